This design comes from an exercise in tuning for small area on the open sky130 flow, not from production work. RTL that was checked went through simulation tests only; none was proved equivalent to the original. Runs are listed by start time; runs that overlapped did not see each other's results, and the first one shown may already differ from the original design. Some runs may be left out. An edit can pass the tests and still lose a function that they never use. Only the layout flow was run in run 1; the RTL was not checked for function there. Power figures rest on the tool's default switching activity, not on a simulated workload.

**design/flow/design.v**
```verilog
module row_pwm (
    input  wire        clk,
    input  wire        rst,
    input  wire        tick,         
    input  wire        row_a,        
    input  wire [16:0] cfg_period,   
    input  wire        gstart,       
    input  wire        wr_duty,
    input  wire        wr_phase,
    input  wire [2:0]  wr_ch,
    input  wire [16:0] wr_data,      
    output reg  [7:0]  out,
    output reg  [16:0] cnt,
    output reg         wrap
);
    reg  [16:0] per;
    wire [16:0] pmin    = row_a ? 17'd2500 : 17'd500;
    wire [16:0] tmin    = row_a ? 17'd100  : 17'd20;
    wire [16:0] cfg_cl  = (cfg_period < pmin) ? pmin :
                          (cfg_period > 17'd100000) ? 17'd100000 : cfg_period;
    wire        at_end  = (cnt >= per - 17'd1);
    wire        do_wrap = gstart || (tick && at_end);
    wire [16:0] cnt_nx  = do_wrap ? 17'd0 : (tick ? cnt + 17'd1 : cnt);
    wire [16:0] per_nx  = do_wrap ? cfg_cl : per;
    reg  [16:0] duty_w  [0:7];
    reg  [7:0]  phase_w [0:7];
    reg  [16:0] duty_a  [0:7];
    reg  [7:0]  phase_a [0:7];
    reg  [16:0] rem     [0:7];
    integer i;
    reg  [16:0] duty_n  [0:7];
    reg  [7:0]  phase_n [0:7];
    reg  [24:0] st_prod [0:7];
    reg  [33:0] on_prod [0:7];
    reg  [16:0] st      [0:7];
    reg  [16:0] ton_raw [0:7];
    reg  [16:0] ton     [0:7];
    always @(*) begin
        for (i = 0; i < 8; i = i + 1) begin
            duty_n[i]  = do_wrap ? duty_w[i]  : duty_a[i];
            phase_n[i] = do_wrap ? phase_w[i] : phase_a[i];
            st_prod[i] = phase_n[i] * per_nx;
            on_prod[i] = duty_n[i] * per_nx;
            st[i]      = st_prod[i][24:8];
            ton_raw[i] = on_prod[i][32:16];
            if (ton_raw[i] < tmin)
                ton[i] = tmin;
            else if (per_nx - ton_raw[i] < tmin)
                ton[i] = per_nx - tmin;
            else
                ton[i] = ton_raw[i];
        end
    end
    always @(posedge clk) begin
        if (rst) begin
            cnt     <= 17'd0;
            per     <= 17'd5000;
            wrap    <= 1'b0;
            out     <= 8'd0;
            for (i = 0; i < 8; i = i + 1) begin
                duty_w[i]  <= 17'd0;
                duty_a[i]  <= 17'd0;
                phase_w[i] <= 8'd32 * i[7:0];
                phase_a[i] <= 8'd32 * i[7:0];
                rem[i]     <= 17'd0;
            end
        end else begin
            cnt  <= cnt_nx;
            per  <= per_nx;
            wrap <= do_wrap;
            for (i = 0; i < 8; i = i + 1) begin
                if (do_wrap) begin
                    duty_a[i]  <= duty_w[i];
                    phase_a[i] <= phase_w[i];
                end
                if (duty_n[i] == 17'd0) begin
                    rem[i] <= 17'd0;
                    out[i] <= 1'b0;
                end else if (duty_n[i] >= 17'h10000) begin
                    rem[i] <= 17'd0;
                    out[i] <= 1'b1;
                end else if ((tick || do_wrap) && cnt_nx == st[i]) begin
                    rem[i] <= ton[i] - 17'd1;
                    out[i] <= 1'b1;
                end else if (tick && rem[i] != 17'd0) begin
                    rem[i] <= rem[i] - 17'd1;
                end else if (tick) begin
                    out[i] <= 1'b0;
                end
            end
            if (wr_duty)
                duty_w[wr_ch] <= (wr_data > 17'h10000) ? 17'h10000 : wr_data;
            if (wr_phase)
                phase_w[wr_ch] <= wr_data[7:0];
        end
    end
endmodule
```
**design/flow/run.sh**
```bash
#!/bin/bash
# synth_recipe.tcl (not shown) runs the flow's synth.tcl, then flattens the netlist and writes it again
# the make line also repeats each setting of config.mk as NAME=value (left out here)
make -C /OpenROAD-flow-scripts/flow DESIGN_CONFIG=/design/flow/config.mk WORK_HOME=/design/flow/orfs CLKGATE_MAP_FILE= SYNTH_SCRIPT=/design/flow/synth_recipe.tcl finish
```
**design/flow/config.mk**
```make
export PLATFORM = sky130hd
export DESIGN_NAME = row_pwm
export DESIGN_NICKNAME = row_pwm
export VERILOG_FILES = /design/flow/design.v
export SDC_FILE = /design/flow/constraint.sdc
export NUM_CORES = 4
export LEC_CHECK = 0
export CAP_MARGIN = 20
export CORE_MARGIN = 2
export CORE_UTILIZATION = 25
export PLACE_DENSITY = 0.45
export SLEW_MARGIN = 20
```
**design/flow/constraint.sdc**
```tcl
create_clock -name core_clock -period 20.0 [get_ports {clk}]
set_input_delay 4.0000 -clock core_clock [delete_from_list [all_inputs] [get_ports {clk}]]
set_output_delay 4.0000 -clock core_clock [all_outputs]
set_load 0.01 [all_outputs]
```
==> run_results.csv, run 1 <==
group,metric,value,unit
yosys,ys_types,128,
placed_design,hpwl,470,mm
critical_path,cpMostUsedCell,"fa_1",
final_layout,syn2layout_area_growth,10.2,%
yosys,synthSimpleGateAreaFrac,19.5,%
final_layout,final_area,163000,um^2
grt,grt_pass1_vias,131064,
floorplanning,die_y,773,um
critical_path,crit_family,"compound AO/OA/AOI/OAI gates",
timing,rsz0062_at_grt,"false",
critical_path,cp.required,20750,ps
final_layout,nets,21902,
critical_path,reg2reg_slack,2420,ps
yosys,synth_comb_area_leader,"adder cells",
yosys,synth_compound_area_share,9.71,%
yosys,ys_seq_area_share,9.19,%
route,firstDrtPassIters,6,
route,avgViaCountPerCell,4.94,
critical_path,critPathBufInv,9,
power,peakVddDrop,0.243,mV
floorplanning,core-area,590000,um^2
clock_tree,cts_buffers,85,
route,drc_errors,0,
yosys,yosysTopAreaCell,"fa_1",
clock_tree,cts_tree,"built",
floorplanning,pin_count,70,
grt,antenna_found_initial,76,
floorplanning,die_width,773,um
power,p_per_area,173,nW/um^2
yosys,syn-num-nets,22117,
power,p_leak,76.2,nW
hold_path,whs_path_depth,2,
timing,drv_slew,0,
yosys,synth_top_area_share,33.6,%
route,antenna_left,0,
hold_path,hold_start,"rem[7][14]",
final_layout,multi_input_area,119000,um^2
clock_tree,clock-root-buffer,"clkbuf_16",
timing,fmax,53.7,MHz
yosys,yosys.area_share.adder,44.8,%
hold_path,hp-class,"reg -> reg",
critical_path,cp.arrival,19380,ps
route,wirelength,620,mm
timing,tns,0,ps
grt,grtUsageTotal,20.4,%
clock_tree,cts_max_level,3,
job,maxCapViolCount,0,
critical_path,r2r_cells,55,
floorplanning,die_area,598000,um^2
yosys,yosys_warnings,11,
critical_path,max_stage_delay,800,ps
critical_path,crit_slowest_cell,"clkdlybuf4s50_1",
timing,finalClockSkew,75.5,ps
timing,setup_viol,0,
clock_tree,clk_latency,850,ps
final_layout,fillers,63947,
clock_tree,hold_buffers,0,
placed_design,port_buffers,69,
final_layout,layout-drive-gt1-share,5.36,%
final_layout,ff_latch_area,13600,um^2
yosys,synth.mux.area_fraction,2.89,%
hold_path,holdPathEnd,"rem[7][14]",
yosys,synth.area.top_cells,"fa_1, ha_1, inv_1, nand2_1, nor2_1",
grt,grt_overflow,0,
critical_path,crit_path_end_kind,"flip-flop",
critical_path,cp_max_fo,17,
final_layout,finish.utilization,27.6,%
placed_design,placed_area,160000,um^2
timing,slew_headroom,16.5,%
timing,timing.final.crit_share,93.2,%
critical_path,reg2reg_from,"per[2]",
yosys,synthFlopType,"dfxtp_1",
critical_path,critPathLaunchType,"input port",
yosys,synth.avg_cell_area,8.09,um^2
grt,grt_pass1_wl,907,mm
floorplanning,rows,282,
route,drt_iter0_markers,10987,
yosys,synthCells,18279,
clock_tree,clk_pin_slew_worst_paths,60,ps
clock_tree,post_cts_buffers,0,
power,p_total,28.2,mW
yosys,synth_enable_flop_cells,200,
clock_tree,clockBufferDepth,4,
timing,tightest_slew,1250,ps
yosys,synthXorXnorAreaFrac,3.22,%
clock_tree,cts_sinks,579,
floorplanning,initial_utilization,25.1,%
critical_path,r2r_end,"rem[2][12]",
route,vias,128594,
route,drt-wirelength-per-cell,23.8,um
clock_tree,cts_resized,0,
outcome,run_status,"complete, no violations",
timing,min_period,18630,ps
yosys,synth_area,148000,um^2
timing,hold_viol_final,0,
yosys,async_flop_share,0,%
final_layout,final_common_cell,"inv_1",
yosys,synth_seq_cells,579,
grt,grt_max_degree,83,
critical_path,critPathKind,"in -> reg",
placed_design,place_congestion,0.924,
final_layout,layout_common_cells,"inv_1, nand2_1, nor2_1",
state kept, by name, indices dropped and copies added, names as in the netlist:
name     cells
cnt         17
duty_a     136
duty_w     136
out          8
per         17
phase_a     64
phase_w     64
rem        136
wrap         1
cell type report:
class                   instances  area share, %
multi-input cells           13522           73.2
flip-flops and latches        579           8.34
inverters                    3314           7.67
well taps                    7810           6.00
repair buffers                562           2.87
clock buffers                 111           1.47
clock inverters                42          0.301
diodes                         78          0.120
worst reg2reg max path, delay by kind of cell (launching register included):
family                     cells  cell delay (ps)
AOI/OAI and AO/OA             14             4930
xor gates and xnor gates       4              630
adders and majority gates     11             4850
buffers and inverters          8             1160
DFF                            1              490
muxes                          2             1040
and+or+nand+nor               16             4420
stage by stage:
step / hold slack (ps) / worst slack [ps] / std cells
floorplan: 438 / 786 / 18279
global route: 507 / 850 / 25969
finish: 480 / 1370 / 26018
detailed placement: 467 / 889 / 25786
CTS: 482 / 1740 / 25939
global placement: 459 / 964 / 25785
layer usage:
| layer | vias to the layer above | part of all wire [%] | track usage [%] |
|---|---|---|---|
| met5 | - | 0.014 | 0 |
| met4 | 12 | 4.1 | 7.62 |
| met3 | 794 | 7.2 | 3.30 |
| met2 | 4478 | 45 | 32.6 |
| met1 | 65884 | 44 | 27.6 |
| li1 | 57426 | - | - |
synthesized netlist by cell type (45+ instances only):
cell type	instances
xnor2_1	374
and2_1	243
clkbuf_1	772
or2_2	96
nor4_1	121
nand3_1	218
a31oi_1	103
o21bai_1	79
edfxtp_1	200
or4_1	45
o21a_1	72
mux2i_1	384
a21oi_1	530
o21ai_0	361
a211oi_1	123
or3_1	68
nor2b_1	75
inv_1	3307
nor2_1	2488
ha_1	1314
o211ai_1	75
nand2_1	2534
nand2b_1	94
fa_1	2480
a21o_1	217
and3_1	94
nor3_1	244
nand4_1	138
xor2_1	154
dfxtp_1	379
worst max-delay path by stage:
stage / start / to / slack [ps] / cells after the start
after floorplan: tick / rem[0][12] / 790 / 67
after global placement: cfg_period[4] / rem[2][12] / 960 / 49
after detailed placement: cfg_period[4] / rem[2][12] / 890 / 49
after CTS: cfg_period[4] / rem[2][12] / 1740 / 49
after global routing: cfg_period[5] / rem[2][12] / 850 / 49
final: cfg_period[5] / rem[2][12] / 1370 / 49
where the power goes:
| group | total, mW | switching, mW | leakage [nW] | internal [mW] |
|---|---|---|---|---|
| Clock | 1.64 | 0.688 | 1.42 | 0.953 |
| Sequential | 1.55 | 0.156 | 5.04 | 1.40 |
| Combinational | 25.0 | 15.6 | 69.8 | 9.41 |
| Total | 28.2 | 16.5 | 76.2 | 11.8 |
kinds of logic after synthesis:
family                   after synthesis
buffers and inverters               4178
adder cells (fa/ha/maj)             3807
XOR/XNOR                             535
AND/OR/NAND/NOR                     6635
multiplexers                         422
AO/OA/AOI/OAI                       2123
flip-flops                           579
==> inputs of run 2 (changes only) <==
==> design/flow/design.v (replaced) <==
module row_pwm (
    input  wire        clk,
    input  wire        rst,
    input  wire        tick,         
    input  wire        row_a,        
    input  wire [16:0] cfg_period,   
    input  wire        gstart,       
    input  wire        wr_duty,
    input  wire        wr_phase,
    input  wire [2:0]  wr_ch,
    input  wire [16:0] wr_data,      
    output reg  [7:0]  out,
    output reg  [16:0] cnt,
    output reg         wrap
);
    reg  [16:0] per;
    wire [16:0] pmin    = row_a ? 17'd2500 : 17'd500;
    wire [16:0] cfg_cl  = (cfg_period < pmin) ? pmin :
                          (cfg_period > 17'd100000) ? 17'd100000 : cfg_period;
    wire [16:0] cnt_inc = cnt + 17'd1;
    wire        at_end  = (cnt_inc >= per);
    wire        do_wrap = gstart || (tick && at_end);
    wire [16:0] cnt_nx  = do_wrap ? 17'd0 : (tick ? cnt_inc : cnt);
    wire [16:0] per_nx  = do_wrap ? cfg_cl : per;
    reg  [8:0]  gap;
    reg  [7:0]  frac;
    reg  [7:0]  m;
    wire        hit     = tick && !do_wrap && (gap == 9'd1);
    wire [8:0]  fsum    = {1'b0, frac} + {1'b0, per[7:0]};
    always @(posedge clk) begin
        if (rst) begin
            m    <= 8'd1;
            gap <= 9'd19;           
            frac <= 8'd136;          
        end else if (do_wrap) begin
            m    <= 8'd1;
            gap <= per_nx[16:8];
            frac <= per_nx[7:0];
        end else if (tick) begin
            if (gap == 9'd1) begin
                m    <= m + 8'd1;
                gap <= per[16:8] + {8'd0, fsum[8]};
                frac <= fsum[7:0];
            end else begin
                gap <= gap - 9'd1;
            end
        end
    end
    always @(posedge clk) begin
        if (rst) begin
            cnt  <= 17'd0;
            per  <= 17'd5000;
            wrap <= 1'b0;
        end else begin
            cnt  <= cnt_nx;
            per  <= per_nx;
            wrap <= do_wrap;
        end
    end
    reg  [16:0] duty_w  [0:7];
    reg  [7:0]  phase_w [0:7];
    reg  [16:0] duty_a  [0:7];
    reg  [7:0]  phase_a [0:7];
    reg  [16:0] rem     [0:7];
    reg  [16:0] mq      [0:7];   
    reg  [16:0] mp      [0:7];   
    reg  [4:0]  ecnt    [0:7];   
    reg         ra      [0:7];   
    integer i;
    reg  [16:0] dn;
    reg         st;
    reg  [17:0] sum;
    reg  [16:0] tr, tminv, tc;
    always @(posedge clk) begin
        if (rst) begin
            out <= 8'd0;
            for (i = 0; i < 8; i = i + 1) begin
                duty_w[i]  <= 17'd0;
                duty_a[i]  <= 17'd0;
                phase_w[i] <= 8'd32 * i[7:0];
                phase_a[i] <= 8'd32 * i[7:0];
                rem[i]     <= 17'd0;
                mq[i]      <= 17'd0;
            end
        end else begin
            for (i = 0; i < 8; i = i + 1) begin
                if (do_wrap) begin
                    duty_a[i]  <= duty_w[i];
                    phase_a[i] <= phase_w[i];
                end
                dn = do_wrap ? duty_w[i] : duty_a[i];
                st = do_wrap ? (phase_w[i] == 8'd0) : (hit && phase_a[i] == m);
                sum = {1'b0, rem[i]} + (mq[i][0] ? {1'b0, mp[i]} : 18'd0);
                tr = sum[17:1];
                tminv = ra[i] ? 17'd100 : 17'd20;
                if (tr < tminv)
                    tc = tminv;
                else if (mp[i] - tr < tminv)
                    tc = mp[i] - tminv;
                else
                    tc = tr;
                if (dn == 17'd0) begin
                    rem[i] <= 17'd0;
                    mq[i]  <= 17'd0;
                    out[i] <= 1'b0;
                end else if (dn[16]) begin
                    rem[i] <= 17'd0;
                    mq[i]  <= 17'd0;
                    out[i] <= 1'b1;
                end else if (st) begin
                    rem[i]  <= 17'd0;
                    mq[i]   <= {1'b1, dn[15:0]};
                    mp[i]   <= per_nx;
                    ecnt[i] <= 5'd0;
                    ra[i]   <= row_a;
                    out[i]  <= 1'b1;
                end else if (mq[i] != 17'd0) begin
                    if (mq[i][16:1] == 16'd1) begin
                        rem[i] <= tc - 17'd1 - {12'd0, ecnt[i]} - {16'd0, tick};
                        mq[i]  <= 17'd0;
                    end else begin
                        rem[i]  <= tr;
                        mq[i]   <= mq[i] >> 1;
                        ecnt[i] <= ecnt[i] + {4'd0, tick};
                    end
                end else if (tick && rem[i] != 17'd0) begin
                    rem[i] <= rem[i] - 17'd1;
                end else if (tick) begin
                    out[i] <= 1'b0;
                end
            end
            if (wr_duty)
                duty_w[wr_ch] <= wr_data;
            if (wr_phase)
                phase_w[wr_ch] <= wr_data[7:0];
        end
    end
endmodule
==> run 2 against run 1 <==
Die area down 56%. Total power decreased by 64%. Largest power group unchanged. Combinational power decreased by 77%. Final area is 55% lower. Non-clock buffer count fell by 392. Cell count fell by 57%. Clock power grew about 30%. Synthesized cell count down 58%. Maximum frequency is 94% higher. Critical endpoint is now rem[2][8]. Via count down 56%. Area after synthesis is 56% lower. Sequential cell count rose by 345. Still clean on timing, DRC and antenna.
==> run_results.csv, run 2 <==
group,metric,value,unit
floorplanning,die_y,513,um
timing,setup_slack,10370,ps
yosys,synthTopCellsByCount,"nand2_1, a21oi_1, nor2_1",
power,peakVddDrop,0.111,mV
power,power_switching,4.68,mW
critical_path,critPathLaunchType,"flip-flop",
route,vias,56601,
route,drt-wirelength-per-cell,19.9,um
floorplanning,core-area,257000,um^2
final_layout,layout_common_cells,"nand2_1, a21oi_1, nor2_1",
power,p_seq_share,23.0,%
yosys,synth.avg_cell_area,8.41,um^2
timing,finalClockSkew,72.1,ps
floorplanning,die_width,513,um
outcome,run_status,"complete, no violations",
hold_path,hp-class,"reg -> reg",
timing,drv_slew,0,
yosys,synthFlopType,"dfxtp_1",
timing,rsz0062_at_grt,"false",
route,drt_iter0_markers,4452,
clock_tree,clockBufferDepth,3,
grt,grtUsageTotal,16.3,%
yosys,synth.area.top_cells,"edfxtp_1, dfxtp_1, ha_1, a21oi_1, nand2_1",
final_layout,nets,8109,
yosys,synth_enable_flop_cells,384,
yosys,yosysTopAreaCell,"edfxtp_1",
power,switching_share,45.5,%
power,p_total,10.3,mW
critical_path,cp.arrival,10230,ps
final_layout,multi_input_area,40100,um^2
floorplanning,pin_count,70,
yosys,synth_area,64800,um^2
critical_path,crit_path_end_kind,"flip-flop",
yosys,ys_types,121,
clock_tree,post_cts_buffers,0,
critical_path,max_stage_delay,930,ps
power,clkPwrFrac,20.8,%
route,drc_errors,0,
timing,slew_headroom,21.5,%
timing,hold_viol_final,0,
timing,min_period,9630,ps
critical_path,crit_slowest_cell,"nor4_2",
yosys,synthCells,7697,
grt,grt_max_degree,152,
clock_tree,cts_tree,"built",
final_layout,finish.utilization,28.5,%
grt,grt_overflow,0,
placed_design,place_ws,10490,ps
timing,timing.final.crit_share,48.1,%
timing,holdWs,443,ps
route,avgViaCountPerCell,5.08,
timing,fmax,104,MHz
placed_design,port_buffers,69,
floorplanning,rows,186,
route,antenna_left,0,
power,p_per_area,140,nW/um^2
final_layout,final_common_cell,"nand2_1",
clock_tree,clk_pin_slew_worst_paths,60,ps
grt,antenna_found_initial,36,
clock_tree,cts_max_level,3,
critical_path,cp.required,20600,ps
yosys,yosysMostFrequentCell,"nand2_1",
yosys,yosys_warnings,8,
yosys,synth_seq_cells,924,
final_layout,layout-drive-gt1-share,5.76,%
timing,tns,0,ps
route,firstDrtPassIters,6,
placed_design,place_congestion,0.876,
job,maxCapViolCount,0,
final_layout,syn2layout_area_growth,13.0,%
clock_tree,clock-root-buffer,"clkbuf_16",
power,p_leak,28.0,nW
yosys,async_flop_share,0,%
floorplanning,die_area,263000,um^2
timing,setup_viol,0,
floorplanning,initial_utilization,25.2,%
final_layout,ff_latch_area,22300,um^2
clock_tree,cts_buffers,114,
clock_tree,cts_resized,0,
yosys,ys_seq_area_share,34.5,%
grt,grt_pass1_vias,54608,
clock_tree,hold_buffers,0,
final_layout,fillers,27250,
placed_design,hpwl,163,mm
critical_path,cp_max_fo,31,
clock_tree,clk_latency,780,ps
yosys,syn-num-nets,8176,
power,intPower,5.60,mW
grt,grt_pass1_wl,337,mm
yosys,synth_top_area_share,17.8,%
route,wirelength,221,mm
clock_tree,cts_sinks,924,
critical_path,critPathKind,"reg -> reg",
power,combinationalPowerShare,56.2,%
timing,tightest_slew,1170,ps
[run 2: cell count changes in the layout (fill, tap and decap cells not counted), moves of 171 or more]
cell      delta
a21oi_1    +171
inv_1     -3010
nor2_1    -1801
edfxtp_1   +184
buf_4      -368
fa_1      -2463
mux2i_1    -272
ha_1       -896
nand2_1   -1685
[run 2: metal layers]
metal / vias up / part of all wire (%) / track usage, %
met2: 1243 / 48 / 27.9
met4: 4 / 2.3 / 4.59
met5: - / 0.0063 / 0
met3: 254 / 4.2 / 1.50
li1: 27761 / - / -
met1: 27339 / 46 / 21.7
[run 2: cell type report]
| class | instances | share of cell area, % |
|---|---|---|
| Clock buffer | 147 | 4.25 |
| Tap cell | 3384 | 5.79 |
| Timing Repair Buffer | 170 | 1.98 |
| Antenna cell | 20 | 0.0684 |
| Inverter | 295 | 1.51 |
| Clock inverter | 70 | 1.04 |
| Sequential cell | 924 | 30.5 |
| Multi-Input combinational cell | 6125 | 54.8 |
[run 2: worst paths after layout]
path,start,endpoint,slack (ps),cells after the start
max,mq[2][0],rem[2][8],10370,35
min,mq[5][12],mq[5][11],440,2
max reg2reg,mq[2][0],rem[2][8],10370,35
min reg2reg,mq[5][12],mq[5][11],440,2
[run 2: power by group through the flow]
stage | clock [mW] | sequential [mW] | combinational [mW]
after CTS | 2.19 | 2.36 | 5.75
after global routing | 2.26 | 2.38 | 6.44
final | 2.13 | 2.36 | 5.78
after detailed placement | 0 | 2.40 | 5.70
after floorplan | 0 | 2.31 | 4.36
after global placement | 0 | 2.40 | 5.68
[run 2: critical path, delay by kind of cell, from the launching register on]
kind	cells	cell delay (ps)
AOI/OAI and AO/OA	11	2480
xor gates and xnor gates	2	440
adders and majority gates	5	1710
buffers and inverters	3	480
DFF	1	760
muxes	1	260
and+or+nand+nor	13	3330
[run 2: cells by family after synthesis]
| kind of cell | after synthesis | synth area share [%] |
|---|---|---|
| AND/OR/NAND/NOR | 3016 | 23.0 |
| flip-flops | 924 | 34.5 |
| AO/OA/AOI/OAI | 1920 | 19.2 |
| XOR/XNOR | 601 | 8.45 |
| adder cells (fa/ha/maj) | 462 | 9.02 |
| buffers and inverters | 648 | 3.79 |
| multiplexers | 126 | 1.99 |
[run 2: metrics by stage]
stage	cells	cell area, um^2
final	11135	73200
after global routing	11117	73100
after floorplan	7697	64800
after CTS	11114	73100
after global placement	10896	69200
after detailed placement	10897	69200
==> inputs of run 3 (changes only) <==
==> design/flow/design.v (replaced) <==
module row_pwm (
    input  wire        clk,
    input  wire        rst,
    input  wire        tick,         
    input  wire        row_a,        
    input  wire [16:0] cfg_period,   
    input  wire        gstart,       
    input  wire        wr_duty,
    input  wire        wr_phase,
    input  wire [2:0]  wr_ch,
    input  wire [16:0] wr_data,      
    output reg  [7:0]  out,
    output reg  [16:0] cnt,
    output reg         wrap
);
    function [17:0] add17;           
        input [16:0] a, b;
        input        ci;
        integer k;
        reg c;
        begin
            c = ci;
            for (k = 0; k < 17; k = k + 1) begin
                add17[k] = a[k] ^ b[k] ^ c;
                c = (a[k] & b[k]) | (a[k] & c) | (b[k] & c);
            end
            add17[17] = c;
        end
    endfunction
    function [16:0] inc17;           
        input [16:0] a;
        integer k;
        reg c;
        begin
            c = 1'b1;
            for (k = 0; k < 17; k = k + 1) begin
                inc17[k] = a[k] ^ c;
                c = a[k] & c;
            end
        end
    endfunction
    function [16:0] dec17;           
        input [16:0] a;
        integer k;
        reg b;
        begin
            b = 1'b1;
            for (k = 0; k < 17; k = k + 1) begin
                dec17[k] = a[k] ^ b;
                b = ~a[k] & b;
            end
        end
    endfunction
    function lt17;                   
        input [16:0] a, b;
        integer k;
        reg c;
        begin
            c = 1'b0;
            for (k = 0; k < 17; k = k + 1)
                c = (~a[k] & b[k]) | (~(a[k] ^ b[k]) & c);
            lt17 = c;
        end
    endfunction
    reg  [16:0] per;
    wire [16:0] pmin    = row_a ? 17'd2500 : 17'd500;
    wire [16:0] cfg_cl  = lt17(cfg_period, pmin) ? pmin :
                          lt17(17'd100000, cfg_period) ? 17'd100000 : cfg_period;
    wire [16:0] cnt_inc = inc17(cnt);
    wire        at_end  = (cnt_inc == per);
    wire        do_wrap = gstart || (tick && at_end);
    wire [16:0] per_nx  = do_wrap ? cfg_cl : per;
    reg  [8:0]  gap;
    reg  [7:0]  frac;
    reg  [7:0]  m;
    wire        gap1    = (gap == 9'd1);
    wire        hit     = tick && !do_wrap && gap1;
    wire [17:0] fsum    = add17({9'd0, frac}, {9'd0, per[7:0]}, 1'b0);
    wire [17:0] gnext   = add17({8'd0, per[16:8]}, 17'd0, fsum[8]);
    wire [16:0] gdec    = dec17({8'd0, gap});
    wire [16:0] minc    = inc17({9'd0, m});
    always @(posedge clk) begin
        if (rst) begin
            m    <= 8'd1;
            gap  <= 9'd19;           
            frac <= 8'd136;          
        end else if (do_wrap) begin
            m    <= 8'd1;
            gap  <= per_nx[16:8];
            frac <= per_nx[7:0];
        end else if (tick) begin
            if (gap1) begin
                m    <= minc[7:0];
                gap  <= gnext[8:0];
                frac <= fsum[7:0];
            end else begin
                gap  <= gdec[8:0];
            end
        end
    end
    always @(posedge clk) begin
        if (rst) begin
            cnt  <= 17'd0;
            per  <= 17'd5000;
            wrap <= 1'b0;
        end else begin
            cnt  <= do_wrap ? 17'd0 : (tick ? cnt_inc : cnt);
            per  <= per_nx;
            wrap <= do_wrap;
        end
    end
    reg  [16:0] duty_w  [0:7];
    reg  [7:0]  phase_w [0:7];
    reg  [16:0] duty_a  [0:7];
    reg  [7:0]  phase_a [0:7];
    reg  [16:0] rem     [0:7];   
    reg  [16:0] mq      [0:7];   
    reg  [16:0] mp      [0:7];   
    reg         ra      [0:7];   
    reg         hc      [0:7];   
    integer i;
    reg  [16:0] dn, tminv, kend;
    reg         st, q, step, fin, lo, hi;
    reg  [17:0] sum;
    reg  [16:0] rdec;
    always @(posedge clk) begin
        if (rst) begin
            out <= 8'd0;
            for (i = 0; i < 8; i = i + 1) begin
                duty_w[i]  <= 17'd0;
                duty_a[i]  <= 17'd0;
                phase_w[i] <= 8'd32 * i[7:0];
                phase_a[i] <= 8'd32 * i[7:0];
                rem[i]     <= 17'd18;
                mq[i]      <= 17'd0;
                hc[i]      <= 1'b0;
            end
        end else begin
            for (i = 0; i < 8; i = i + 1) begin
                if (do_wrap) begin
                    duty_a[i]  <= duty_w[i];
                    phase_a[i] <= phase_w[i];
                end
                dn    = do_wrap ? duty_w[i] : duty_a[i];
                st    = do_wrap ? (phase_w[i] == 8'd0) : (hit && phase_a[i] == m);
                q     = mq[i][0];
                step  = (mq[i][16:1] != 16'd0);
                fin   = (mq[i] == 17'd1);
                sum   = add17(rem[i], q ? mp[i] : 17'd0, 1'b0);
                tminv = ra[i] ? 17'd100 : 17'd20;
                lo    = (rem[i][16:7] == 10'd0) && (rem[i][6:0] < tminv[6:0]);
                hi    = lt17(mp[i], add17(rem[i], tminv, 1'b0));
                kend  = hc[i] ? (ra[i] ? 17'd118 : 17'd38) : 17'd18;
                rdec  = dec17(rem[i]);
                if (dn == 17'd0) begin
                    rem[i] <= 17'd18;
                    hc[i]  <= 1'b0;
                    mq[i]  <= 17'd0;
                    out[i] <= 1'b0;
                end else if (dn[16]) begin
                    rem[i] <= 17'd18;
                    hc[i]  <= 1'b0;
                    mq[i]  <= 17'd0;
                    out[i] <= 1'b1;
                end else if (st) begin
                    rem[i] <= 17'd0;
                    hc[i]  <= 1'b0;
                    mq[i]  <= {1'b1, dn[15:0]};
                    mp[i]  <= per_nx;
                    ra[i]  <= row_a;
                    out[i] <= 1'b1;
                end else if (tick) begin
                    if (step) begin
                        rem[i] <= sum[17:1];
                        mq[i]  <= mq[i] >> 1;
                    end else if (fin) begin
                        if (lo)
                            rem[i] <= tminv;
                        else if (hi) begin
                            rem[i] <= mp[i];
                            hc[i]  <= 1'b1;
                        end
                        mq[i] <= 17'd0;
                    end else if (rem[i] != kend) begin
                        rem[i] <= rdec;
                    end else begin
                        out[i] <= 1'b0;
                    end
                end
            end
            if (wr_duty)
                duty_w[wr_ch] <= wr_data;
            if (wr_phase)
                phase_w[wr_ch] <= wr_data[7:0];
        end
    end
endmodule
==> run 3 against run 2 <==
Final area shrank 22%. Sequential power shrank 11%. Hold slack gained 33 ps. Register-to-register slack gained 1100 ps. Still clean. Count of clock-buffer cells in the layout grew 10. Critical path type is now in -> reg. First-iteration DRC count shrank 52%. Area after synthesis shrank 23%. Non-clock buffer count shrank 17.
==> run_results.csv, run 3 <==
group,metric,value,unit
timing,rsz0062_at_grt,"false",
critical_path,critPathBufInv,5,
yosys,async_flop_share,0,%
clock_tree,clockBufferDepth,3,
power,peakVddDrop,0.0713,mV
clock_tree,clk_latency,730,ps
timing,fmax,117,MHz
clock_tree,cts_resized,0,
yosys,syn-num-nets,5567,
timing,finalClockSkew,43.4,ps
timing,setup_viol,0,
critical_path,r2r_end,"rem[3][15]",
hold_path,holdPathEnd,"hc[7]",
final_layout,fillers,20937,
clock_tree,hold_buffers,0,
hold_path,whs_path_depth,2,
hold_path,hp-class,"reg -> reg",
placed_design,place_congestion,0.826,
critical_path,reg2reg_slack,11510,ps
floorplanning,pin_count,70,
clock_tree,cts_buffers,105,
timing,tightest_slew,1110,ps
floorplanning,initial_utilization,25.1,%
floorplanning,die_width,451,um
critical_path,cpMostUsedCell,"buf_4",
clock_tree,cts_max_level,3,
timing,slew_headroom,25.7,%
clock_tree,clock-root-buffer,"clkbuf_16",
route,wirelength,144,mm
floorplanning,rows,164,
power,p_total,5.14,mW
route,antenna_left,0,
clock_tree,clk_pin_slew_worst_paths,70,ps
critical_path,reg2reg_from,"cnt[0]",
critical_path,cp.required,20540,ps
yosys,yosys_warnings,8,
final_layout,final_common_cell,"nor2_1",
critical_path,r2r_cells,27,
yosys,synth_area,49900,um^2
critical_path,cp_cell_sequence,"clkdlybuf4s50_1 > a41oi_4 > buf_4 > buf_12 > buf_4 > mux2i_1 > o21bai_1 > buf_4 > or2_1 > nor2_1",
final_layout,nets,5554,
timing,drv_slew,0,
critical_path,critPathKind,"in -> reg",
yosys,yosysMostFrequentCell,"nor2_1",
job,maxCapViolCount,0,
yosys,synthCells,4955,
clock_tree,cts_tree,"built",
route,drt_iter0_markers,2151,
critical_path,max_stage_delay,940,ps
grt,grtUsageTotal,14.1,%
yosys,yosysTopAreaCell,"dfxtp_1",
timing,hold_viol_final,0,
final_layout,syn2layout_area_growth,14.4,%
final_layout,layout_common_cells,"nor2_1, dfxtp_1, ha_1",
timing,min_period,8530,ps
floorplanning,die_y,451,um
route,vias,35448,
route,drt-wirelength-per-cell,18.7,um
yosys,ys_types,72,
yosys,ys_seq_area_share,42.7,%
route,avgViaCountPerCell,4.61,
timing,tns,0,ps
clock_tree,post_cts_buffers,0,
critical_path,crit_slowest_cell,"a41oi_4",
grt,grt_pass1_vias,35492,
yosys,synth_seq_cells,892,
floorplanning,core-area,199000,um^2
outcome,run_status,"complete, no violations",
grt,antenna_found_initial,14,
placed_design,port_buffers,69,
critical_path,cp.arrival,9070,ps
yosys,synth.area.top_cells,"dfxtp_1, edfxtp_1, ha_1, fa_1, mux2i_1",
floorplanning,die_area,203000,um^2
power,p_leak,23.5,nW
power,p_per_area,90.0,nW/um^2
yosys,synth_enable_flop_cells,344,
route,drc_errors,0,
grt,grt_overflow,0,
grt,grt_pass1_wl,223,mm
yosys,synth.avg_cell_area,10.1,um^2
critical_path,critPathLaunchType,"input port",
grt,grt_max_degree,121,
hold_path,hold_start,"hc[7]",
critical_path,crit_path_end_kind,"flip-flop",
critical_path,cp_max_fo,120,
critical_path,crit_family,"buffers and inverters",
yosys,synthTopCellsByCount,"nor2_1, dfxtp_1, ha_1",
placed_design,hpwl,101,mm
yosys,synthFlopType,"dfxtp_1",
yosys,synth_top_area_share,22.0,%
timing,timing.final.crit_share,42.6,%
clock_tree,cts_sinks,892,
route,firstDrtPassIters,5,
final_layout,layout-drive-gt1-share,7.33,%
-- run 3: cell count changes after synthesis, sizes merged, moves of 83 or more --
cell,previous run,this run
xnor2,324,38
o21ai,301,117
nor3,216,53
xor2,264,65
clkbuf,312,198
fa,17,159
a21oi,698,216
a21o,143,28
mux2i,102,299
and2,414,234
nand2,848,235
inv,292,375
-- run 3: cell families after synthesis --
| logic type | count (synthesis) | synth area share, % |
|---|---|---|
| xor gates and xnor gates | 103 | 1.81 |
| AOI/OAI and AO/OA | 843 | 11.5 |
| muxes | 359 | 7.35 |
| DFF | 892 | 42.7 |
| adders and majority gates | 568 | 16.6 |
| buffers and inverters | 654 | 5.17 |
| and+or+nand+nor | 1536 | 14.9 |
-- run 3: how the worst max path moves through the flow --
stage | start | to | slack [ps] | depth (start not counted)
final | gstart | rem[3][15] | 11470 | 10
after global routing | cnt[0] | rem[3][3] | 10890 | 27
after CTS | cnt[0] | rem[3][15] | 11280 | 27
after detailed placement | gstart | rem[3][3] | 10670 | 10
after global placement | gstart | rem[3][15] | 10710 | 10
after floorplan | mq[7][0] | rem[7][15] | 12200 | 24
-- run 3: worst register-to-register path: stages, from the launching register on --
cell      delay (ps)
dfxtp_1          350
ha_1             220
ha_1             190
ha_1             180
ha_1             180
ha_1             180
ha_1             180
ha_1             180
ha_1             180
ha_1             170
ha_1             180
ha_1             180
ha_1             180
ha_1             170
ha_1             180
ha_1             200
xnor2_1          140
xnor2_1          460
nor4_2           150
a41oi_4          940
buf_4            570
buf_12           570
buf_4            790
mux2i_1          360
o21bai_1         140
buf_4            290
or2_1            720
nor2_1           130
-- run 3: layout make-up --
| class | instances | area [um^2] | share of cell area (%) |
|---|---|---|---|
| Tap cell | 2656 | 3320 | 5.82 |
| Multi-Input combinational cell | 3409 | 26200 | 45.8 |
| Inverter | 381 | 1430 | 2.50 |
| Sequential cell | 892 | 21300 | 37.3 |
| Antenna cell | 4 | 10.0 | 0.0175 |
| Clock buffer | 157 | 3080 | 5.39 |
| Timing Repair Buffer | 153 | 1320 | 2.31 |
| Clock inverter | 43 | 510 | 0.894 |
-- run 3: per-layer routing --
layer | vias up | track usage, % | part of all wire (%)
met1 | 17206 | 19.4 | 47
met4 | 4 | 3.68 | 2.2
met3 | 170 | 1.63 | 3.5
met5 | - | 0 | 0.019
met2 | 562 | 23.2 | 47
li1 | 17506 | - | -
-- run 3: report_power, final --
group | total [mW] | switching, mW | leakage, nW | internal [mW]
logic | 1.07 | 0.665 | 14.1 | 0.403
clock network | 1.99 | 0.826 | 1.73 | 1.16
registers | 2.09 | 0.0999 | 7.70 | 1.99
-- run 3: stage by stage --
| step | hold slack [ps] | util, % | cells | cell area [um^2] | worst slack (ps) |
|---|---|---|---|---|---|
| 2_1_floorplan | 434 | - | 4955 | 49900 | 12200 |
| 3_3_place_gp | 455 | 26.9 | 7491 | 53500 | 10710 |
| 3_5_place_dp | 462 | 26.9 | 7491 | 53500 | 10670 |
| 4_1_cts | 475 | 28.7 | 7691 | 57100 | 11280 |
| 5_1_grt | 498 | 28.7 | 7692 | 57100 | 10890 |
| 6_report | 476 | 28.7 | 7695 | 57100 | 11470 |
==> inputs of run 4 (changes only) <==
--- a/design/flow/design.v
+++ b/design/flow/design.v
@@ -124,3 +124,2 @@
     reg  [17:0] sum;
-    reg  [16:0] rdec;
     always @(posedge clk) begin
@@ -148,8 +147,8 @@
                 fin   = (mq[i] == 17'd1);
-                sum   = add17(rem[i], q ? mp[i] : 17'd0, 1'b0);
+                sum   = add17(rem[i], step ? (q ? mp[i] : 17'd0) :
+                                      fin ? ~mp[i] : 17'h1ffff, 1'b0);
                 tminv = ra[i] ? 17'd100 : 17'd20;
                 lo    = (rem[i][16:7] == 10'd0) && (rem[i][6:0] < tminv[6:0]);
-                hi    = lt17(mp[i], add17(rem[i], tminv, 1'b0));
+                hi    = (sum[16:7] == 10'h3ff) && (~sum[6:0] < tminv[6:0]);
                 kend  = hc[i] ? (ra[i] ? 17'd118 : 17'd38) : 17'd18;
-                rdec  = dec17(rem[i]);
                 if (dn == 17'd0) begin
@@ -184,3 +183,3 @@
                     end else if (rem[i] != kend) begin
-                        rem[i] <= rdec;
+                        rem[i] <= sum[16:0];
                     end else begin
==> run 4 against run 3 <==
Maximum frequency fell by 19%. Critical path depth rose by 21. Largest power group unchanged. Worst setup slack got worse by 2000 ps. Largest cell class unchanged. Utilization rose by 0.098 points. Die area fell by 8.8%.
==> run_results.csv, run 4 <==
group,metric,value,unit
outcome,run_status,"complete, no violations",
placed_design,place_ws,9430,ps
yosys,synth_enable_flop_cells,344,
critical_path,cpMostUsedCell,"fa_1",
critical_path,max_stage_delay,860,ps
critical_path,crit_slowest_cell,"and2_1",
final_layout,final_common_cell,"dfxtp_1",
yosys,synth.area.top_cells,"dfxtp_1, edfxtp_1, fa_1, mux2i_1, nand2_1",
timing,min_period,10540,ps
clock_tree,cts_buffers,104,
critical_path,cp.arrival,11130,ps
yosys,yosysMostFrequentCell,"dfxtp_1",
grt,grt.met2_usage,23.8,%
clock_tree,cts_max_level,3,
route,wirelength,142,mm
grt,grt_max_degree,111,
timing,setup_slack,9460,ps
route,drt_iter0_markers,2737,
grt,grt_pass1_vias,33083,
timing,drv_slew,0,
final_layout,nets,4741,
grt,grt_overflow,0,
timing,setup_viol,0,
floorplanning,initial_utilization,25.2,%
clock_tree,cts_tree,"built",
timing,slew_headroom,22.8,%
floorplanning,die_area,185000,um^2
yosys,async_flop_share,0,%
route,avgViaCountPerCell,4.87,
hold_path,hp-class,"reg -> reg",
yosys,synth_seq_cells,892,
clock_tree,post_cts_buffers,0,
yosys,synthFlopType,"dfxtp_1",
yosys,synth_top_area_share,24.1,%
timing,hold_viol_final,0,
placed_design,placed_area,48500,um^2
critical_path,cp.required,20590,ps
critical_path,crit_path_end_kind,"flip-flop",
route,antenna_left,0,
yosys,yosys_warnings,8,
yosys,synthCells,4516,
clock_tree,clock-root-buffer,"clkbuf_16",
grt,grtUsageMet3,1.76,%
grt,grt_pass1_wl,213,mm
grt,gr-max-usage-layer,"met2",
floorplanning,pin_count,70,
clock_tree,clk_latency,750,ps
yosys,ys_seq_area_share,46.8,%
critical_path,critPathLaunchType,"flip-flop",
route,drc_errors,0,
clock_tree,clk_pin_slew_worst_paths,60,ps
floorplanning,rows,156,
timing,timing.final.crit_share,52.7,%
power,p_leak,18.7,nW
final_layout,final_area,52100,um^2
timing,fmax,94.9,MHz
critical_path,critPathKind,"reg -> reg",
yosys,ys_types,84,
final_layout,final_cell_count_no_fill,6933,
yosys,yosysTopAreaCell,"dfxtp_1",
placed_design,port_buffers,69,
final_layout,syn2layout_area_growth,14.4,%
grt,grtUsageTotal,15.0,%
timing,tightest_slew,1150,ps
route,vias,33741,
placed_design,place_congestion,0.804,
timing,tns,0,ps
clock_tree,hold_buffers,0,
route,firstDrtPassIters,6,
floorplanning,die_y,431,um
clock_tree,clockBufferDepth,3,
grt,gr-usage-met1,21.0,%
route,drt-wirelength-per-cell,20.4,um
job,maxCapViolCount,0,
placed_design,placed_cells,6729,
critical_path,cp_max_fo,40,
timing,rsz0062_at_grt,"false",
floorplanning,core-area,181000,um^2
yosys,synth.avg_cell_area,10.1,um^2
placed_design,hpwl,95.2,mm
yosys,synthTopCellsByCount,"dfxtp_1, nand2_1, nor2_1",
timing,finalClockSkew,55.5,ps
power,peakVddDrop,0.0734,mV
grt,antenna_found_initial,14,
floorplanning,die_width,431,um
clock_tree,cts_sinks,892,
power,p_per_area,103,nW/um^2
clock_tree,cts_resized,0,
final_layout,layout_common_cells,"dfxtp_1, nand2_1, nor2_1",
yosys,syn-num-nets,4792,
yosys,synth_area,45500,um^2
final_layout,layout-drive-gt1-share,8.14,%
## run 4: area by class of cell
type	instances	area (um^2)
fill	18856	129000
multi-input combinational	3128	22200
sequential	892	21300
clock buffer	162	3110
tap	2370	2970
timing repair buffer	158	1360
inverter	181	679
clock inverter	35	412
antenna	7	17.5
## run 4: final timing paths
check                           startpoint         end  slack (ps)  cells after the start
worst max-delay path              mq[1][4]   rem[1][9]        9460                     31
worst min-delay path            rem[7][11]  rem[7][11]         450                      2
worst min register to register  rem[7][11]  rem[7][11]         450                      2
worst max register to register    mq[1][4]   rem[1][9]        9460                     31
## run 4: layer usage
layer	up-vias	part of all wire [%]
met5	-	0
met2	776	45
li1	16180	-
met4	0	3.5
met3	202	4.2
met1	16583	47
## run 4: cells by family after synthesis
kind of cell / Yosys count / share of synthesized area (%)
and+or+nand+nor: 1514 / 16.1
AOI/OAI and AO/OA: 937 / 14.6
muxes: 222 / 4.94
xor gates and xnor gates: 223 / 4.29
buffers and inverters: 496 / 4.68
DFF: 892 / 46.8
adders and majority gates: 232 / 8.61
## run 4: power by group
part           internal, mW  leakage, nW  switching (mW)
registers              2.00         7.70          0.0951
logic                 0.505         9.26           0.804
clock network          1.14         1.71           0.822
## run 4: stage by stage
| stage | util [%] | power [mW] | hold WS, ps |
|---|---|---|---|
| global route | 28.8 | 5.66 | 477 |
| global placement | 26.8 | 3.44 | 444 |
| finish | 28.8 | 5.36 | 453 |
| detailed placement | 26.8 | 3.44 | 448 |
| CTS | 28.8 | 5.43 | 455 |
| floorplan | - | 3.05 | 436 |
## run 4: worst max-delay path, delay by kind of cell (launching register included)
kind            cells  cell delay [ps]
compound gates      1              300
fa+ha+maj          17             6730
simple gates        7             2060
flops               1              320
xor+xnor            1              180
buf+inv             4              490
mux                 1              280
==> inputs of run 5 (changes only) <==
--- a/design/flow/design.v
+++ b/design/flow/design.v
@@ -82,7 +82,3 @@
     always @(posedge clk) begin
-        if (rst) begin
-            m    <= 8'd1;
-            gap  <= 9'd19;           
-            frac <= 8'd136;          
-        end else if (do_wrap) begin
+        if (do_wrap) begin
             m    <= 8'd1;
@@ -125,14 +121,3 @@
     always @(posedge clk) begin
-        if (rst) begin
-            out <= 8'd0;
-            for (i = 0; i < 8; i = i + 1) begin
-                duty_w[i]  <= 17'd0;
-                duty_a[i]  <= 17'd0;
-                phase_w[i] <= 8'd32 * i[7:0];
-                phase_a[i] <= 8'd32 * i[7:0];
-                rem[i]     <= 17'd18;
-                mq[i]      <= 17'd0;
-                hc[i]      <= 1'b0;
-            end
-        end else begin
+        begin
             for (i = 0; i < 8; i = i + 1) begin
@@ -165,3 +150,2 @@
                     rem[i] <= 17'd0;
-                    hc[i]  <= 1'b0;
                     mq[i]  <= {1'b1, dn[15:0]};
@@ -175,8 +159,7 @@
                     end else if (fin) begin
+                        hc[i] <= hi && !lo;
                         if (lo)
                             rem[i] <= tminv;
-                        else if (hi) begin
+                        else if (hi)
                             rem[i] <= mp[i];
-                            hc[i]  <= 1'b1;
-                        end
                         mq[i] <= 17'd0;
@@ -194,2 +177,10 @@
         end
+        if (rst) begin
+            out <= 8'd0;
+            for (i = 0; i < 8; i = i + 1) begin
+                duty_w[i]  <= 17'd0;
+                duty_a[i]  <= 17'd0;
+                phase_w[i] <= 8'd32 * i[7:0];
+            end
+        end
     end
==> run 5 against run 4 <==
Count of clock-buffer cells in the layout is 13 lower. Worst setup slack worse by 94 ps. Via count is 0.39% higher. Clock power is 5% lower. Sequential power is 3% lower. Area after synthesis is 3.1% lower. Final area is 2.7% lower. Global-route usage is 0.14 points higher. Largest power group unchanged.
==> run_results.csv, run 5 <==
group,metric,value,unit
critical_path,cp.required,20580,ps
timing,fmax,94.0,MHz
grt,grtUsageTotal,15.2,%
route,drt-wirelength-per-cell,19.7,um
power,p_leak,17.8,nW
floorplanning,pin_count,70,
yosys,synth_top_area_share,30.3,%
grt,grt_overflow,0,
hold_path,whs_path_depth,0,
placed_design,place_congestion,0.831,
final_layout,layout_common_cells,"nand2_1, dfxtp_1, nor2_1",
route,wirelength,139,mm
job,maxCapViolCount,0,
critical_path,cp_max_fo,23,
clock_tree,clock-root-buffer,"clkbuf_16",
timing,rsz0062_at_grt,"false",
yosys,ys_seq_area_share,45.6,%
critical_path,reg2reg_from,"mq[2][3]",
clock_tree,cts_tree,"built",
critical_path,max_stage_delay,820,ps
clock_tree,clk_latency,710,ps
critical_path,r2r_cells,34,
critical_path,cp.arrival,11210,ps
route,vias,33873,
outcome,run_status,"complete, no violations",
grt,grt_max_degree,90,
timing,timing.final.crit_share,53.2,%
grt,antenna_found_initial,9,
clock_tree,cts_buffers,99,
yosys,synthTopCellsByCount,"nand2_1, dfxtp_1, nor2_1",
final_layout,finish.utilization,28.8,%
placed_design,placed_cells,6846,
yosys,yosysMostFrequentCell,"nand2_1",
timing,min_period,10630,ps
clock_tree,hold_buffers,0,
hold_path,hold_start,"phase_w[7][7]",
critical_path,critPathKind,"reg -> reg",
final_layout,syn2layout_area_growth,14.9,%
critical_path,critPathBufInv,7,
floorplanning,initial_utilization,25.1,%
route,firstDrtPassIters,5,
timing,setup_viol,0,
yosys,synth_enable_flop_cells,225,
final_layout,final_cell_count_no_fill,7036,
hold_path,holdPathEnd,"phase_a[7][7]",
placed_design,hpwl,93.9,mm
critical_path,reg2reg_slack,9370,ps
yosys,synthCells,4668,
critical_path,r2r_end,"rem[2][16]",
placed_design,port_buffers,69,
yosys,yosysTopAreaCell,"dfxtp_1",
timing,tns,0,ps
final_layout,nets,4885,
power,p_per_area,112,nW/um^2
hold_path,hp-class,"reg -> reg",
timing,slew_headroom,16.2,%
floorplanning,die_area,180000,um^2
yosys,synth_seq_cells,892,
floorplanning,die_y,424,um
timing,tightest_slew,1250,ps
yosys,synthFlopType,"dfxtp_1",
yosys,synth.avg_cell_area,9.45,um^2
yosys,async_flop_share,0,%
yosys,ys_types,74,
grt,grt_pass1_vias,33066,
critical_path,crit_slowest_cell,"nor3_2",
grt,grt_pass1_wl,211,mm
timing,hold_viol_final,0,
critical_path,cpMostUsedCell,"fa_1",
critical_path,critPathLaunchType,"flip-flop",
clock_tree,post_cts_buffers,0,
yosys,syn-num-nets,4944,
critical_path,crit_family,"adder cells",
clock_tree,clk_pin_slew_worst_paths,60,ps
yosys,synth.area.top_cells,"dfxtp_1, edfxtp_1, nand2_1, fa_1, mux2i_1",
yosys,yosys_warnings,8,
power,peakVddDrop,0.0628,mV
route,avgViaCountPerCell,4.81,
clock_tree,cts_max_level,3,
route,antenna_left,0,
route,drc_errors,0,
route,drt_iter0_markers,2244,
clock_tree,clockBufferDepth,3,
critical_path,crit_path_end_kind,"flip-flop",
floorplanning,rows,154,
clock_tree,cts_sinks,892,
final_layout,final_common_cell,"nand2_1",
floorplanning,die_width,424,um
critical_path,critical_path_cell_count,34,
timing,finalClockSkew,21.9,ps
final_layout,layout-drive-gt1-share,7.44,%
yosys,synth_area,44100,um^2
clock_tree,cts_resized,0,
floorplanning,core-area,176000,um^2
timing,drv_slew,0,
[run 5: worst max-delay path by stage]
stage	startpoint	endpoint	slack [ps]
after floorplan	mq[2][11]	rem[2][12]	9960
after global placement	mq[2][3]	rem[2][14]	9410
after detailed placement	mq[2][3]	rem[2][16]	9310
after CTS	mq[2][3]	rem[2][16]	9240
after global routing	mq[2][3]	rem[2][7]	8700
final	mq[2][3]	rem[2][16]	9370
[run 5: cells by family (layout without fill, tap and decap cells)]
| group | Yosys count | in the layout | share of synthesized area [%] |
|---|---|---|---|
| AND/OR/NAND/NOR | 1599 | 1599 | 16.3 |
| AO/OA/AOI/OAI | 970 | 970 | 14.6 |
| flip-flops | 892 | 892 | 45.6 |
| buffers and inverters | 500 | 526 | 4.49 |
| multiplexers | 251 | 251 | 5.76 |
| adder cells (fa/ha/maj) | 232 | 232 | 8.88 |
| XOR/XNOR | 224 | 224 | 4.45 |
| other | 0 | 2 | 0 |
[run 5: metrics by stage]
step	hold slack (ps)	setup WS, ps	power, mW	instance area (um^2)
after global routing	462	8700	6.03	50700
final	449	9370	5.67	50700
after CTS	450	9240	5.74	50600
after floorplan	421	9960	3.36	44100
after detailed placement	436	9310	3.85	47300
after global placement	437	9410	3.85	47300
[run 5: final cells by class]
cell class,instances,area (um^2)
diodes,2,5.00
repair buffers,167,1440
multi-input cells,3276,22200
inverters,173,654
fillers,18454,125000
clock buffers,149,2970
well taps,2340,2930
clock inverters,37,317
flip-flops and latches,892,20100
[run 5: per-layer routing]
metal / share of wire, % / GRT usage, %
met5: 0.0065 / 0
met4: 2.3 / 4.15
met3: 4.1 / 1.99
met2: 46 / 24.8
met1: 47 / 20.9
[run 5: power breakdown]
group	switching (mW)	internal, mW
logic	1.05	0.737
registers	0.0829	1.94
clock network	0.795	1.07
total	1.93	3.74
[run 5: worst register-to-register path: cells and delay by family (launching register included)]
kind,cells,cell delay [ps]
and+or+nand+nor,7,2180
buffers and inverters,7,1010
adders and majority gates,17,6490
muxes,1,210
xor gates and xnor gates,1,130
AOI/OAI and AO/OA,1,160
DFF,1,320
==> inputs of run 6 (changes only) <==
--- a/design/flow/config.mk
+++ b/design/flow/config.mk
@@ -9,4 +9,7 @@
 export CORE_MARGIN = 2
-export CORE_UTILIZATION = 25
-export PLACE_DENSITY = 0.45
+export CORE_UTILIZATION = 50
+export CTS_BUF_LIST = sky130_fd_sc_hd__clkbuf_16
+export CTS_CLUSTER_DIAMETER = 60
+export CTS_CLUSTER_SIZE = 24
+export PLACE_DENSITY = 0.65
 export SLEW_MARGIN = 20
==> run 6 against run 5 <==
Still clean on timing, DRC and antenna. Sequential cell count is the same. Hold slack gained 4.3 ps. Sequential share of layout area grew 1.8 points. Final area shrank 4.4%. Sequential power is essentially flat. Clock power shrank 16%. Die area shrank 50%.
==> run_results.csv, run 6 <==
group,metric,value,unit
yosys,async_flop_share,0,%
clock_tree,clk_latency,670,ps
yosys,synthXorXnorAreaFrac,4.45,%
route,drc_errors,0,
route,firstDrtPassIters,5,
power,switching_share,35.8,%
timing,setup_viol,0,
hold_path,whs_path_depth,0,
route,wirelength,120,mm
timing,hold_viol_final,0,
critical_path,crit_path_end_kind,"flip-flop",
power,p_seq_share,37.7,%
timing,tightest_slew,1080,ps
yosys,yosysMostFrequentCell,"nand2_1",
clock_tree,cts_sinks,892,
clock_tree,cts_tree,"built",
yosys,synth_area,44100,um^2
critical_path,reg2reg_slack,9620,ps
clock_tree,clk_pin_slew_worst_paths,80,ps
critical_path,reg2reg_from,"mq[0][4]",
critical_path,cp.required,20530,ps
timing,timing.final.crit_share,51.9,%
yosys,synthFlopType,"dfxtp_1",
yosys,synth.mux.area_fraction,5.76,%
clock_tree,hold_buffers,0,
power,combinationalPowerShare,33.0,%
power,p_per_area,110,nW/um^2
timing,drv_slew,0,
timing,slew_headroom,28.1,%
timing,rsz0062_at_grt,"false",
grt,grt_pass1_wl,186,mm
yosys,yosys.area_share.adder,8.88,%
floorplanning,core-area,87200,um^2
grt,grt_overflow,0,
timing,finalClockSkew,46.5,ps
floorplanning,die_y,301,um
yosys,synth.avg_cell_area,9.45,um^2
floorplanning,initial_utilization,50.6,%
floorplanning,die_width,301,um
clock_tree,post_cts_buffers,0,
outcome,run_status,"complete, no violations",
route,drt-wirelength-per-cell,20.6,um
critical_path,cpMostUsedCell,"fa_1",
clock_tree,clockBufferDepth,3,
final_layout,final_area,48400,um^2
timing,tns,0,ps
yosys,synthCells,4668,
yosys,synth_seq_cells,892,
floorplanning,die_area,90600,um^2
hold_path,holdPathEnd,"phase_a[7][3]",
critical_path,r2r_cells,32,
critical_path,max_stage_delay,850,ps
floorplanning,rows,108,
power,clkPwrFrac,29.3,%
yosys,ys_types,74,
final_layout,layout_common_cells,"nand2_1, dfxtp_1, nor2_1",
yosys,synth_compound_area_share,14.6,%
yosys,syn-num-nets,4944,
route,vias,34167,
floorplanning,pin_count,70,
critical_path,critPathLaunchType,"flip-flop",
timing,min_period,10380,ps
grt,antenna_found_initial,3,
yosys,synth.area.top_cells,"dfxtp_1, edfxtp_1, nand2_1, fa_1, mux2i_1",
yosys,ys_seq_area_share,45.6,%
yosys,synthTopCellsByCount,"nand2_1, dfxtp_1, nor2_1",
clock_tree,cts_max_level,3,
critical_path,r2r_end,"rem[0][1]",
clock_tree,cts_resized,0,
timing,fmax,96.3,MHz
route,avgViaCountPerCell,5.90,
grt,grt_pass1_vias,31740,
yosys,synth_comb_area_leader,"simple AND/OR/NAND/NOR gates",
hold_path,hp-class,"reg -> reg",
placed_design,place_congestion,0.889,
critical_path,cp.arrival,10910,ps
grt,grt_max_degree,180,
final_layout,final_common_cell,"nand2_1",
yosys,synth_enable_flop_cells,225,
yosys,synth_top_area_share,30.3,%
route,antenna_left,0,
critical_path,cp_max_fo,20,
power,intPower,3.43,mW
yosys,synthSimpleGateAreaFrac,16.3,%
critical_path,crit_slowest_cell,"and2_1",
power,power_switching,1.91,mW
power,p_leak,17.4,nW
critical_path,critPathKind,"reg -> reg",
power,p_total,5.34,mW
route,drt_iter0_markers,3082,
placed_design,placed_area,45800,um^2
power,peakVddDrop,0.0719,mV
grt,grtUsageTotal,26.1,%
final_layout,layout-drive-gt1-share,6.66,%
placed_design,port_buffers,69,
hold_path,hold_start,"phase_w[7][3]",
final_layout,syn2layout_area_growth,9.83,%
final_layout,nets,4852,
clock_tree,clock-root-buffer,"clkbuf_16",
yosys,yosysTopAreaCell,"dfxtp_1",
clock_tree,cts_buffers,74,
placed_design,hpwl,79.9,mm
yosys,yosys_warnings,8,
job,maxCapViolCount,0,
==> run 6: cell type report <==
cell class,instances,area [um^2]
well taps,1155,1450
fillers,7739,38700
inverters,173,652
diodes,1,2.50
clock buffers,75,1880
multi-input cells,3276,22200
clock inverters,63,753
flip-flops and latches,892,20100
repair buffers,159,1400
==> run 6: how the worst max path moves through the flow <==
| stage | cells after the start | endpoint | slack, ps | start |
|---|---|---|---|---|
| global route | 32 | rem[0][2] | 9080 | mq[0][9] |
| global placement | 32 | rem[0][4] | 9800 | mq[0][4] |
| floorplan | 35 | rem[2][12] | 9960 | mq[2][11] |
| CTS | 32 | rem[0][1] | 9590 | mq[0][4] |
| finish | 32 | rem[0][1] | 9620 | mq[0][4] |
| detailed placement | 32 | rem[0][1] | 9590 | mq[0][4] |
==> run 6: power by group through the flow <==
| stage | registers [mW] | logic [mW] | clock network, mW |
|---|---|---|---|
| finish | 2.01 | 1.76 | 1.57 |
| global route | 2.03 | 1.97 | 1.66 |
| CTS | 2.01 | 1.75 | 1.60 |
| detailed placement | 2.05 | 1.74 | 0 |
| global placement | 2.05 | 1.72 | 0 |
| floorplan | 2.03 | 1.33 | 0 |
==> run 6: per-stage QoR <==
| stage | worst slack, ps | cells | util, % | hold WS [ps] |
|---|---|---|---|---|
| CTS | 9590 | 5793 | 55.5 | 455 |
| global placement | 9800 | 5655 | 52.5 | 433 |
| floorplan | 9960 | 4668 | - | 421 |
| global route | 9080 | 5793 | 55.6 | 465 |
| finish | 9620 | 5794 | 55.6 | 454 |
| detailed placement | 9590 | 5655 | 52.5 | 434 |
==> run 6: cells by family after synthesis <==
kind of cell,Yosys count
AO/OA/AOI/OAI,970
XOR/XNOR,224
adder cells (fa/ha/maj),232
buffers and inverters,500
flip-flops,892
multiplexers,251
AND/OR/NAND/NOR,1599
==> run 6: layer usage <==
metal,global-route usage (%),routed length [um],vias to the layer above
met5,0,0,-
met4,7.92,3260,0
met3,3.90,7950,164
met2,40.0,53200,969
met1,38.1,55100,16610
li1,-,-,16424
==> run 6: worst max-delay path: cells and delay by family, from the launching register on <==
| family | cells | cell delay [ps] |
|---|---|---|
| DFF | 1 | 320 |
| AOI/OAI and AO/OA | 3 | 610 |
| adders and majority gates | 17 | 6440 |
| and+or+nand+nor | 4 | 1830 |
| xor gates and xnor gates | 1 | 120 |
| muxes | 1 | 300 |
| buffers and inverters | 6 | 620 |
==> inputs of run 7 (changes only) <==
--- a/design/flow/config.mk
+++ b/design/flow/config.mk
@@ -10,5 +10,5 @@
 export CORE_UTILIZATION = 50
-export CTS_BUF_LIST = sky130_fd_sc_hd__clkbuf_16
-export CTS_CLUSTER_DIAMETER = 60
-export CTS_CLUSTER_SIZE = 24
+export CTS_BUF_LIST = sky130_fd_sc_hd__clkbuf_4
+export CTS_CLUSTER_DIAMETER = 40
+export CTS_CLUSTER_SIZE = 10
 export PLACE_DENSITY = 0.65
==> run 7 against run 6 <==
Non-clock buffer count unchanged. Total power decreased by 4.4%. Synthesized cell count unchanged. Combinational power about the same. Clock skew increased by 51 ps. Area after synthesis unchanged. Sequential cell count unchanged. Cell count increased by 2.0%. Via count increased by 0.72%. Register-to-register slack got worse by 90 ps. Sequential power about the same. First-iteration DRC count decreased by 6.0%. Critical path type unchanged. Highest routed layer unchanged.
==> run_results.csv, run 7 <==
group,metric,value,unit
clock_tree,hold_buffers,0,
timing,rsz0062_at_grt,"false",
floorplanning,die_width,301,um
power,intPower,3.29,mW
timing,fmax,95.5,MHz
clock_tree,clk_latency,1070,ps
clock_tree,post_cts_buffers,0,
grt,grtUsageTotal,26.4,%
yosys,synth_enable_flop_cells,225,
final_layout,nets,4915,
yosys,synth_area,44100,um^2
critical_path,critPathKind,"reg -> reg",
placed_design,place_congestion,0.889,
timing,timing.final.crit_share,52.4,%
timing,finalClockSkew,97.6,ps
grt,grt_max_degree,180,
timing,setup_slack,9530,ps
critical_path,max_stage_delay,860,ps
hold_path,hp-class,"reg -> reg",
final_layout,final_cell_count_no_fill,5909,
clock_tree,clk_pin_slew_worst_paths,110,ps
floorplanning,pin_count,70,
clock_tree,clock-root-buffer,"clkbuf_4",
yosys,ys_seq_area_share,45.6,%
final_layout,multi_input_area,22200,um^2
power,combinationalPowerShare,34.4,%
final_layout,finish.utilization,55.0,%
final_layout,ff_latch_area,20100,um^2
route,drt_iter0_markers,2896,
route,wirelength,120,mm
outcome,run_status,"complete, no violations",
placed_design,port_buffers,69,
yosys,async_flop_share,0,%
critical_path,crit_family,"adder cells",
critical_path,critPathBufInv,6,
critical_path,critPathLaunchType,"flip-flop",
timing,slew_headroom,27.3,%
yosys,synth_top_area_share,30.3,%
final_layout,final_common_cell,"nand2_1",
route,firstDrtPassIters,5,
timing,tightest_slew,1090,ps
clock_tree,cts_sinks,892,
floorplanning,rows,108,
yosys,synth.area.top_cells,"dfxtp_1, edfxtp_1, nand2_1, fa_1, mux2i_1",
yosys,synthFlopType,"dfxtp_1",
placed_design,place_ws,9590,ps
yosys,ys_types,74,
final_layout,layout_common_cells,"nand2_1, dfxtp_1, nor2_1",
clock_tree,cts_buffers,137,
placed_design,hpwl,79.9,mm
yosys,yosysTopAreaCell,"dfxtp_1",
floorplanning,core-area,87200,um^2
yosys,synthTopCellsByCount,"nand2_1, dfxtp_1, nor2_1",
yosys,yosys_warnings,8,
route,drc_errors,0,
clock_tree,cts_resized,0,
power,p_seq_share,39.5,%
critical_path,crit_slowest_cell,"and2_1",
power,p_total,5.10,mW
route,vias,34412,
power,clkPwrFrac,26.1,%
yosys,yosysMostFrequentCell,"nand2_1",
floorplanning,die_area,90600,um^2
floorplanning,initial_utilization,50.6,%
power,p_leak,17.3,nW
clock_tree,cts_max_level,4,
grt,antenna_found_initial,6,
timing,drv_slew,0,
route,antenna_left,0,
power,power_switching,1.81,mW
clock_tree,clockBufferDepth,3,
power,peakVddDrop,0.0732,mV
yosys,syn-num-nets,4944,
grt,grt_overflow,0,
floorplanning,die_y,301,um
yosys,synthCells,4668,
job,maxCapViolCount,0,
yosys,synth.avg_cell_area,9.45,um^2
critical_path,crit_path_end_kind,"flip-flop",
timing,hold_viol_final,0,
timing,min_period,10470,ps
grt,grt_pass1_wl,187,mm
power,p_per_area,107,nW/um^2
critical_path,cp.arrival,11350,ps
yosys,synth_seq_cells,892,
clock_tree,cts_tree,"built",
final_layout,fillers,7926,
placed_design,placed_cells,5655,
timing,tns,0,ps
critical_path,cp_max_fo,20,
critical_path,cp.required,20880,ps
grt,grt_pass1_vias,32191,
route,avgViaCountPerCell,5.82,
final_layout,syn2layout_area_growth,8.65,%
power,switching_share,35.5,%
route,drt-wirelength-per-cell,20.3,um
final_layout,layout-drive-gt1-share,8.49,%
critical_path,cpMostUsedCell,"fa_1",
timing,setup_viol,0,
run 7: changes by cell type in the layout (fill, tap and decap cells not counted), moves of 11 or more:
cell       previous run  this run
bufinv_16             1        16
inv_8                13         0
clkinv_8             11         0
clkbuf_16            75         0
clkbuf_4              0       169
clkinv_1              5        22
run 7: worst paths after layout:
path                            cells past startpoint       endpoint          start  slack (ps)
worst min-delay path                                0  phase_a[5][1]  phase_w[5][1]         450
worst max-delay path                               32      rem[0][4]       mq[0][4]        9530
worst max register to register                     32      rem[0][4]       mq[0][4]        9530
worst min register to register                      0  phase_a[5][1]  phase_w[5][1]         450
run 7: logic make-up after synthesis:
kind of cell | count (synthesis) | share of synthesized area [%]
AND/OR/NAND/NOR | 1599 | 16.3
AO/OA/AOI/OAI | 970 | 14.6
flip-flops | 892 | 45.6
buffers and inverters | 500 | 4.49
multiplexers | 251 | 5.76
adder cells (fa/ha/maj) | 232 | 8.88
XOR/XNOR | 224 | 4.45
run 7: layer usage:
metal / GRT usage, % / part of all wire (%) / wire length (um)
met3: 4.79 / 7.3 / 8780
met4: 8.85 / 2.7 / 3290
met1: 38.1 / 46 / 54800
met5: 0 / 0 / 0
met2: 39.8 / 44 / 53000
run 7: power groups by stage:
stage	Combinational [mW]	Sequential, mW	Clock, mW
2_1_floorplan	1.33	2.03	0
3_3_place_gp	1.72	2.05	0
3_5_place_dp	1.74	2.05	0
4_1_cts	1.75	2.01	1.37
5_1_grt	1.97	2.03	1.44
6_report	1.76	2.01	1.33
run 7: stage by stage:
step           cell area, um^2  hold slack, ps
2_1_floorplan            44100             421
3_3_place_gp             45800             433
3_5_place_dp             45800             434
4_1_cts                  47900             439
5_1_grt                  47900             464
6_report                 47900             450
run 7: worst register-to-register path: cells and delay by family (launching register included):
kind	cells	cell delay, ps
AO/OA/AOI/OAI	4	920
XOR/XNOR	1	130
adder cells (fa/ha/maj)	17	6460
buffers and inverters	6	630
flip-flops	1	330
AND/OR/NAND/NOR	4	1830
run 7: final cells by class:
cell class | instances | area share [%]
diodes | 9 | 0.0470
repair buffers | 159 | 2.92
inverters | 173 | 1.36
flip-flops and latches | 892 | 42.0
well taps | 1155 | 3.02
multi-input cells | 3276 | 46.3
clock buffers | 169 | 2.65
clock inverters | 76 | 1.72
==> inputs of run 8 (changes only) <==
--- a/design/flow/config.mk
+++ b/design/flow/config.mk
@@ -10,5 +10,5 @@
 export CORE_UTILIZATION = 50
-export CTS_BUF_LIST = sky130_fd_sc_hd__clkbuf_4
-export CTS_CLUSTER_DIAMETER = 40
-export CTS_CLUSTER_SIZE = 10
+export CTS_BUF_LIST = sky130_fd_sc_hd__clkbuf_8
+export CTS_CLUSTER_DIAMETER = 50
+export CTS_CLUSTER_SIZE = 16
 export PLACE_DENSITY = 0.65
==> run 8 against run 7 <==
Sequential cell count unchanged. Count of clock-buffer cells in the layout down 67. Combinational power about the same. Final area up 0.39%.
==> run_results.csv, run 8 <==
group,metric,value,unit
yosys,yosysTopAreaCell,"dfxtp_1",
yosys,synthTopCellsByCount,"nand2_1, dfxtp_1, nor2_1",
timing,drv_slew,0,
critical_path,crit_slowest_cell,"and2_1",
final_layout,nets,4877,
placed_design,place_congestion,0.889,
yosys,synth_seq_cells,892,
yosys,async_flop_share,0,%
final_layout,ff_latch_area,20100,um^2
clock_tree,clock-root-buffer,"clkbuf_8",
timing,finalClockSkew,44.9,ps
hold_path,hp-class,"reg -> reg",
floorplanning,die_width,301,um
yosys,yosys_warnings,8,
job,maxCapViolCount,0,
clock_tree,cts_buffers,99,
route,drt_iter0_markers,2821,
yosys,syn-num-nets,4944,
timing,tightest_slew,1120,ps
critical_path,critPathLaunchType,"flip-flop",
critical_path,cp_max_fo,20,
clock_tree,hold_buffers,0,
grt,antenna_found_initial,7,
timing,setup_viol,0,
final_layout,layout-drive-gt1-share,7.56,%
timing,min_period,10380,ps
grt,grt_max_degree,180,
outcome,run_status,"complete, no violations",
timing,rsz0062_at_grt,"false",
critical_path,cp.required,20630,ps
grt,grt_pass1_wl,186,mm
yosys,synthFlopType,"dfxtp_1",
power,p_per_area,108,nW/um^2
route,avgViaCountPerCell,5.85,
hold_path,whs_path_depth,0,
power,p_total,5.17,mW
route,firstDrtPassIters,5,
yosys,yosysMostFrequentCell,"nand2_1",
floorplanning,core-area,87200,um^2
final_layout,layout_common_cells,"nand2_1, dfxtp_1, nor2_1",
yosys,synth.avg_cell_area,9.45,um^2
placed_design,hpwl,79.9,mm
placed_design,port_buffers,69,
final_layout,fillers,7789,
critical_path,cp.arrival,11010,ps
yosys,ys_types,74,
floorplanning,rows,108,
route,wirelength,120,mm
timing,tns,0,ps
clock_tree,clk_pin_slew_worst_paths,100,ps
yosys,synth_enable_flop_cells,225,
yosys,synth.area.top_cells,"dfxtp_1, edfxtp_1, nand2_1, fa_1, mux2i_1",
yosys,ys_seq_area_share,45.6,%
timing,slew_headroom,25.4,%
route,drt-wirelength-per-cell,20.5,um
timing,hold_viol_final,0,
power,p_leak,17.3,nW
clock_tree,post_cts_buffers,0,
clock_tree,clk_latency,770,ps
route,antenna_left,0,
floorplanning,die_y,301,um
timing,timing.final.crit_share,51.9,%
floorplanning,pin_count,70,
clock_tree,cts_resized,0,
final_layout,final_common_cell,"nand2_1",
timing,fmax,96.3,MHz
final_layout,multi_input_area,22200,um^2
grt,grtUsageTotal,26.1,%
clock_tree,clockBufferDepth,3,
critical_path,crit_path_end_kind,"flip-flop",
grt,grt_pass1_vias,31819,
floorplanning,initial_utilization,50.6,%
power,peakVddDrop,0.0726,mV
route,vias,34170,
route,drc_errors,0,
clock_tree,cts_max_level,3,
clock_tree,cts_tree,"built",
clock_tree,cts_sinks,892,
critical_path,max_stage_delay,850,ps
yosys,synth_area,44100,um^2
final_layout,syn2layout_area_growth,9.08,%
critical_path,critPathKind,"reg -> reg",
critical_path,r2r_cells,32,
yosys,synthCells,4668,
critical_path,cpMostUsedCell,"fa_1",
grt,grt_overflow,0,
floorplanning,die_area,90600,um^2
yosys,synth_top_area_share,30.3,%
==> run 8: cell counts after synthesis <==
No cell type changed its count.
==> run 8: metrics by stage <==
step | setup slack (ps) | instances | hold slack [ps] | instance area [um^2] | util, %
after CTS | 9580 | 5837 | 439 | 48100 | 55.2
after global placement | 9800 | 5655 | 433 | 45800 | 52.5
after floorplan | 9960 | 4668 | 421 | 44100 | -
final | 9620 | 5841 | 437 | 48100 | 55.2
after global routing | 9090 | 5838 | 451 | 48100 | 55.2
after detailed placement | 9590 | 5655 | 434 | 45800 | 52.5
==> run 8: final timing paths <==
path	startpoint	endpoint	slack [ps]
worst max register to register	mq[0][4]	rem[0][1]	9620
worst max-delay path	mq[0][4]	rem[0][1]	9620
worst min register to register	phase_w[0][3]	phase_a[0][3]	440
worst min-delay path	phase_w[0][3]	phase_a[0][3]	440
==> run 8: logic make-up (layout without fill, tap and decap cells) <==
logic type | Yosys count | after routing | synth area share [%]
AO/OA/AOI/OAI | 970 | 970 | 14.6
XOR/XNOR | 224 | 224 | 4.45
adder cells (fa/ha/maj) | 232 | 232 | 8.88
buffers and inverters | 500 | 514 | 4.49
flip-flops | 892 | 892 | 45.6
multiplexers | 251 | 251 | 5.76
other | 0 | 4 | 0
AND/OR/NAND/NOR | 1599 | 1599 | 16.3
==> run 8: final cells by class <==
cell class | count | share of cell area (%)
diodes | 4 | 0.0208
clock buffers | 102 | 2.92
clock inverters | 80 | 1.85
inverters | 173 | 1.35
multi-input cells | 3276 | 46.2
flip-flops and latches | 892 | 41.8
well taps | 1155 | 3.00
repair buffers | 159 | 2.90
==> run 8: critical path, delay by kind of cell, from the launching register on <==
family / cells / cell delay [ps]
AO/OA/AOI/OAI: 3 / 610
XOR/XNOR: 1 / 120
AND/OR/NAND/NOR: 4 / 1830
multiplexers: 1 / 290
flip-flops: 1 / 330
buffers and inverters: 6 / 630
adder cells (fa/ha/maj): 17 / 6440
==> run 8: routing by layer <==
metal  wire length, um  GRT usage (%)  share of wire, %  vias up
li1                  -              -                 -    16472
met1             55200           38.0                46    16551
met2             53000           39.7                44      972
met3              8160           4.29               6.8      173
met4              3190           8.48               2.7        2
met5                13              0             0.011        -
==> run 8: power by group <==
group / leakage [nW] / total, mW / internal, mW / switching (mW)
Sequential: 7.50 / 2.01 / 1.93 / 0.0814
Clock: 1.16 / 1.40 / 0.620 / 0.781
Combinational: 8.62 / 1.76 / 0.734 / 1.02
==> inputs of run 9 (changes only) <==
==> design/flow/flow/run.sh (new file) <==
#!/bin/bash
# The standard layout, with clock tree synthesis told not to add dummy
# loads (and the buffer and clustering choices of config.mk).
set -euo pipefail
export CTS_ARGS="-sink_clustering_enable -repair_clock_nets -dont_use_dummy_load -buf_list sky130_fd_sc_hd__clkbuf_8 -sink_clustering_size 16 -sink_clustering_max_diameter 50"
bash standard.sh > standard.log 2>&1
==> design/flow/standard.sh (new file) <==
#!/bin/bash
# synth_recipe.tcl (not shown) runs the flow's synth.tcl, then flattens the netlist and writes it again
# the make line also repeats each setting of config.mk as NAME=value (left out here)
make -C /OpenROAD-flow-scripts/flow DESIGN_CONFIG=/design/flow/config.mk WORK_HOME=/design/flow/orfs CLKGATE_MAP_FILE= SYNTH_SCRIPT=/design/flow/synth_recipe.tcl "${@:-finish}"
removed: design/flow/run.sh
==> run 9 against run 8 <==
Area after synthesis unchanged. Sequential share of layout area increased by 0.81 points. Combinational power about the same. Critical endpoint unchanged. Highest routed layer is now met4. Clock power decreased by 25%. Non-clock buffer count unchanged. Total power decreased by 6.9%. Wire length decreased by 0.29%. Clock skew increased by 39 ps. Sequential power about the same. Critical path depth unchanged. Sequential cell count unchanged.
==> run_results.csv, run 9 <==
group,metric,value,unit
timing,timing.final.crit_share,51.9,%
power,combinationalPowerShare,36.5,%
yosys,synth_top_area_share,30.3,%
critical_path,critPathLaunchType,"flip-flop",
timing,fmax,96.3,MHz
critical_path,worstSetupEndpoint,"rem[0][1]",
timing,finalClockSkew,83.8,ps
clock_tree,hold_buffers,0,
placed_design,place_ws,9590,ps
route,antenna_left,0,
power,p_per_area,102,nW/um^2
final_layout,nets,4877,
floorplanning,die_width,301,um
job,maxCapViolCount,0,
clock_tree,cts_resized,0,
final_layout,final_common_cell,"nand2_1",
final_layout,fillers,7883,
power,switching_share,35.6,%
floorplanning,die_y,301,um
floorplanning,rows,108,
yosys,synth.area.top_cells,"dfxtp_1, edfxtp_1, nand2_1, fa_1, mux2i_1",
critical_path,crit_path_end_kind,"flip-flop",
yosys,async_flop_share,0,%
placed_design,hpwl,79.9,mm
floorplanning,die_area,90600,um^2
critical_path,reg2reg_from,"mq[0][4]",
hold_path,hp-class,"reg -> reg",
critical_path,cpMostUsedCell,"fa_1",
clock_tree,post_cts_buffers,0,
yosys,ys_types,74,
critical_path,r2r_cells,32,
clock_tree,clock-root-buffer,"clkbuf_8",
route,wirelength,119,mm
route,drc_errors,0,
yosys,syn-num-nets,4944,
clock_tree,cts_tree,"built",
clock_tree,clk_latency,760,ps
route,drt_iter0_markers,2919,
power,p_leak,16.8,nW
power,clkPwrFrac,21.7,%
yosys,ys_seq_area_share,45.6,%
power,p_seq_share,41.8,%
route,firstDrtPassIters,6,
power,p_total,4.82,mW
yosys,yosysMostFrequentCell,"nand2_1",
timing,min_period,10390,ps
clock_tree,cts_buffers,99,
critical_path,crit_start,"mq[0][4]",
yosys,synth_enable_flop_cells,225,
final_layout,layout_common_cells,"nand2_1, dfxtp_1, nor2_1",
critical_path,cp.arrival,11000,ps
yosys,synth.avg_cell_area,9.45,um^2
clock_tree,clk_pin_slew_worst_paths,100,ps
yosys,yosysTopAreaCell,"dfxtp_1",
final_layout,layout-drive-gt1-share,6.02,%
final_layout,multi_input_area,22200,um^2
placed_design,place_congestion,0.889,
grt,grt_pass1_vias,31735,
floorplanning,pin_count,70,
critical_path,r2r_end,"rem[0][1]",
route,avgViaCountPerCell,5.90,
final_layout,ff_latch_area,20100,um^2
critical_path,critPathKind,"reg -> reg",
final_layout,syn2layout_area_growth,7.01,%
yosys,synth_seq_cells,892,
grt,antenna_found_initial,5,
grt,grt_max_degree,180,
critical_path,max_stage_delay,850,ps
route,drt-wirelength-per-cell,20.7,um
critical_path,crit_slowest_cell,"and2_1",
timing,tns,0,ps
yosys,yosys_warnings,8,
power,power_switching,1.71,mW
yosys,synthTopCellsByCount,"nand2_1, dfxtp_1, nor2_1",
timing,rsz0062_at_grt,"false",
clock_tree,cts_sinks,892,
yosys,synthFlopType,"dfxtp_1",
clock_tree,cts_max_level,3,
timing,slew_headroom,25.0,%
critical_path,reg2reg_slack,9610,ps
clock_tree,clockBufferDepth,3,
grt,grt_overflow,0,
floorplanning,initial_utilization,50.6,%
timing,hold_viol_final,0,
power,peakVddDrop,0.0720,mV
grt,grt_pass1_wl,185,mm
timing,setup_slack,9610,ps
route,vias,34015,
grt,grtUsageTotal,26.1,%
critical_path,cp.required,20610,ps
critical_path,cp_max_fo,20,
timing,drv_slew,0,
yosys,synth_area,44100,um^2
floorplanning,core-area,87200,um^2
placed_design,port_buffers,69,
power,intPower,3.10,mW
yosys,synthCells,4668,
timing,setup_viol,0,
outcome,run_status,"complete, no violations",
timing,tightest_slew,1120,ps
## run 9: changes by cell type in the layout (fill, tap and decap cells not counted), sizes merged
cell / change
bufinv: -7
clkbuf: -3
clkinv: -26
clkinvlp: -8
diode: +6
inv: -39
## run 9: power groups by stage
stage	clock network, mW	logic, mW	registers (mW)
floorplan	0	1.33	2.03
global placement	0	1.72	2.05
detailed placement	0	1.74	2.05
CTS	1.07	1.75	2.01
global route	1.14	1.97	2.03
finish	1.05	1.76	2.01
## run 9: cells by family after synthesis
family / Yosys count / share of synthesized area, %
XOR/XNOR: 224 / 4.45
multiplexers: 251 / 5.76
buffers and inverters: 500 / 4.49
AO/OA/AOI/OAI: 970 / 14.6
adder cells (fa/ha/maj): 232 / 8.88
AND/OR/NAND/NOR: 1599 / 16.3
flip-flops: 892 / 45.6
## run 9: area by class of cell
cell class                 instances  area share [%]
antenna                           10          0.0530
clock buffer                      99            2.89
inverter                         173            1.38
multi-input combinational       3276            47.1
sequential                       892            42.6
tap                             1155            3.06
timing repair buffer             159            2.96
## run 9: per-stage QoR
step | instance area [um^2] | hold slack (ps) | std cells | utilization [%]
2_1_floorplan | 44100 | 421 | 4668 | -
3_3_place_gp | 45800 | 433 | 5655 | 52.5
3_5_place_dp | 45800 | 434 | 5655 | 52.5
4_1_cts | 47100 | 384 | 5754 | 54.1
5_1_grt | 47200 | 395 | 5759 | 54.1
6_report | 47200 | 385 | 5764 | 54.2
## run 9: how the worst min path moves through the flow
stage	start	end	slack, ps	depth (start not counted)
2_1_floorplan	phase_w[6][3]	phase_a[6][3]	420	0
3_3_place_gp	phase_w[6][4]	phase_a[6][4]	430	0
3_5_place_dp	phase_w[7][3]	phase_a[7][3]	430	0
4_1_cts	phase_w[0][3]	phase_a[0][3]	380	0
5_1_grt	phase_w[0][3]	phase_a[0][3]	390	0
6_report	phase_w[0][3]	phase_a[0][3]	390	0
## run 9: critical path, delay by kind of cell (launching register included)
family,cells,cell delay (ps)
adders and majority gates,17,6440
and+or+nand+nor,4,1830
buffers and inverters,6,630
AOI/OAI and AO/OA,3,600
DFF,1,320
muxes,1,300
xor gates and xnor gates,1,120
## run 9: per-layer routing
metal  wire length, um  share of wire (%)  vias up  track usage, %
li1                  -                  -    16364               -
met1             55600                 47    16529            38.1
met2             52900                 44      958            39.7
met3              7630                6.4      164            4.00
met4              3110                2.6        0            8.02
met5                 0                  0        -               0
==> inputs of run 10 (changes only) <==
==> design/flow/flow/run.sh (replaced) <==
#!/bin/bash
# The standard layout, with clock tree synthesis told not to add dummy
# loads (and the buffer and clustering choices of config.mk).
set -euo pipefail
export CTS_ARGS="-sink_clustering_enable -repair_clock_nets -dont_use_dummy_load -buf_list sky130_fd_sc_hd__clkbuf_4 -sink_clustering_size 10 -sink_clustering_max_diameter 40"
bash standard.sh > standard.log 2>&1
==> design/flow/config.mk (replaced) <==
export PLATFORM = sky130hd
export DESIGN_NAME = row_pwm
export DESIGN_NICKNAME = row_pwm
export VERILOG_FILES = /design/flow/design.v
export SDC_FILE = /design/flow/constraint.sdc
export NUM_CORES = 4
export LEC_CHECK = 0
export CAP_MARGIN = 10
export CORE_MARGIN = 2
export CORE_UTILIZATION = 60
export PLACE_DENSITY = 0.7
export SLEW_MARGIN = 10
==> run 10 against run 9 <==
Still clean. Critical path depth stayed put. Utilization increased by 9.9 points. Sequential share of layout area is 0.52 points higher. Sequential cell count unchanged. First-iteration DRC count is 9.9% higher. Critical endpoint unchanged. Largest cell class unchanged. Highest routed layer is now met5.
==> run_results.csv, run 10 <==
group,metric,value,unit
yosys,synthFlopType,"dfxtp_1",
timing,rsz0062_at_grt,"false",
clock_tree,cts_sinks,892,
floorplanning,initial_utilization,60.6,%
timing,hold_viol_final,0,
floorplanning,rows,99,
yosys,synthCells,4668,
yosys,synthTopCellsByCount,"nand2_1, dfxtp_1, nor2_1",
critical_path,cp.arrival,11440,ps
route,vias,34505,
route,wirelength,118,mm
clock_tree,hold_buffers,0,
clock_tree,cts_buffers,142,
final_layout,layout-drive-gt1-share,6.87,%
floorplanning,die_y,275,um
timing,tightest_slew,1300,ps
timing,min_period,10550,ps
final_layout,nets,4922,
route,drt_iter0_markers,3209,
yosys,synth_top_area_share,30.3,%
floorplanning,die_area,75700,um^2
clock_tree,cts_resized,0,
critical_path,r2r_cells,32,
outcome,run_status,"complete, no violations",
critical_path,critPathKind,"reg -> reg",
placed_design,port_buffers,69,
final_layout,final_cell_count_no_fill,5611,
timing,finalClockSkew,114,ps
power,p_leak,16.8,nW
power,peakVddDrop,0.127,mV
yosys,synth_enable_flop_cells,225,
yosys,ys_types,74,
yosys,syn-num-nets,4944,
route,antenna_left,0,
hold_path,hp-class,"reg -> reg",
yosys,yosys_warnings,8,
placed_design,placed_cells,5461,
critical_path,crit_slowest_cell,"and2_1",
clock_tree,clock-root-buffer,"clkbuf_4",
grt,grt_max_degree,141,
grt,grtUsageTotal,31.1,%
critical_path,crit_path_end_kind,"flip-flop",
grt,grt_overflow,0,
floorplanning,core-area,72800,um^2
critical_path,cp_max_fo,20,
placed_design,place_congestion,0.889,
clock_tree,post_cts_buffers,0,
yosys,yosysMostFrequentCell,"nand2_1",
clock_tree,clk_pin_slew_worst_paths,100,ps
yosys,synth_seq_cells,892,
clock_tree,cts_tree,"built",
final_layout,finish.utilization,64.0,%
yosys,async_flop_share,0,%
power,p_per_area,101,nW/um^2
route,avgViaCountPerCell,6.15,
critical_path,cp.required,20890,ps
clock_tree,clk_latency,1060,ps
final_layout,fillers,6150,
clock_tree,clockBufferDepth,3,
placed_design,hpwl,77.2,mm
grt,antenna_found_initial,7,
grt,grt_pass1_vias,32621,
grt,grt_pass1_wl,184,mm
yosys,synth.area.top_cells,"dfxtp_1, edfxtp_1, nand2_1, fa_1, mux2i_1",
critical_path,cpMostUsedCell,"fa_1",
yosys,ys_seq_area_share,45.6,%
floorplanning,pin_count,70,
yosys,synth_area,44100,um^2
yosys,yosysTopAreaCell,"dfxtp_1",
timing,tns,0,ps
timing,slew_headroom,12.5,%
route,drt-wirelength-per-cell,20.9,um
hold_path,whs_path_depth,0,
yosys,synth.avg_cell_area,9.45,um^2
final_layout,syn2layout_area_growth,5.72,%
job,maxCapViolCount,0,
critical_path,critPathLaunchType,"flip-flop",
final_layout,final_common_cell,"nand2_1",
timing,timing.final.crit_share,52.8,%
timing,drv_slew,0,
timing,setup_viol,0,
clock_tree,cts_max_level,4,
route,drc_errors,0,
timing,fmax,94.8,MHz
critical_path,max_stage_delay,870,ps
route,firstDrtPassIters,7,
final_layout,layout_common_cells,"nand2_1, dfxtp_1, nor2_1",
floorplanning,die_width,275,um
-- run 10: logic make-up after synthesis --
group           after synthesis  share of synthesized area (%)
fa+ha+maj                   232                           8.88
buf+inv                     500                           4.49
flops                       892                           45.6
mux                         251                           5.76
xor+xnor                    224                           4.45
simple gates               1599                           16.3
compound gates              970                           14.6
-- run 10: report_power, final --
| group | internal, mW | switching (mW) | total (mW) |
|---|---|---|---|
| registers | 1.93 | 0.0794 | 2.01 |
| clock network | 0.325 | 0.602 | 0.927 |
| logic | 0.732 | 1.02 | 1.75 |
-- run 10: area by class of cell --
cell class | instances | area (um^2) | area share [%]
Sequential cell | 892 | 20100 | 43.1
Antenna cell | 8 | 20.0 | 0.0429
Timing Repair Buffer | 161 | 1400 | 2.99
Multi-Input combinational cell | 3276 | 22200 | 47.6
Clock buffer | 142 | 1070 | 2.29
Tap cell | 959 | 1200 | 2.57
Inverter | 173 | 652 | 1.40
-- run 10: critical path: cells and delay by family (launching register included) --
kind,cells,cell delay [ps]
xor gates and xnor gates,1,120
buffers and inverters,6,650
and+or+nand+nor,4,1860
AOI/OAI and AO/OA,3,650
DFF,1,340
muxes,1,280
adders and majority gates,17,6470
-- run 10: final timing paths --
| check | slack [ps] | start | to |
|---|---|---|---|
| worst min register to register | 420 | phase_w[3][3] | phase_a[3][3] |
| worst max-delay path | 9450 | mq[0][4] | rem[0][1] |
| worst max register to register | 9450 | mq[0][4] | rem[0][1] |
| worst min-delay path | 420 | phase_w[3][3] | phase_a[3][3] |
-- run 10: through the flow --
step | hold slack, ps | area, um^2 | power (mW) | setup WS [ps]
4_1_cts | 414 | 46600 | 4.71 | 9480
3_3_place_gp | 434 | 45500 | 3.76 | 9770
5_1_grt | 437 | 46600 | 4.99 | 8870
2_1_floorplan | 421 | 44100 | 3.36 | 9960
6_report | 421 | 46600 | 4.69 | 9450
3_5_place_dp | 436 | 45500 | 3.79 | 9510
-- run 10: layer usage --
metal / GRT usage, % / vias to the layer above / share of wire [%]
li1: - / 16494 / -
met1: 43.9 / 16658 / 45
met2: 49.1 / 1112 / 45
met3: 5.08 / 237 / 7.0
met4: 10.2 / 4 / 2.9
met5: 0 / - / 0.020
==> inputs of run 11 (changes only) <==
==> design/flow/flow/run.sh (replaced) <==
#!/bin/bash
# The standard layout, with clock tree synthesis told not to add dummy
# loads, built from clkbuf_8 with small sink clusters.
set -euo pipefail
export CTS_ARGS="-sink_clustering_enable -repair_clock_nets -dont_use_dummy_load -buf_list sky130_fd_sc_hd__clkbuf_8 -sink_clustering_size 16 -sink_clustering_max_diameter 50"
bash standard.sh > standard.log 2>&1
--- a/design/flow/config.mk
+++ b/design/flow/config.mk
@@ -7,6 +7,9 @@
 export LEC_CHECK = 0
-export CAP_MARGIN = 10
+export CAP_MARGIN = 20
 export CORE_MARGIN = 2
-export CORE_UTILIZATION = 60
-export PLACE_DENSITY = 0.7
-export SLEW_MARGIN = 10
+export CORE_UTILIZATION = 50
+export CTS_BUF_LIST = sky130_fd_sc_hd__clkbuf_8
+export CTS_CLUSTER_DIAMETER = 50
+export CTS_CLUSTER_SIZE = 16
+export PLACE_DENSITY = 0.65
+export SLEW_MARGIN = 20
==> run 11 against run 10 <==
Largest power group unchanged. Utilization decreased by 9.9 points. Via count is 1.4% lower. Critical path type unchanged. Highest routed layer is now met4. Non-clock buffer count shrank 2.
==> run_results.csv, run 11 <==
group,metric,value,unit
timing,rsz0062_at_grt,"false",
final_layout,layout_common_cells,"nand2_1, dfxtp_1, nor2_1",
yosys,ys_seq_area_share,45.6,%
power,p_per_area,102,nW/um^2
yosys,syn-num-nets,4944,
yosys,synth_enable_flop_cells,225,
floorplanning,rows,108,
route,drt-wirelength-per-cell,20.7,um
critical_path,cp_max_fo,20,
yosys,async_flop_share,0,%
timing,timing.final.crit_share,51.9,%
critical_path,max_stage_delay,850,ps
timing,tightest_slew,1120,ps
grt,grtUsageTotal,26.1,%
clock_tree,clk_latency,760,ps
grt,grt_pass1_vias,31735,
critical_path,cp.arrival,11000,ps
yosys,synth.avg_cell_area,9.45,um^2
floorplanning,core-area,87200,um^2
clock_tree,clockBufferDepth,3,
critical_path,cp.required,20610,ps
clock_tree,cts_resized,0,
yosys,yosysMostFrequentCell,"nand2_1",
route,antenna_left,0,
critical_path,crit_path_end_kind,"flip-flop",
outcome,run_status,"complete, no violations",
timing,hold_viol_final,0,
timing,setup_viol,0,
clock_tree,hold_buffers,0,
clock_tree,cts_buffers,99,
grt,grt_max_degree,180,
yosys,yosysTopAreaCell,"dfxtp_1",
final_layout,syn2layout_area_growth,7.01,%
clock_tree,cts_max_level,3,
timing,fmax,96.3,MHz
critical_path,cpMostUsedCell,"fa_1",
floorplanning,initial_utilization,50.6,%
route,drc_errors,0,
route,vias,34015,
route,firstDrtPassIters,6,
clock_tree,post_cts_buffers,0,
critical_path,crit_slowest_cell,"and2_1",
power,peakVddDrop,0.0720,mV
clock_tree,cts_sinks,892,
clock_tree,clock-root-buffer,"clkbuf_8",
route,wirelength,119,mm
route,drt_iter0_markers,2919,
placed_design,place_congestion,0.889,
floorplanning,die_width,301,um
job,maxCapViolCount,0,
final_layout,nets,4877,
yosys,synthCells,4668,
grt,grt_overflow,0,
yosys,synth_seq_cells,892,
yosys,synthTopCellsByCount,"nand2_1, dfxtp_1, nor2_1",
final_layout,layout-drive-gt1-share,6.02,%
power,p_leak,16.8,nW
yosys,synth_top_area_share,30.3,%
timing,holdWs,385,ps
route,avgViaCountPerCell,5.90,
floorplanning,pin_count,70,
timing,finalClockSkew,83.8,ps
placed_design,hpwl,79.9,mm
timing,drv_slew,0,
floorplanning,die_y,301,um
grt,grt_pass1_wl,185,mm
timing,tns,0,ps
yosys,synthFlopType,"dfxtp_1",
timing,slew_headroom,25.0,%
yosys,synth.area.top_cells,"dfxtp_1, edfxtp_1, nand2_1, fa_1, mux2i_1",
grt,antenna_found_initial,5,
critical_path,critPathLaunchType,"flip-flop",
final_layout,final_common_cell,"nand2_1",
clock_tree,clk_pin_slew_worst_paths,100,ps
yosys,ys_types,74,
hold_path,hp-class,"reg -> reg",
timing,min_period,10390,ps
yosys,synth_area,44100,um^2
clock_tree,cts_tree,"built",
yosys,yosys_warnings,8,
placed_design,port_buffers,69,
critical_path,critPathKind,"reg -> reg",
floorplanning,die_area,90600,um^2
==> run 11: cell counts after synthesis <==
No cell type changed its count.
==> run 11: report_power, final <==
part	internal [mW]	leakage, nW	switching, mW
clock network	0.437	0.712	0.609
logic	0.734	8.62	1.02
registers	1.93	7.50	0.0811
==> run 11: critical path: cells and delay by family (launching register included) <==
family          cells  cell delay (ps)
fa+ha+maj          17             6440
mux                 1              300
compound gates      3              600
buf+inv             6              630
simple gates        4             1830
xor+xnor            1              120
flops               1              320
==> run 11: kinds of logic after synthesis <==
group / count (synthesis) / synth area share [%]
DFF: 892 / 45.6
adders and majority gates: 232 / 8.88
buffers and inverters: 500 / 4.49
xor gates and xnor gates: 224 / 4.45
muxes: 251 / 5.76
AOI/OAI and AO/OA: 970 / 14.6
and+or+nand+nor: 1599 / 16.3
==> run 11: area by class of cell <==
class | instances | area, um^2
sequential | 892 | 20100
multi-input combinational | 3276 | 22200
fill | 7883 | 40000
inverter | 173 | 652
clock buffer | 99 | 1360
tap | 1155 | 1450
antenna | 10 | 25.0
timing repair buffer | 159 | 1400
==> run 11: worst paths after layout <==
check | cells after the start | end | from | slack (ps)
max | 32 | rem[0][1] | mq[0][4] | 9610
min | 0 | phase_a[0][3] | phase_w[0][3] | 390
max reg2reg | 32 | rem[0][1] | mq[0][4] | 9610
min reg2reg | 0 | phase_a[0][3] | phase_w[0][3] | 390
==> run 11: per-stage QoR <==
step           instances  setup slack (ps)  util [%]  cell area (um^2)  total power [mW]
2_1_floorplan       4668              9960         -             44100              3.36
3_3_place_gp        5655              9800      52.5             45800              3.78
3_5_place_dp        5655              9590      52.5             45800              3.79
4_1_cts             5754              9590      54.1             47100              4.84
5_1_grt             5759              9100      54.1             47200              5.13
6_report            5764              9610      54.2             47200              4.82
==> run 11: layer usage <==
metal | up-vias | track usage (%) | part of all wire [%]
met5 | - | 0 | 0
met4 | 0 | 8.02 | 2.6
met3 | 164 | 4.00 | 6.4
met2 | 958 | 39.7 | 44
met1 | 16529 | 38.1 | 47
li1 | 16364 | - | -
==> inputs of run 12 (changes only) <==
==> design/flow/flow/run.sh (replaced) <==
#!/bin/bash
# The standard layout, with clock tree synthesis told not to add dummy
# loads, built from clkbuf_4 with small sink clusters.
set -euo pipefail
export CTS_ARGS="-sink_clustering_enable -repair_clock_nets -dont_use_dummy_load -buf_list sky130_fd_sc_hd__clkbuf_4 -sink_clustering_size 10 -sink_clustering_max_diameter 40"
bash standard.sh > standard.log 2>&1
==> design/flow/config.mk (replaced) <==
export PLATFORM = sky130hd
export DESIGN_NAME = row_pwm
export DESIGN_NICKNAME = row_pwm
export VERILOG_FILES = /design/flow/design.v
export SDC_FILE = /design/flow/constraint.sdc
export NUM_CORES = 4
export LEC_CHECK = 0
export CAP_MARGIN = 10
export CORE_MARGIN = 2
export CORE_UTILIZATION = 60
export PLACE_DENSITY = 0.7
export SLEW_MARGIN = 10
==> run 12 against run 11 <==
Largest power group unchanged. Global-route usage is 5.1 points higher. Worst setup slack worse by 160 ps. Sequential power hardly changed. Critical path depth stayed put. Sequential cell count stayed put. Utilization is 9.9 points higher. Combinational power hardly changed. Die area is 16% lower. Final area is 1.2% lower. First-iteration DRC count is 9.9% higher.
==> run_results.csv, run 12 <==
group,metric,value,unit
outcome,run_status,"complete, no violations",
floorplanning,die_y,275,um
job,maxCapViolCount,0,
yosys,synth.avg_cell_area,9.45,um^2
floorplanning,die_area,75700,um^2
final_layout,final_cell_count_no_fill,5611,
critical_path,critPathKind,"reg -> reg",
timing,drv_slew,0,
timing,setup_viol,0,
placed_design,place_congestion,0.889,
yosys,synth.mux.area_fraction,5.76,%
timing,finalClockSkew,114,ps
yosys,yosysTopAreaCell,"dfxtp_1",
final_layout,nets,4922,
final_layout,multi_input_area,22200,um^2
timing,timing.final.crit_share,52.8,%
yosys,synth_compound_area_share,14.6,%
floorplanning,core-area,72800,um^2
yosys,async_flop_share,0,%
clock_tree,cts_tree,"built",
yosys,yosys.area_share.adder,8.88,%
power,p_leak,16.8,nW
yosys,synth_seq_cells,892,
route,drt-wirelength-per-cell,20.9,um
grt,grt_pass1_wl,184,mm
final_layout,layout-drive-gt1-share,6.87,%
route,antenna_left,0,
critical_path,worstSetupEndpoint,"rem[0][1]",
clock_tree,post_cts_buffers,0,
floorplanning,pin_count,70,
timing,hold_viol_final,0,
yosys,synthTopCellsByCount,"nand2_1, dfxtp_1, nor2_1",
route,vias,34505,
yosys,synth_comb_area_leader,"simple AND/OR/NAND/NOR gates",
final_layout,ff_latch_area,20100,um^2
critical_path,max_stage_delay,870,ps
yosys,yosysMostFrequentCell,"nand2_1",
timing,slew_headroom,12.5,%
timing,fmax,94.8,MHz
power,p_per_area,101,nW/um^2
route,drc_errors,0,
yosys,synth_enable_flop_cells,225,
critical_path,reg2reg_from,"mq[0][4]",
yosys,ys_types,74,
floorplanning,initial_utilization,60.6,%
timing,tns,0,ps
placed_design,port_buffers,69,
final_layout,layout_common_cells,"nand2_1, dfxtp_1, nor2_1",
critical_path,r2r_cells,32,
critical_path,crit_path_end_kind,"flip-flop",
clock_tree,cts_resized,0,
critical_path,reg2reg_slack,9450,ps
clock_tree,clock-root-buffer,"clkbuf_4",
clock_tree,cts_sinks,892,
timing,tightest_slew,1300,ps
final_layout,final_common_cell,"nand2_1",
yosys,synthCells,4668,
grt,grt_overflow,0,
yosys,synth_area,44100,um^2
yosys,yosys_warnings,8,
route,drt_iter0_markers,3209,
grt,grt_pass1_vias,32621,
clock_tree,cts_buffers,142,
critical_path,r2r_end,"rem[0][1]",
yosys,synthFlopType,"dfxtp_1",
route,avgViaCountPerCell,6.15,
critical_path,cp.required,20890,ps
placed_design,hpwl,77.2,mm
critical_path,crit_slowest_cell,"and2_1",
floorplanning,die_width,275,um
yosys,synth_top_area_share,30.3,%
timing,rsz0062_at_grt,"false",
critical_path,critPathLaunchType,"flip-flop",
clock_tree,clockBufferDepth,3,
route,wirelength,118,mm
yosys,synth.area.top_cells,"dfxtp_1, edfxtp_1, nand2_1, fa_1, mux2i_1",
yosys,syn-num-nets,4944,
power,peakVddDrop,0.127,mV
clock_tree,hold_buffers,0,
floorplanning,rows,99,
grt,grt_max_degree,141,
clock_tree,clk_pin_slew_worst_paths,100,ps
clock_tree,clk_latency,1060,ps
clock_tree,cts_max_level,4,
final_layout,fillers,6150,
final_layout,syn2layout_area_growth,5.72,%
critical_path,cp_max_fo,20,
yosys,ys_seq_area_share,45.6,%
yosys,synthSimpleGateAreaFrac,16.3,%
critical_path,crit_start,"mq[0][4]",
placed_design,placed_cells,5461,
timing,min_period,10550,ps
grt,antenna_found_initial,7,
grt,grtUsageTotal,31.1,%
hold_path,hp-class,"reg -> reg",
critical_path,cp.arrival,11440,ps
critical_path,cpMostUsedCell,"fa_1",
route,firstDrtPassIters,7,
yosys,synthXorXnorAreaFrac,4.45,%
run 12: cell counts after synthesis:
Identical to the previous run, type by type.
run 12: cell families after synthesis:
logic type,count (synthesis)
and+or+nand+nor,1599
buffers and inverters,500
xor gates and xnor gates,224
adders and majority gates,232
DFF,892
AOI/OAI and AO/OA,970
muxes,251
run 12: through the flow:
step	total power, mW	setup WS [ps]	hold WS, ps	cell area, um^2	utilization [%]
final	4.69	9450	421	46600	64.0
after CTS	4.71	9480	414	46600	64.0
after detailed placement	3.79	9510	436	45500	62.5
after floorplan	3.36	9960	421	44100	-
after global placement	3.76	9770	434	45500	62.5
after global routing	4.99	8870	437	46600	64.0
run 12: where the power goes:
part	internal, mW	switching [mW]
clock	0.325	0.602
combinational	0.732	1.02
sequential	1.93	0.0794
total	2.99	1.70
run 12: worst max-delay path: cells and delay by family, from the launching register on:
kind	cells	cell delay, ps
fa+ha+maj	17	6470
flops	1	340
compound gates	3	650
simple gates	4	1860
mux	1	280
xor+xnor	1	120
buf+inv	6	650
run 12: final cells by class:
type / instances / area share, %
antenna: 8 / 0.0429
clock buffer: 142 / 2.29
inverter: 173 / 1.40
multi-input combinational: 3276 / 47.6
sequential: 892 / 43.1
tap: 959 / 2.57
timing repair buffer: 161 / 2.99
run 12: how the worst min path moves through the flow:
| stage | from | slack [ps] | end | cells past startpoint |
|---|---|---|---|---|
| floorplan | phase_w[6][3] | 420 | phase_a[6][3] | 0 |
| global placement | phase_w[6][7] | 430 | phase_a[6][7] | 0 |
| detailed placement | phase_w[6][7] | 440 | phase_a[6][7] | 0 |
| CTS | phase_w[0][5] | 410 | phase_a[0][5] | 0 |
| global route | phase_w[7][6] | 440 | phase_a[7][6] | 0 |
| finish | phase_w[3][3] | 420 | phase_a[3][3] | 0 |
run 12: metal layers:
metal | up-vias | wire length, um | global-route usage (%)
met5 | - | 24 | 0
met4 | 4 | 3430 | 10.2
met3 | 237 | 8250 | 5.08
met2 | 1112 | 53200 | 49.1
met1 | 16658 | 52600 | 43.9
li1 | 16494 | - | -
==> inputs of run 13 (changes only) <==
--- a/design/flow/config.mk
+++ b/design/flow/config.mk
@@ -9,4 +9,4 @@
 export CORE_MARGIN = 2
-export CORE_UTILIZATION = 60
-export PLACE_DENSITY = 0.7
+export CORE_UTILIZATION = 70
+export PLACE_DENSITY = 0.8
 export SLEW_MARGIN = 10
==> run 13 against run 12 <==
Still clean. Clock power down 4.3%. Non-clock buffer count down 15. Worst setup slack worse by 74 ps. Combinational power about the same. Utilization up 9.8 points. Hold slack better by 25 ps. Synthesized cell count unchanged. Wire length down 2.8%. Critical path depth up 2. Die area down 14%.
==> run_results.csv, run 13 <==
group,metric,value,unit
outcome,run_status,"complete, no violations",
timing,setup_slack,9370,ps
clock_tree,cts_sinks,892,
route,avgViaCountPerCell,6.37,
critical_path,critPathLaunchType,"flip-flop",
clock_tree,clk_pin_slew_worst_paths,100,ps
grt,grt_pass1_vias,32367,
floorplanning,initial_utilization,70.3,%
yosys,synthCells,4668,
critical_path,reg2reg_from,"mq[2][11]",
clock_tree,cts_tree,"built",
yosys,ys_types,74,
critical_path,cpMostUsedCell,"fa_1",
critical_path,crit_start,"mq[2][11]",
clock_tree,hold_buffers,0,
yosys,yosys.area_share.adder,8.88,%
route,antenna_left,0,
critical_path,critPathKind,"reg -> reg",
yosys,synthTopCellsByCount,"nand2_1, dfxtp_1, nor2_1",
timing,fmax,94.1,MHz
yosys,synth_compound_area_share,14.6,%
final_layout,layout-drive-gt1-share,6.24,%
timing,timing.final.crit_share,53.1,%
route,drt_iter0_markers,3659,
power,peakVddDrop,0.0684,mV
grt,grt_max_degree,212,
timing,rsz0062_at_grt,"false",
clock_tree,cts_resized,0,
route,vias,34965,
timing,drv_slew,0,
critical_path,cp.required,20850,ps
final_layout,final_area,46300,um^2
timing,hold_viol_final,0,
timing,setup_viol,0,
placed_design,place_congestion,0.904,
yosys,synth.avg_cell_area,9.45,um^2
clock_tree,cts_max_level,4,
yosys,ys_seq_area_share,45.6,%
yosys,synth.mux.area_fraction,5.76,%
timing,min_period,10630,ps
yosys,synthSimpleGateAreaFrac,16.3,%
yosys,synth_area,44100,um^2
placed_design,placed_cells,5332,
placed_design,place_ws,9380,ps
clock_tree,cts_buffers,130,
power,p_leak,16.7,nW
grt,grt_pass1_wl,178,mm
final_layout,nets,4895,
critical_path,crit_slowest_cell,"nor3_2",
clock_tree,clockBufferDepth,3,
final_layout,finish.utilization,73.9,%
yosys,yosysTopAreaCell,"dfxtp_1",
job,maxCapViolCount,0,
final_layout,layout_common_cells,"nand2_1, dfxtp_1, nor2_1",
route,drc_errors,0,
grt,antenna_found_initial,12,
yosys,synthXorXnorAreaFrac,4.45,%
final_layout,syn2layout_area_growth,5.06,%
yosys,synth.area.top_cells,"dfxtp_1, edfxtp_1, nand2_1, fa_1, mux2i_1",
final_layout,fillers,4688,
yosys,synthFlopType,"dfxtp_1",
route,wirelength,114,mm
grt,grtUsageTotal,35.2,%
critical_path,max_stage_delay,700,ps
critical_path,worstSetupEndpoint,"rem[2][8]",
timing,slew_headroom,15.6,%
critical_path,crit_path_end_kind,"flip-flop",
floorplanning,die_width,255,um
clock_tree,clock-root-buffer,"clkbuf_4",
floorplanning,core-area,62700,um^2
placed_design,placed_area,45300,um^2
floorplanning,rows,92,
floorplanning,die_area,65000,um^2
placed_design,port_buffers,69,
floorplanning,die_y,255,um
yosys,syn-num-nets,4944,
yosys,yosys_warnings,8,
final_layout,final_common_cell,"nand2_1",
critical_path,r2r_end,"rem[2][8]",
route,drt-wirelength-per-cell,20.8,um
hold_path,hp-class,"reg -> reg",
timing,tightest_slew,1260,ps
yosys,yosysMostFrequentCell,"nand2_1",
timing,finalClockSkew,97.1,ps
power,p_per_area,101,nW/um^2
route,firstDrtPassIters,6,
critical_path,cp.arrival,11470,ps
clock_tree,post_cts_buffers,0,
timing,holdWs,446,ps
clock_tree,clk_latency,1050,ps
power,p_total,4.67,mW
floorplanning,pin_count,70,
timing,tns,0,ps
critical_path,cp_max_fo,23,
yosys,synth_comb_area_leader,"simple AND/OR/NAND/NOR gates",
final_layout,final_cell_count_no_fill,5486,
placed_design,hpwl,75.1,mm
critical_path,r2r_cells,34,
yosys,async_flop_share,0,%
yosys,synth_seq_cells,892,
critical_path,reg2reg_slack,9370,ps
yosys,synth_top_area_share,30.3,%
grt,grt_overflow,0,
yosys,synth_enable_flop_cells,225,
[run 13: final cells by class]
cell class              count  area (um^2)  area share [%]
well taps                 846         1060            2.28
repair buffers            146         1310            2.82
inverters                 173          652            1.41
multi-input cells        3276        22200            47.9
flip-flops and latches    892        20100            43.4
clock buffers             130          976            2.11
diodes                     23         57.6           0.124
[run 13: worst min-delay path by stage]
stage	startpoint	endpoint	slack [ps]	cells past startpoint
after global placement	phase_w[6][4]	phase_a[6][4]	430	0
after floorplan	phase_w[6][3]	phase_a[6][3]	420	0
after CTS	phase_w[2][7]	phase_a[2][7]	450	0
final	phase_w[2][7]	phase_a[2][7]	450	0
after detailed placement	phase_w[6][4]	phase_a[6][4]	440	0
after global routing	phase_w[2][1]	phase_a[2][1]	460	0
[run 13: cell families after synthesis]
family	count (synthesis)
simple gates	1599
compound gates	970
flops	892
buf+inv	500
mux	251
fa+ha+maj	232
xor+xnor	224
[run 13: report_power, final]
part           switching [mW]  total [mW]  internal [mW]
combinational            1.03        1.77          0.738
sequential             0.0816        2.01           1.93
clock                   0.588       0.887          0.299
[run 13: metal layers]
layer / wire length (um) / up-vias / GRT usage [%]
li1: - / 16461 / -
met1: 48600 / 16770 / 50.1
met2: 51000 / 1471 / 53.5
met3: 10600 / 255 / 6.97
met4: 3870 / 8 / 13.2
met5: 49 / - / 0
[run 13: worst max-delay path, delay by kind of cell, from the launching register on]
family	cells	cell delay, ps
DFF	1	330
buffers and inverters	7	1030
AOI/OAI and AO/OA	1	150
and+or+nand+nor	7	2100
xor gates and xnor gates	1	130
muxes	1	220
adders and majority gates	17	6520
==> inputs of run 14 (changes only) <==
==> design/flow/flow/run.sh (replaced) <==
#!/bin/bash
# The standard layout, with clock tree synthesis told not to add dummy
# loads, built from clkbuf_4 with small sink clusters, and the port
# buffers made with buf_1.
set -euo pipefail
export CTS_ARGS="-sink_clustering_enable -repair_clock_nets -dont_use_dummy_load -buf_list sky130_fd_sc_hd__clkbuf_4 -sink_clustering_size 10 -sink_clustering_max_diameter 40"
export BUFFER_PORTS_ARGS="-buffer_cell sky130_fd_sc_hd__buf_1"
bash standard.sh > standard.log 2>&1
--- a/design/flow/config.mk
+++ b/design/flow/config.mk
@@ -9,4 +9,4 @@
 export CORE_MARGIN = 2
-export CORE_UTILIZATION = 70
-export PLACE_DENSITY = 0.8
+export CORE_UTILIZATION = 60
+export PLACE_DENSITY = 0.7
 export SLEW_MARGIN = 10
==> run 14 against run 13 <==
Still clean. Die area up 16%. Clock power up 2.5%. Combinational power about the same. Register-to-register slack better by 240 ps. Count of clock-buffer cells in the layout up 7. Critical endpoint is now rem[0][1]. Largest cell class unchanged.
==> run_results.csv, run 14 <==
group,metric,value,unit
timing,rsz0062_at_grt,"false",
grt,grt_overflow,0,
critical_path,crit_path_end_kind,"flip-flop",
floorplanning,pin_count,70,
yosys,async_flop_share,0,%
yosys,synth_enable_flop_cells,225,
power,peakVddDrop,0.0923,mV
grt,grtUsageTotal,30.9,%
timing,hold_viol_final,0,
clock_tree,cts_resized,0,
placed_design,place_ws,9620,ps
timing,fmax,96.3,MHz
floorplanning,die_y,275,um
clock_tree,cts_sinks,892,
yosys,synth_area,44100,um^2
yosys,synth.area.top_cells,"dfxtp_1, edfxtp_1, nand2_1, fa_1, mux2i_1",
timing,slew_headroom,12.1,%
route,drt_iter0_markers,3157,
timing,finalClockSkew,97.9,ps
final_layout,layout_common_cells,"nand2_1, dfxtp_1, nor2_1",
clock_tree,clk_pin_slew_worst_paths,100,ps
hold_path,hold_start,"phase_w[1][4]",
critical_path,cp.arrival,11240,ps
hold_path,holdPathEnd,"phase_a[1][4]",
final_layout,layout-drive-gt1-share,6.77,%
critical_path,max_stage_delay,840,ps
yosys,yosysMostFrequentCell,"nand2_1",
critical_path,cp.required,20860,ps
clock_tree,clockBufferDepth,3,
critical_path,critPathKind,"reg -> reg",
clock_tree,post_cts_buffers,0,
hold_path,hp-class,"reg -> reg",
yosys,synth_top_area_share,30.3,%
route,wirelength,117,mm
clock_tree,clk_latency,1050,ps
route,avgViaCountPerCell,6.14,
final_layout,multi_input_area,22200,um^2
clock_tree,cts_tree,"built",
critical_path,cp_max_fo,20,
clock_tree,clock-root-buffer,"clkbuf_4",
grt,antenna_found_initial,5,
yosys,ys_types,74,
final_layout,finish.utilization,63.4,%
route,drt-wirelength-per-cell,20.9,um
yosys,synthFlopType,"dfxtp_1",
placed_design,place_congestion,0.891,
timing,min_period,10380,ps
yosys,synth.avg_cell_area,9.45,um^2
critical_path,r2r_end,"rem[0][1]",
final_layout,syn2layout_area_growth,4.67,%
clock_tree,hold_buffers,0,
critical_path,critPathLaunchType,"flip-flop",
grt,grt_pass1_wl,183,mm
final_layout,final_common_cell,"nand2_1",
clock_tree,cts_max_level,4,
job,maxCapViolCount,0,
critical_path,cpMostUsedCell,"fa_1",
grt,grt_max_degree,109,
power,p_leak,16.6,nW
floorplanning,rows,99,
final_layout,fillers,6259,
yosys,synth_seq_cells,892,
route,firstDrtPassIters,5,
floorplanning,die_area,75700,um^2
clock_tree,cts_buffers,137,
timing,holdWs,452,ps
final_layout,nets,4917,
floorplanning,die_width,275,um
yosys,synthTopCellsByCount,"nand2_1, dfxtp_1, nor2_1",
placed_design,port_buffers,69,
yosys,syn-num-nets,4944,
final_layout,ff_latch_area,20100,um^2
critical_path,reg2reg_from,"mq[0][13]",
yosys,ys_seq_area_share,45.6,%
route,antenna_left,0,
placed_design,hpwl,77.4,mm
grt,grt_pass1_vias,32517,
yosys,synthCells,4668,
yosys,yosysTopAreaCell,"dfxtp_1",
critical_path,r2r_cells,32,
outcome,run_status,"complete, no violations",
timing,drv_slew,0,
floorplanning,initial_utilization,60.6,%
timing,timing.final.crit_share,51.9,%
yosys,yosys_warnings,8,
route,vias,34418,
floorplanning,core-area,72800,um^2
route,drc_errors,0,
power,p_per_area,101,nW/um^2
timing,tightest_slew,1320,ps
timing,setup_slack,9620,ps
timing,setup_viol,0,
timing,tns,0,ps
critical_path,reg2reg_slack,9620,ps
hold_path,whs_path_depth,0,
critical_path,crit_slowest_cell,"and2_1",
## run 14: changes by cell type in the layout (fill, tap and decap cells not counted), sizes merged
cell / previous run / this run
buf: 79 / 158
clkdlybuf4s50: 67 / 0
diode: 23 / 7
clkbuf: 130 / 140
## run 14: critical path: cells and delay by family (launching register included)
kind                       cells  cell delay (ps)
AOI/OAI and AO/OA              3              620
xor gates and xnor gates       1              120
adders and majority gates     17             6410
buffers and inverters          6              640
DFF                            1              340
muxes                          1              270
and+or+nand+nor                4             1780
## run 14: worst max-delay path by stage
stage | from | depth (start not counted) | slack [ps] | end
2_1_floorplan | mq[2][11] | 35 | 9960 | rem[2][12]
3_3_place_gp | mq[0][13] | 32 | 9740 | rem[0][1]
3_5_place_dp | mq[0][13] | 32 | 9620 | rem[0][1]
4_1_cts | mq[0][13] | 32 | 9560 | rem[0][1]
5_1_grt | mq[0][13] | 32 | 8980 | rem[0][1]
6_report | mq[0][13] | 32 | 9620 | rem[0][1]
## run 14: metal layers
layer  up-vias  wire length (um)  global-route usage (%)
li1      16476                 -                       -
met2      1128             52700                    48.0
met1     16594             52300                    43.8
met3       220              8370                    4.69
met4         0              3960                    11.9
met5         -                 0                       0
## run 14: cells by family (layout without fill, tap and decap cells)
| logic type | count (synthesis) | in the layout | synth area share, % |
|---|---|---|---|
| flip-flops | 892 | 892 | 45.6 |
| other | 0 | 7 | 0 |
| buffers and inverters | 500 | 471 | 4.49 |
| XOR/XNOR | 224 | 224 | 4.45 |
| adder cells (fa/ha/maj) | 232 | 232 | 8.88 |
| AO/OA/AOI/OAI | 970 | 970 | 14.6 |
| AND/OR/NAND/NOR | 1599 | 1599 | 16.3 |
| multiplexers | 251 | 251 | 5.76 |
## run 14: power breakdown
group | leakage, nW | internal [mW] | switching [mW]
clock network | 0.630 | 0.314 | 0.595
logic | 8.45 | 0.729 | 1.03
registers | 7.50 | 1.93 | 0.0812
total | 16.6 | 2.98 | 1.70
## run 14: metrics by stage
step | instance area (um^2) | power, mW | cells
finish | 46200 | 4.68 | 5605
global route | 46200 | 4.99 | 5602
CTS | 46100 | 4.69 | 5597
detailed placement | 45100 | 3.79 | 5460
global placement | 45100 | 3.76 | 5460
floorplan | 44100 | 3.36 | 4668
## run 14: final cells by class
type | count | share of cell area (%)
Sequential cell | 892 | 43.6
Clock buffer | 137 | 2.23
Inverter | 173 | 1.41
Tap cell | 959 | 2.60
Antenna cell | 7 | 0.0379
Multi-Input combinational cell | 3276 | 48.1
Timing Repair Buffer | 161 | 2.10
==> inputs of run 15 (changes only) <==
--- a/design/flow/config.mk
+++ b/design/flow/config.mk
@@ -9,4 +9,4 @@
 export CORE_MARGIN = 2
-export CORE_UTILIZATION = 60
-export PLACE_DENSITY = 0.7
+export CORE_UTILIZATION = 70
+export PLACE_DENSITY = 0.8
 export SLEW_MARGIN = 10
==> run 15 against run 14 <==
Sequential cell count is the same. Critical path depth grew 2. Largest power group unchanged. Utilization grew 9.9 points. Still clean on timing, DRC and antenna. Combinational power is essentially flat.
==> run_results.csv, run 15 <==
group,metric,value,unit
outcome,run_status,"complete, no violations",
timing,timing.final.crit_share,53.3,%
clock_tree,clockBufferDepth,3,
yosys,async_flop_share,0,%
timing,rsz0062_at_grt,"false",
route,avgViaCountPerCell,6.37,
grt,antenna_found_initial,8,
yosys,synth_area,44100,um^2
yosys,ys_types,74,
timing,tns,0,ps
floorplanning,die_area,65000,um^2
clock_tree,clk_pin_slew_worst_paths,100,ps
final_layout,layout_common_cells,"nand2_1, dfxtp_1, nor2_1",
final_layout,finish.utilization,73.3,%
timing,finalClockSkew,110,ps
power,intPower,2.97,mW
yosys,synthTopCellsByCount,"nand2_1, dfxtp_1, nor2_1",
clock_tree,cts_max_level,4,
placed_design,place_congestion,0.898,
floorplanning,initial_utilization,70.3,%
yosys,yosys.area_share.adder,8.88,%
yosys,yosys_warnings,8,
power,p_total,4.67,mW
critical_path,critPathLaunchType,"flip-flop",
clock_tree,cts_sinks,892,
route,antenna_left,0,
grt,grt_pass1_wl,178,mm
power,p_leak,16.5,nW
final_layout,layout-drive-gt1-share,6.58,%
power,peakVddDrop,0.0655,mV
floorplanning,pin_count,70,
grt,grt_overflow,0,
placed_design,place_ws,9410,ps
timing,holdWs,446,ps
clock_tree,cts_tree,"built",
grt,grt.met2_usage,52.2,%
critical_path,critPathKind,"reg -> reg",
critical_path,crit_slowest_cell,"nor3_2",
route,drt_iter0_markers,3745,
yosys,synth.avg_cell_area,9.45,um^2
yosys,synth.mux.area_fraction,5.76,%
final_layout,fillers,4691,
clock_tree,post_cts_buffers,0,
grt,gr-max-usage-layer,"met2",
placed_design,hpwl,74.9,mm
critical_path,crit_path_end_kind,"flip-flop",
yosys,syn-num-nets,4944,
critical_path,cp.required,20800,ps
timing,setup_slack,9330,ps
placed_design,port_buffers,69,
critical_path,cp_max_fo,23,
yosys,synthCells,4668,
grt,grt_max_degree,239,
timing,slew_headroom,12.3,%
route,drt-wirelength-per-cell,20.8,um
grt,gr-usage-met1,48.9,%
yosys,synth_compound_area_share,14.6,%
final_layout,syn2layout_area_growth,4.23,%
critical_path,cpMostUsedCell,"fa_1",
floorplanning,die_width,255,um
grt,grtUsageMet3,8.55,%
yosys,yosysTopAreaCell,"dfxtp_1",
timing,setup_viol,0,
timing,fmax,93.8,MHz
critical_path,max_stage_delay,680,ps
final_layout,nets,4910,
placed_design,placed_cells,5344,
yosys,synth_comb_area_leader,"simple AND/OR/NAND/NOR gates",
timing,drv_slew,0,
yosys,synthSimpleGateAreaFrac,16.3,%
job,maxCapViolCount,0,
power,p_per_area,102,nW/um^2
power,p_seq_share,43.1,%
floorplanning,rows,92,
route,vias,34938,
critical_path,cp.arrival,11470,ps
final_layout,multi_input_area,22200,um^2
yosys,synthXorXnorAreaFrac,4.45,%
hold_path,hp-class,"reg -> reg",
final_layout,final_common_cell,"nand2_1",
final_layout,final_cell_count_no_fill,5488,
floorplanning,core-area,62700,um^2
timing,tightest_slew,1320,ps
yosys,synth_seq_cells,892,
timing,hold_viol_final,0,
power,combinationalPowerShare,37.8,%
clock_tree,hold_buffers,0,
clock_tree,clk_latency,1020,ps
power,power_switching,1.71,mW
route,drc_errors,0,
final_layout,final_area,46000,um^2
power,clkPwrFrac,19.1,%
placed_design,placed_area,44900,um^2
yosys,ys_seq_area_share,45.6,%
yosys,synthFlopType,"dfxtp_1",
route,firstDrtPassIters,6,
grt,grt_pass1_vias,32654,
route,wirelength,114,mm
final_layout,ff_latch_area,20100,um^2
yosys,synth_top_area_share,30.3,%
grt,grtUsageTotal,35.2,%
yosys,yosysMostFrequentCell,"nand2_1",
clock_tree,clock-root-buffer,"clkbuf_4",
timing,min_period,10670,ps
clock_tree,cts_buffers,132,
floorplanning,die_y,255,um
clock_tree,cts_resized,0,
power,switching_share,36.5,%
yosys,synth.area.top_cells,"dfxtp_1, edfxtp_1, nand2_1, fa_1, mux2i_1",
yosys,synth_enable_flop_cells,225,
run 15: cell counts after synthesis:
No cell type changed its count.
run 15: path summary, 6_finish.rpt:
check                                    from            end  slack (ps)  depth (start not counted)
worst max-delay path                mq[2][11]     rem[2][12]        9330                         34
worst min-delay path            phase_w[2][4]  phase_a[2][4]         450                          0
worst max register to register      mq[2][11]     rem[2][12]        9330                         34
worst min register to register  phase_w[2][4]  phase_a[2][4]         450                          0
run 15: layout make-up:
cell class | instances | share of cell area (%)
Inverter | 173 | 1.42
Multi-Input combinational cell | 3276 | 48.3
Tap cell | 846 | 2.30
Clock buffer | 132 | 2.16
Sequential cell | 892 | 43.7
Antenna cell | 10 | 0.0544
Timing Repair Buffer | 159 | 2.08
run 15: power groups by stage:
stage / clock network, mW / registers (mW) / logic [mW]
3_3_place_gp: 0 / 2.05 / 1.69
2_1_floorplan: 0 / 2.03 / 1.33
5_1_grt: 0.973 / 2.03 / 1.96
4_1_cts: 0.904 / 2.01 / 1.74
6_report: 0.892 / 2.01 / 1.77
3_5_place_dp: 0 / 2.05 / 1.73
run 15: logic make-up after synthesis:
| logic type | count (synthesis) |
|---|---|
| buf+inv | 500 |
| flops | 892 |
| compound gates | 970 |
| mux | 251 |
| xor+xnor | 224 |
| fa+ha+maj | 232 |
| simple gates | 1599 |
run 15: worst max-delay path: cells and delay by family (launching register included):
| kind | cells | cell delay (ps) |
|---|---|---|
| adders and majority gates | 17 | 6570 |
| xor gates and xnor gates | 1 | 140 |
| and+or+nand+nor | 7 | 2030 |
| buffers and inverters | 7 | 1020 |
| AOI/OAI and AO/OA | 1 | 140 |
| DFF | 1 | 330 |
| muxes | 1 | 230 |
run 15: layer usage:
layer  routed length, um  vias up
li1                    -    16445
met1               47100    16671
met2               49900     1545
met3               11900      269
met4                5020        8
met5                  56        -

what the ideal ports hide:
In the flow no input, the clock included, has a driving cell. The finished layouts below were timed again as built, in two steps.
Step 1 (the two cells are an assumption about what drives the block):
set clk [get_ports {clk}]
set_driving_cell -lib_cell sky130_fd_sc_hd__clkbuf_16 $clk
set_driving_cell -lib_cell sky130_fd_sc_hd__buf_2 [delete_from_list [all_inputs] $clk]
Step 2 also shifts input and output timing later by t, the mid clock arrival at the registers, as if the neighbouring blocks saw the same clock.
a / b / c = ideal ports / drivers / drivers and shift; a / b = the first two.
run	shift t [ns]	setup WS [ns]	hold WS [ns]	worst setup path at the end	worst data-port slew with drivers (ns)
run 1	0.937	1.368 / 1.457 / 0.520	0.480 / 0.480 / 0.480	input to register	0.35
run 2	0.838	10.374 / 10.374 / 10.374	0.443 / 0.443 / 0.443	register to register	0.10
run 3	0.785	11.473 / 11.458 / 10.673	0.476 / 0.476 / 0.476	input to register	0.15
run 4	0.795	9.461 / 9.461 / 9.461	0.453 / 0.453 / 0.453	register to register	0.18
run 5	0.778	9.367 / 9.367 / 9.367	0.449 / 0.449 / 0.449	register to register	0.11
run 6	0.718	9.620 / 9.620 / 9.620	0.454 / 0.454 / 0.454	register to register	0.06
run 7	1.090	9.525 / 9.525 / 9.525	0.450 / 0.450 / 0.450	register to register	0.05
run 8	0.806	9.618 / 9.618 / 9.618	0.437 / 0.437 / 0.437	register to register	0.06
run 9	0.789	9.611 / 9.611 / 9.611	0.385 / 0.385 / 0.385	register to register	0.06
run 10	1.074	9.448 / 9.448 / 9.448	0.421 / 0.421 / 0.421	register to register	0.06
run 11	0.789	9.611 / 9.611 / 9.611	0.385 / 0.385 / 0.385	register to register	0.06
run 12	1.074	9.448 / 9.448 / 9.448	0.421 / 0.421 / 0.421	register to register	0.06
run 13	1.067	9.374 / 9.374 / 9.374	0.446 / 0.446 / 0.446	register to register	0.05
run 14	1.067	9.616 / 9.616 / 9.616	0.452 / 0.452 / 0.452	register to register	0.07
run 15	1.031	9.334 / 9.334 / 9.334	0.446 / 0.446 / 0.446	register to register	0.04
After both steps every run listed still meets setup and hold. For run 1, which loses most, drivers alone change the setup slack by +0.089 ns; drivers and shift together by -0.848 ns.
